Background: an optimization exercise with open tools, aiming at small area. Do not read the settings as production practice. In this exercise RTL edits were held to simulation tests only and were not proved equivalent to the original. The runs stand in the order in which they began. Some may have run side by side, so a run need not build on the results above it, and the first need not be the original design. The series may have gaps, and a smaller design here may also do less where the tests do not look.

==> design.v <==
module met_shift_sat (
    input  wire signed [47:0] v,
    input  wire        [4:0]  s,
    output reg  signed [23:0] y,
    output reg                ovf
);
    reg signed [47:0] r;
    always @* begin
        if (s == 5'd0)
            r = v;
        else
            r = (v + (48'sd1 <<< (s - 5'd1))) >>> s;
        if (r > 48'sd8388607) begin
            y   = 24'sd8388607;
            ovf = 1'b1;
        end else if (r < -48'sd8388608) begin
            y   = -24'sd8388608;
            ovf = 1'b1;
        end else begin
            y   = r[23:0];
            ovf = 1'b0;
        end
    end
endmodule
module met_cic5 (
    input  wire               clk,
    input  wire               rst,
    input  wire               in_valid,
    input  wire               in_bit,
    input  wire               dec,
    output reg  signed [26:0] out,
    output reg                out_valid
);
    reg  [26:0] integ [0:4];
    reg  [26:0] dly   [0:4];
    reg  [26:0] integ_n [0:4];
    reg  [26:0] comb    [0:5];
    integer n;
    always @* begin
        integ_n[0] = integ[0] + (in_bit ? 27'd1 : 27'h7ffffff);
        for (n = 1; n < 5; n = n + 1)
            integ_n[n] = integ[n] + integ_n[n-1];
        comb[0] = integ_n[4];
        for (n = 0; n < 5; n = n + 1)
            comb[n+1] = comb[n] - dly[n];
    end
    always @(posedge clk) begin
        if (rst) begin
            for (n = 0; n < 5; n = n + 1) begin
                integ[n] <= 27'd0;
                dly[n]   <= 27'd0;
            end
            out       <= 27'sd0;
            out_valid <= 1'b0;
        end else begin
            out_valid <= in_valid & dec;
            if (in_valid) begin
                for (n = 0; n < 5; n = n + 1)
                    integ[n] <= integ_n[n];
                if (dec) begin
                    for (n = 0; n < 5; n = n + 1)
                        dly[n] <= comb[n];
                    out <= comb[5];
                end
            end
        end
    end
endmodule
module met_fir #(
    parameter integer NTAP = 23,
    parameter [NTAP*18-1:0] COEF = {NTAP*18{1'b0}}
) (
    input  wire               clk,
    input  wire               rst,
    input  wire               in_valid,
    input  wire signed [23:0] in_data,
    input  wire               in_ovf,
    input  wire               in_take,
    input  wire        [4:0]  sh,
    output reg                out_valid,
    output reg  signed [23:0] out_data,
    output reg                out_ovf
);
    reg signed [23:0] line  [0:NTAP-1];
    reg [NTAP-1:0]          fline;
    reg                     calc;
    reg signed [47:0]       acc;
    wire signed [23:0]      y;
    wire                    sat;
    integer t;
    always @* begin
        acc = 48'sd0;
        for (t = 0; t < NTAP; t = t + 1)
            acc = acc + $signed(COEF[t*18 +: 18]) * line[t];
    end
    met_shift_sat u_sat (.v(acc), .s(sh), .y(y), .ovf(sat));
    always @(posedge clk) begin
        if (rst) begin
            for (t = 0; t < NTAP; t = t + 1)
                line[t] <= 24'sd0;
            fline     <= {NTAP{1'b0}};
            calc      <= 1'b0;
            out_valid <= 1'b0;
            out_data  <= 24'sd0;
            out_ovf   <= 1'b0;
        end else begin
            calc      <= in_valid & in_take;
            out_valid <= calc;
            if (in_valid) begin
                line[0] <= in_data;
                for (t = 1; t < NTAP; t = t + 1)
                    line[t] <= line[t-1];
                fline <= {fline[NTAP-2:0], in_ovf};
            end
            if (calc) begin
                out_data <= y;
                out_ovf  <= sat | (|fline);
            end
        end
    end
endmodule
module met_decim (
    input  wire        clk,
    input  wire        rst,         
    input  wire        bit_valid,
    input  wire        bit_in,
    input  wire [4:0]  sh1,
    input  wire [4:0]  sh2,
    input  wire [4:0]  sh3,
    output reg         out_valid,
    output reg  [23:0] out_data,
    output reg         out_ovf,
    output reg         out_stuck
);
    localparam [23*18-1:0] C2 = {
        -18'sd112,  18'sd0,  18'sd724,   18'sd0, -18'sd2156, 18'sd0,
         18'sd5102, 18'sd0, -18'sd11210, 18'sd0,  18'sd40420,
         18'sd65536,
         18'sd40420, 18'sd0, -18'sd11210, 18'sd0, 18'sd5102, 18'sd0,
        -18'sd2156,  18'sd0,  18'sd724,   18'sd0, -18'sd112};
    localparam [27*18-1:0] C3 = {
        -18'sd29,   18'sd0,    18'sd293,  18'sd785,  18'sd928,  18'sd0,
        -18'sd2110, -18'sd4254, -18'sd4229, 18'sd0,   18'sd8758,
         18'sd19834, 18'sd29131,
         18'sd32858,
         18'sd29131, 18'sd19834, 18'sd8758, 18'sd0, -18'sd4229, -18'sd4254,
        -18'sd2110,  18'sd0,    18'sd928,  18'sd785,  18'sd293,  18'sd0,
        -18'sd29};
    reg  [7:0]  bitpos;
    wire        dec1 = (bitpos[4:0] == 5'd13);
    wire        take2 = bitpos[5];
    wire        take3 = (bitpos[7:5] == 3'b111);
    reg         last_bit;
    reg  [11:0] run;
    wire [11:0] run_n = (run != 12'd0 && bit_in == last_bit) ?
                        ((run == 12'd2048) ? run : run + 12'd1) : 12'd1;
    reg         s1_take2, s1_take3, s1_stuck;
    reg         s2_take3, s2_stuck;
    reg         s3_stuck;
    always @(posedge clk) begin
        if (rst) begin
            bitpos   <= 8'd0;
            last_bit <= 1'b0;
            run      <= 12'd0;
            s1_take2 <= 1'b0;
            s1_take3 <= 1'b0;
            s1_stuck <= 1'b0;
        end else if (bit_valid) begin
            bitpos   <= bitpos + 8'd1;
            last_bit <= bit_in;
            run      <= run_n;
            if (dec1) begin
                s1_take2 <= take2;
                s1_take3 <= take3;
                s1_stuck <= (run_n == 12'd2048);
            end
        end
    end
    wire signed [26:0] cic_out;
    wire               cic_valid;
    met_cic5 u_cic (
        .clk(clk), .rst(rst), .in_valid(bit_valid), .in_bit(bit_in), .dec(dec1),
        .out(cic_out), .out_valid(cic_valid));
    wire signed [23:0] s1_y;
    wire               s1_ovf;
    met_shift_sat u_sat1 (
        .v({{21{cic_out[26]}}, cic_out}), .s(sh1), .y(s1_y), .ovf(s1_ovf));
    wire               s2_valid;
    wire signed [23:0] s2_data;
    wire               s2_ovf;
    met_fir #(.NTAP(23), .COEF(C2)) u_fir2 (
        .clk(clk), .rst(rst), .in_valid(cic_valid), .in_data(s1_y), .in_ovf(s1_ovf),
        .in_take(s1_take2), .sh(sh2),
        .out_valid(s2_valid), .out_data(s2_data), .out_ovf(s2_ovf));
    wire               s3_valid;
    wire signed [23:0] s3_data;
    wire               s3_ovf;
    met_fir #(.NTAP(27), .COEF(C3)) u_fir3 (
        .clk(clk), .rst(rst), .in_valid(s2_valid), .in_data(s2_data), .in_ovf(s2_ovf),
        .in_take(s2_take3), .sh(sh3),
        .out_valid(s3_valid), .out_data(s3_data), .out_ovf(s3_ovf));
    always @(posedge clk) begin
        if (rst) begin
            s2_take3 <= 1'b0;
            s2_stuck <= 1'b0;
            s3_stuck <= 1'b0;
        end else begin
            if (cic_valid & s1_take2) begin
                s2_take3 <= s1_take3;
                s2_stuck <= s1_stuck;
            end
            if (s2_valid & s2_take3)
                s3_stuck <= s2_stuck;
        end
    end
    always @(posedge clk) begin
        if (rst) begin
            out_valid <= 1'b0;
            out_data  <= 24'd0;
            out_ovf   <= 1'b0;
            out_stuck <= 1'b0;
        end else begin
            out_valid <= s3_valid;
            if (s3_valid) begin
                out_data  <= s3_data;
                out_ovf   <= s3_ovf;
                out_stuck <= s3_stuck;
            end
        end
    end
endmodule
==> run.sh <==
#!/bin/bash
# synth_recipe.tcl (not shown) runs the flow's synth.tcl, then flattens the netlist and writes it again
# the make line also repeats each setting of config.mk as NAME=value (left out here)
make -C /OpenROAD-flow-scripts/flow DESIGN_CONFIG=/design/flow/config.mk WORK_HOME=/design/flow/orfs CLKGATE_MAP_FILE= SYNTH_SCRIPT=/design/flow/synth_recipe.tcl finish
==> config.mk <==
export PLATFORM = sky130hd
export DESIGN_NAME = met_decim
export DESIGN_NICKNAME = met_decim
export VERILOG_FILES = /design/flow/design.v
export SDC_FILE = /design/flow/constraint.sdc
export NUM_CORES = 4
export LEC_CHECK = 0
export CAP_MARGIN = 20
export CORE_MARGIN = 2
export CORE_UTILIZATION = 40
export SLEW_MARGIN = 20
==> constraint.sdc <==
create_clock -name core_clock -period 25.0 [get_ports {clk}]
set_input_delay 5.0000 -clock core_clock [delete_from_list [all_inputs] [get_ports {clk}]]
set_output_delay 5.0000 -clock core_clock [all_outputs]
set_load 0.01 [all_outputs]
==> results of run 1 <==
[per-layer routing]
metal  global-route usage  vias up  wire [um]
met5                    0        -        104
met4               0.0488       18      20800
met3               0.0326      776      47500
met2                0.359     4192     365000
met1                0.326   104000     386000
li1                     -    98400          -
[cells in the final DEF, fill, tap and decap left out, types with 37 or more instances in the layout]
cell | synthesis | layout
a2111oi_0 | 45 | 44
a211o_1 | 51 | 51
a211oi_1 | 227 | 225
a21boi_0 | 91 | 91
a21o_1 | 305 | 305
a21oi_1 | 1188 | 1187
a31o_2 | 42 | 42
a31oi_1 | 107 | 107
a41oi_1 | 45 | 45
and2_1 | 91 | 91
and3_1 | 164 | 164
buf_4 | 2 | 173
clkbuf_16 | 0 | 224
clkbuf_8 | 0 | 47
dfxtp_1 | 1656 | 1652
fa_1 | 4511 | 4511
ha_1 | 4578 | 4578
inv_1 | 7179 | 7177
mux2_2 | 57 | 57
mux2i_1 | 1525 | 1525
nand2_1 | 1092 | 1092
nand2b_1 | 173 | 173
nand3_1 | 377 | 377
nand4_1 | 67 | 67
nor2_1 | 2464 | 2461
nor2b_1 | 127 | 127
nor3_1 | 436 | 436
o211ai_1 | 117 | 117
o21a_1 | 135 | 135
o21ai_0 | 625 | 625
o21bai_1 | 209 | 209
o31ai_1 | 66 | 66
o41ai_1 | 39 | 37
or2_2 | 107 | 107
or3_1 | 154 | 154
xnor2_1 | 953 | 947
xor2_1 | 525 | 523
[worst max-delay path, delay by kind of cell (launching register included)]
family | cells | cell delay [ns]
simple gates | 9 | 2.24
compound gates | 25 | 8.09
flops | 1 | 0.60
fa+ha+maj | 16 | 6.79
xor+xnor | 3 | 0.94
buf+inv | 3 | 0.15
[flip-flops by register name (all words and copies together) (netlist names), 27 cells and up]
signal and cells:
u_fir3.fline 27, u_cic.integ 135, u_fir3.line 648, u_cic.out 27, u_cic.dly 135, u_fir2.line 552
[final cells by class]
class                           instances  share of cell area
Multi-Input combinational cell      21400               0.734
Sequential cell                      1656               0.108
Inverter                             7184              0.0875
Tap cell                             9577              0.0389
Clock buffer                          302              0.0206
Timing Repair Buffer                  228             0.00622
Clock inverter                        104             0.00501
Antenna cell                            3           0.0000244
[how the worst max path moves through the flow]
stage | end | slack, ns | start
floorplan | u_cic.out[26] | 8.41 | bit_in
global placement | u_cic.out[26] | 5.37 | bit_in
detailed placement | u_cic.out[26] | 5.47 | bit_in
CTS | u_fir3.out_data[14] | 6.09 | u_fir3.line[18][3]
global route | u_cic.out[26] | 4.85 | bit_in
finish | u_fir3.out_data[14] | 6.05 | u_fir3.line[18][3]
[metrics by stage]
stage / hold WS (ns) / worst slack (ns) / util
after floorplan: 0.432 / 8.41 / -
after global routing: 0.465 / 4.85 / 0.428
after global placement: 0.442 / 5.37 / 0.417
after CTS: 0.455 / 6.09 / 0.428
after detailed placement: 0.446 / 5.47 / 0.417
final: 0.452 / 6.05 / 0.428
[kinds of logic after synthesis]
family	after synthesis	synth area share
flops	1656	0.115
compound gates	3780	0.0860
fa+ha+maj	9091	0.511
buf+inv	7832	0.102
mux	1602	0.0566
simple gates	5411	0.0841
xor+xnor	1485	0.0453
==> summary.md, run 1 <==
| Metric | Value |
|---|---|
| Worst Path Required | `roughly 26 ns` |
| GR Overflow Total | `0` |
| DIE WIDTH | `approximately 850 um` |
| CTS clk-pin slew, worst paths | `roughly 0.06 ns` |
| H-tree lvl count | `4` |
| Crit-path slowest cell | `o41ai_2` |
| Post-Syn Nets | `about 40000` |
| RR Endpoint | `u_fir3.out_data[14]` |
| Yosys warns | `11` |
| Top cells by count, synth | `inv_1 (7179), ha_1 (4578), fa_1 (4511), nor2_1 (2464), dfxtp_1 (1656)` |
| Vias in the first global route | `between 200k and 250k` |
| Max_cap viols | `0` |
| Ys flop type | `dfxtp_1` |
| Hold Startpoint | `u_cic.dly[4][15]` |
| DRC | `0` |
| Reg-to-reg slack, setup | `6.05 ns` |
| First-pass GRT wire length | `between 1000000 and 1500000 um` |
| Hold EP | `u_cic.dly[4][15]` |
| WHS Path Cells | `2` |
| Final ANT Viol Nets | `0` |
| Crit path largest cell delay | `roughly 0.76 ns` |
| Worst path arrival time | `about 20 ns` |
| Status | `complete, no violations` |
| RSZ-0062 raised after global routing | `false` |
| Endpoint class of the critical path | `flop` |
| Share of cells above drive strength 1 | `0.0291` |
| Die height | `between 800 and 900 um` |
| Mapped Avg Cell Area | `9.36 um2` |
| Syn Inst Count | `about 30000` |
| Largest net degree at the start of global routing | `roughly 220` |
| Ys async rst share | `0` |
| Post-CTS Resized | `0` |
| Cell Area, Placed | `300000 um2` |
| Io pins | `between 40 and 50` |
| Root buffer cell | `clkbuf_16` |
| Hpwl dp | `~690000 um` |
| Postcts setup bufs | `0` |
| Max_slew headroom | `0.127` |
| Yosys top cell area share | `0.313` |
| Worst Setup Start Kind | `flop` |
| Starting density of the core | `0.401` |
| P&R area growth vs syn | `6.75%` |
| Via count | `207000` |
| Vias per cell | `5.13` |
| Largest area contributor in the netlist | `fa_1` |
| Clk buf depth | `4` |
| Synthesized area | `289000 um2` |
| Core box area | `721000 um2` |
| Iter 0 DRT Violations | `~13000` |
| Slew Viols, Final | `0` |
| Hold buffer count at cts | `0` |
| Crit-path max FO | `22` |
| Multi-input logic area | `around 230000 um2` |
| Worst-margin pin slew | `between 1 and 1.5 ns` |
| Post-route cell area | `308000 um2` |
| TritonCTS clock tree | `done` |
| CTS Buf Count | `roughly 220` |
| Hold WC Path Type | `flop to flop` |
| Count leader, synth | `inv_1` |
| Type of the worst setup path | `flop to flop` |
| Ranking of synthesized cells by area | `fa_1 (31%), ha_1 (20%), dfxtp_1 (11%)` |
| Reg2reg start | `u_fir3.line[18][3]` |
| Tot GR Track Use | `0.226` |
| GPL Wtd Cong | `about 0.98` |
| Fill count | `about 70000` |
| Full die area | `~730000 um2` |
| Port Buf Inserts | `45` |
| Number of synthesized register bits | `1656` |
| Seq. cell area | `~33000 um2` |
| Fmax | `52.8 MHz` |
| Fin crit share | `0.758` |
| Post-Route WL | `between 800000 and 900000 um` |
| Setup Viol. Count Final | `0` |
| Setup Skew | `slightly above 0.07 ns` |
| WL/cell | `~20 um` |
| Sequential area share after synthesis | `0.115` |
| Non-filler cells, final | `about 40000` |
| Cell count of the worst reg-to-reg path | `56` |
| Drt pass-1 iters | `6` |
| Row cnt | `about 310` |
| Final period demand of the worst path | `about 19 ns` |
| Placed Instances | `roughly 40000` |
| Post-synthesis cell type count | `around 120` |
| Sink Count | `approximately 1700` |
| Antenna violations before repair | `16` |
| Hold Fails Final Rpt | `0` |
| Setup TNS | `0 ns` |
| Worst-skew pair later-pin latency | `approximately 1.0 ns` |
| EDFF count, synth | `0` |
| Most used cell, CP | `fa_1` |
| Final-stage net count | `between 30000 and 40000` |
Power of run 1 is not shown: default switching activity piles up to over one toggle a cycle in this logic, so the estimate is an artifact.
==> run 2, diff against run 1 <==
==> design.v (replaced) <==
module met_decim (
    input  wire        clk,
    input  wire        rst,         
    input  wire        bit_valid,
    input  wire        bit_in,
    input  wire [4:0]  sh1,
    input  wire [4:0]  sh2,
    input  wire [4:0]  sh3,
    output reg         out_valid,
    output wire [23:0] out_data,
    output wire        out_ovf,
    output wire        out_stuck
);
    integer n1, n2, n3;
function [2:0] dig2(input [3:0] p, input [2:0] q);
  case ({p, q})
    {4'd0, 3'd2}: dig2 = 3'b001;
    {4'd0, 3'd3}: dig2 = 3'b110;
    {4'd1, 3'd1}: dig2 = 3'b001;
    {4'd1, 3'd2}: dig2 = 3'b001;
    {4'd1, 3'd3}: dig2 = 3'b101;
    {4'd1, 3'd4}: dig2 = 3'b101;
    {4'd1, 3'd5}: dig2 = 3'b001;
    {4'd2, 3'd1}: dig2 = 3'b001;
    {4'd2, 3'd2}: dig2 = 3'b001;
    {4'd2, 3'd3}: dig2 = 3'b110;
    {4'd2, 3'd5}: dig2 = 3'b110;
    {4'd3, 3'd0}: dig2 = 3'b010;
    {4'd3, 3'd1}: dig2 = 3'b101;
    {4'd3, 3'd2}: dig2 = 3'b101;
    {4'd3, 3'd5}: dig2 = 3'b001;
    {4'd3, 3'd6}: dig2 = 3'b001;
    {4'd4, 3'd0}: dig2 = 3'b110;
    {4'd4, 3'd1}: dig2 = 3'b110;
    {4'd4, 3'd3}: dig2 = 3'b001;
    {4'd4, 3'd5}: dig2 = 3'b001;
    {4'd4, 3'd6}: dig2 = 3'b001;
    {4'd4, 3'd7}: dig2 = 3'b101;
    {4'd5, 3'd1}: dig2 = 3'b001;
    {4'd5, 3'd2}: dig2 = 3'b010;
    {4'd5, 3'd3}: dig2 = 3'b101;
    {4'd5, 3'd4}: dig2 = 3'b010;
    {4'd5, 3'd5}: dig2 = 3'b101;
    {4'd5, 3'd6}: dig2 = 3'b010;
    {4'd5, 3'd7}: dig2 = 3'b010;
    {4'd6, 3'd1}: dig2 = 3'b001;
    {4'd6, 3'd2}: dig2 = 3'b010;
    {4'd6, 3'd3}: dig2 = 3'b101;
    {4'd6, 3'd4}: dig2 = 3'b010;
    {4'd6, 3'd5}: dig2 = 3'b101;
    {4'd6, 3'd6}: dig2 = 3'b010;
    {4'd6, 3'd7}: dig2 = 3'b010;
    {4'd7, 3'd0}: dig2 = 3'b110;
    {4'd7, 3'd1}: dig2 = 3'b110;
    {4'd7, 3'd3}: dig2 = 3'b001;
    {4'd7, 3'd5}: dig2 = 3'b001;
    {4'd7, 3'd6}: dig2 = 3'b001;
    {4'd7, 3'd7}: dig2 = 3'b101;
    {4'd8, 3'd0}: dig2 = 3'b010;
    {4'd8, 3'd1}: dig2 = 3'b101;
    {4'd8, 3'd2}: dig2 = 3'b101;
    {4'd8, 3'd5}: dig2 = 3'b001;
    {4'd8, 3'd6}: dig2 = 3'b001;
    {4'd9, 3'd1}: dig2 = 3'b001;
    {4'd9, 3'd2}: dig2 = 3'b001;
    {4'd9, 3'd3}: dig2 = 3'b110;
    {4'd9, 3'd5}: dig2 = 3'b110;
    {4'd10, 3'd1}: dig2 = 3'b001;
    {4'd10, 3'd2}: dig2 = 3'b001;
    {4'd10, 3'd3}: dig2 = 3'b101;
    {4'd10, 3'd4}: dig2 = 3'b101;
    {4'd10, 3'd5}: dig2 = 3'b001;
    {4'd11, 3'd2}: dig2 = 3'b001;
    {4'd11, 3'd3}: dig2 = 3'b110;
    default: dig2 = 3'b000;
  endcase
endfunction
function [2:0] dig3(input [4:0] t, input [2:0] q);
  case ({t, q})
    {5'd0, 3'd0}: dig3 = 3'b101;
    {5'd0, 3'd1}: dig3 = 3'b001;
    {5'd0, 3'd2}: dig3 = 3'b110;
    {5'd2, 3'd0}: dig3 = 3'b001;
    {5'd2, 3'd1}: dig3 = 3'b001;
    {5'd2, 3'd2}: dig3 = 3'b010;
    {5'd2, 3'd4}: dig3 = 3'b001;
    {5'd3, 3'd0}: dig3 = 3'b001;
    {5'd3, 3'd2}: dig3 = 3'b001;
    {5'd3, 3'd4}: dig3 = 3'b101;
    {5'd3, 3'd5}: dig3 = 3'b001;
    {5'd4, 3'd2}: dig3 = 3'b010;
    {5'd4, 3'd3}: dig3 = 3'b010;
    {5'd4, 3'd4}: dig3 = 3'b101;
    {5'd4, 3'd5}: dig3 = 3'b001;
    {5'd6, 3'd0}: dig3 = 3'b110;
    {5'd6, 3'd1}: dig3 = 3'b001;
    {5'd6, 3'd3}: dig3 = 3'b101;
    {5'd6, 3'd5}: dig3 = 3'b110;
    {5'd7, 3'd0}: dig3 = 3'b110;
    {5'd7, 3'd1}: dig3 = 3'b001;
    {5'd7, 3'd2}: dig3 = 3'b110;
    {5'd7, 3'd3}: dig3 = 3'b110;
    {5'd7, 3'd6}: dig3 = 3'b101;
    {5'd8, 3'd0}: dig3 = 3'b101;
    {5'd8, 3'd1}: dig3 = 3'b101;
    {5'd8, 3'd3}: dig3 = 3'b110;
    {5'd8, 3'd6}: dig3 = 3'b101;
    {5'd10, 3'd0}: dig3 = 3'b010;
    {5'd10, 3'd1}: dig3 = 3'b001;
    {5'd10, 3'd2}: dig3 = 3'b101;
    {5'd10, 3'd3}: dig3 = 3'b001;
    {5'd10, 3'd4}: dig3 = 3'b010;
    {5'd10, 3'd6}: dig3 = 3'b010;
    {5'd11, 3'd0}: dig3 = 3'b010;
    {5'd11, 3'd1}: dig3 = 3'b010;
    {5'd11, 3'd2}: dig3 = 3'b101;
    {5'd11, 3'd3}: dig3 = 3'b010;
    {5'd11, 3'd4}: dig3 = 3'b001;
    {5'd11, 3'd5}: dig3 = 3'b101;
    {5'd11, 3'd6}: dig3 = 3'b001;
    {5'd11, 3'd7}: dig3 = 3'b001;
    {5'd12, 3'd0}: dig3 = 3'b101;
    {5'd12, 3'd1}: dig3 = 3'b101;
    {5'd12, 3'd2}: dig3 = 3'b001;
    {5'd12, 3'd3}: dig3 = 3'b101;
    {5'd12, 3'd4}: dig3 = 3'b010;
    {5'd12, 3'd6}: dig3 = 3'b101;
    {5'd12, 3'd7}: dig3 = 3'b010;
    {5'd13, 3'd0}: dig3 = 3'b010;
    {5'd13, 3'd1}: dig3 = 3'b010;
    {5'd13, 3'd2}: dig3 = 3'b001;
    {5'd13, 3'd3}: dig3 = 3'b001;
    {5'd13, 3'd7}: dig3 = 3'b010;
    {5'd14, 3'd0}: dig3 = 3'b101;
    {5'd14, 3'd1}: dig3 = 3'b101;
    {5'd14, 3'd2}: dig3 = 3'b001;
    {5'd14, 3'd3}: dig3 = 3'b101;
    {5'd14, 3'd4}: dig3 = 3'b010;
    {5'd14, 3'd6}: dig3 = 3'b101;
    {5'd14, 3'd7}: dig3 = 3'b010;
    {5'd15, 3'd0}: dig3 = 3'b010;
    {5'd15, 3'd1}: dig3 = 3'b010;
    {5'd15, 3'd2}: dig3 = 3'b101;
    {5'd15, 3'd3}: dig3 = 3'b010;
    {5'd15, 3'd4}: dig3 = 3'b001;
    {5'd15, 3'd5}: dig3 = 3'b101;
    {5'd15, 3'd6}: dig3 = 3'b001;
    {5'd15, 3'd7}: dig3 = 3'b001;
    {5'd16, 3'd0}: dig3 = 3'b010;
    {5'd16, 3'd1}: dig3 = 3'b001;
    {5'd16, 3'd2}: dig3 = 3'b101;
    {5'd16, 3'd3}: dig3 = 3'b001;
    {5'd16, 3'd4}: dig3 = 3'b010;
    {5'd16, 3'd6}: dig3 = 3'b010;
    {5'd18, 3'd0}: dig3 = 3'b101;
    {5'd18, 3'd1}: dig3 = 3'b101;
    {5'd18, 3'd3}: dig3 = 3'b110;
    {5'd18, 3'd6}: dig3 = 3'b101;
    {5'd19, 3'd0}: dig3 = 3'b110;
    {5'd19, 3'd1}: dig3 = 3'b001;
    {5'd19, 3'd2}: dig3 = 3'b110;
    {5'd19, 3'd3}: dig3 = 3'b110;
    {5'd19, 3'd6}: dig3 = 3'b101;
    {5'd20, 3'd0}: dig3 = 3'b110;
    {5'd20, 3'd1}: dig3 = 3'b001;
    {5'd20, 3'd3}: dig3 = 3'b101;
    {5'd20, 3'd5}: dig3 = 3'b110;
    {5'd22, 3'd2}: dig3 = 3'b010;
    {5'd22, 3'd3}: dig3 = 3'b010;
    {5'd22, 3'd4}: dig3 = 3'b101;
    {5'd22, 3'd5}: dig3 = 3'b001;
    {5'd23, 3'd0}: dig3 = 3'b001;
    {5'd23, 3'd2}: dig3 = 3'b001;
    {5'd23, 3'd4}: dig3 = 3'b101;
    {5'd23, 3'd5}: dig3 = 3'b001;
    {5'd24, 3'd0}: dig3 = 3'b001;
    {5'd24, 3'd1}: dig3 = 3'b001;
    {5'd24, 3'd2}: dig3 = 3'b010;
    {5'd24, 3'd4}: dig3 = 3'b001;
    {5'd26, 3'd0}: dig3 = 3'b101;
    {5'd26, 3'd1}: dig3 = 3'b001;
    {5'd26, 3'd2}: dig3 = 3'b110;
    default: dig3 = 3'b000;
  endcase
endfunction
    reg  [7:0]  bitpos;
    reg         last_bit;
    reg  [11:0] run;
    reg         stk;
    wire [11:0] run_n = (run != 12'd0 && bit_in == last_bit) ?
                        ((run == 12'd2048) ? run : run + 12'd1) : 12'd1;
    wire        dec = bit_valid && (bitpos[4:0] == 5'd13);
    always @(posedge clk) begin
        if (rst) begin
            bitpos   <= 8'd0;
            last_bit <= 1'b0;
            run      <= 12'd0;
        end else if (bit_valid) begin
            bitpos   <= bitpos + 8'd1;
            last_bit <= bit_in;
            run      <= run_n;
            if (dec && bitpos[7:5] == 3'b111)
                stk <= (run_n == 12'd2048);
        end
    end
    reg  [26:0] i1, i2, i3, i4, i5;
    reg         ivalid;
    wire [26:0] i1n = (ivalid ? i1 : 27'd0) + (bit_in ? 27'd1 : {27{1'b1}});
    wire [26:0] i2n = (ivalid ? i2 : 27'd0) + i1n;
    wire [26:0] i3n = (ivalid ? i3 : 27'd0) + i2n;
    wire [26:0] i4n = (ivalid ? i4 : 27'd0) + i3n;
    wire [26:0] i5n = (ivalid ? i5 : 27'd0) + i4n;
    always @(posedge clk) begin
        if (rst)
            ivalid <= 1'b0;
        else if (bit_valid) begin
            ivalid <= 1'b1;
            i1 <= i1n; i2 <= i2n; i3 <= i3n; i4 <= i4n; i5 <= i5n;
        end
    end
    localparam [2:0] CS_IDLE = 3'd0, CS_WAIT = 3'd1, CS_COMB = 3'd2,
                     CS_SH = 3'd3, CS_RDY = 3'd4, CS_RDY2 = 3'd5;
    reg  [2:0]  cst;
    reg  [26:0] cr [0:4];          
    reg  [2:0]  cpos;
    reg         cvalid;
    reg  [26:0] c;
    reg  [4:0]  ccnt;
    reg         cr_bit;
    reg         codd;
    wire        comb_step = (cst == CS_COMB);
    wire [26:0] cd = cvalid ? cr[0] : 27'd0;
    wire [27:0] csum = {c, 1'b1} + (comb_step ? {~cd, 1'b1} : {27'd0, cr_bit});
    wire        sat1 = !(c[26:23] == 4'b0000 || c[26:23] == 4'b1111);
    wire [23:0] s1w  = sat1 ? {c[26], {23{~c[26]}}} : c[23:0];
    always @(posedge clk) begin
        for (n1 = 0; n1 < 4; n1 = n1 + 1)
            cr[n1] <= cr[n1+1];
        cr[4] <= comb_step ? c : cr[0];
    end
    reg  [23:0] orr [0:11];        
    reg  [23:0] err [0:5];         
    reg  [3:0]  opos;
    reg  [2:0]  epos;
    reg  [3:0]  ocnt;
    reg  [2:0]  ecnt;
    wire        o_ins = (cst == CS_RDY2) && (opos == 4'd0);
    wire        e_ins = (cst == CS_RDY) && !codd && (epos == 3'd0);
    always @(posedge clk) begin
        for (n2 = 0; n2 < 11; n2 = n2 + 1)
            orr[n2] <= orr[n2+1];
        orr[11] <= o_ins ? s1w : orr[0];
        for (n2 = 0; n2 < 5; n2 = n2 + 1)
            err[n2] <= err[n2+1];
        err[5] <= e_ins ? s1w : err[0];
    end
    localparam [1:0] A_IDLE = 2'd0, A_RUN = 2'd1, A_RND = 2'd2, A_XFER = 2'd3;
    reg  [1:0]  ast;
    reg  [41:0] a2;
    reg  [2:0]  aq;
    reg  [4:0]  f1age;             
    reg         w2;                
    wire        c_load = (cst == CS_RDY) && codd && (ast == A_IDLE) && (epos == 3'd0);
    wire [4:0]  f1age_n = sat1 ? 5'd0 : ((f1age == 5'd31) ? f1age : f1age + 5'd1);
    wire [2:0]  d2 = dig2(opos, 3'd7 - aq);     
    wire        o_valid = (4'd11 - opos) < ocnt;
    wire [24:0] o_mag = !o_valid ? 25'd0 :
                        d2[1] ? {orr[0], 1'b0} : d2[0] ? {orr[0][23], orr[0]} : 25'd0;
    wire        a_run = (ast == A_RUN);
    wire        a_neg = a_run & d2[2] & o_valid;
    wire [41:0] k2 = (sh2 == 5'd0) ? 42'd0 : (42'd1 << (sh2 - 5'd1));
    wire [41:0] a_b = a_run ? {{17{o_mag[24]}}, o_mag} : k2;
    wire [41:0] a_a = (a_run && opos == 4'd0) ? {a2[39:0], 2'b00} : a2;
    wire [42:0] a_sum = {a_a, 1'b1} + {a_b ^ {42{a_neg}}, a_neg};
    localparam [2:0] S_IDLE = 3'd0, S_SH = 3'd1, S_SAT = 3'd2, S_WAIT = 3'd3, S_PASS = 3'd4;
    reg  [2:0]  sst;
    reg  [41:0] s3;
    reg  [4:0]  scnt;
    reg         sw2;
    reg  [2:0]  sq;
    reg  [2:0]  pos3;
    reg  [1:0]  r3;                
    reg  [2:0]  jm;                
    reg         s3first;
    reg  [4:0]  f2age;
    reg         w3;
    reg  [41:0] ar [0:6];          
    wire        sat2 = !(s3[41:23] == 19'd0 || s3[41:23] == {19{1'b1}});
    wire        f2 = sat2 | sw2;
    wire [4:0]  f2age_n = f2 ? 5'd0 : ((f2age == 5'd31) ? f2age : f2age + 5'd1);
    wire [2:0]  dd = (pos3 >= jm) ? (pos3 - jm) : (pos3 + 3'd7 - jm);
    wire [5:0]  tt = {1'b0, dd, 2'b11} - {4'd0, r3};
    wire [2:0]  d3 = (tt > 6'd26) ? 3'b000 : dig3(tt[4:0], sq);
    wire        s_pass = (sst == S_PASS);
    wire        fresh = s_pass && (sq == 3'd0) && (s3first || (r3 == 2'd1 && dd == 3'd6));
    wire [41:0] k3 = (sh3 == 5'd0) ? 42'd0 : (42'd1 << (sh3 - 5'd1));
    wire [41:0] m3 = !s_pass ? 42'd0 :
                     d3[1] ? {s3[40:0], 1'b0} : d3[0] ? s3 : 42'd0;
    wire        neg3 = s_pass & d3[2];
    wire [42:0] sum3x = {(fresh ? k3 : ar[0]), 1'b1} + {m3 ^ {42{neg3}}, neg3};
    wire [41:0] sum3 = sum3x[42:1];
    always @(posedge clk) begin
        for (n3 = 0; n3 < 6; n3 = n3 + 1)
            ar[n3] <= ar[n3+1];
        ar[6] <= sum3;
    end
    reg         obusy;
    reg  [41:0] r3v;
    reg  [4:0]  rcnt;
    wire        sat3 = !(r3v[41:23] == 19'd0 || r3v[41:23] == {19{1'b1}});
    assign out_data  = sat3 ? {r3v[41], {23{~r3v[41]}}} : r3v[23:0];
    assign out_ovf   = sat3 | w3;
    assign out_stuck = stk;
    wire        capture = s_pass && r3 == 2'd3 && dd == 3'd0 && sq == 3'd2;
    always @(posedge clk) begin
        if (rst) begin
            cst    <= CS_IDLE;
            cpos   <= 3'd0;
            cvalid <= 1'b0;
            opos   <= 4'd0;
            epos   <= 3'd0;
            ocnt   <= 4'd0;
            ecnt   <= 3'd0;
            ast    <= A_IDLE;
            f1age  <= 5'd31;
            sst    <= S_IDLE;
            pos3   <= 3'd0;
            r3     <= 2'd0;
            jm     <= 3'd0;
            s3first <= 1'b1;
            f2age  <= 5'd31;
            obusy  <= 1'b0;
            out_valid <= 1'b0;
        end else begin
            cpos <= (cpos == 3'd4) ? 3'd0 : cpos + 3'd1;
            if (!o_ins) opos <= (opos == 4'd11) ? 4'd0 : opos + 4'd1;
            if (!e_ins) epos <= (epos == 3'd5) ? 3'd0 : epos + 3'd1;
            pos3 <= (pos3 == 3'd6) ? 3'd0 : pos3 + 3'd1;
            case (cst)
            CS_IDLE:
                if (dec) begin
                    c    <= i5n;
                    codd <= bitpos[5];
                    cst  <= CS_WAIT;
                end
            CS_WAIT:
                if (cpos == 3'd4) cst <= CS_COMB;
            CS_COMB: begin
                c <= csum[27:1];
                if (cpos == 3'd4) begin
                    cvalid <= 1'b1;
                    ccnt   <= sh1;
                    cr_bit <= 1'b0;
                    cst    <= CS_SH;
                end
            end
            CS_SH:
                if (ccnt >= 5'd4) begin
                    c      <= {{4{c[26]}}, c[26:4]};
                    cr_bit <= c[3];
                    ccnt   <= ccnt - 5'd4;
                end else if (ccnt != 5'd0) begin
                    c      <= {c[26], c[26:1]};
                    cr_bit <= c[0];
                    ccnt   <= ccnt - 5'd1;
                end else begin
                    c   <= csum[27:1];
                    cst <= CS_RDY;
                end
            CS_RDY:
                if (!codd) begin
                    if (epos == 3'd0) begin
                        if (ecnt != 3'd6) ecnt <= ecnt + 3'd1;
                        f1age <= f1age_n;
                        cst   <= CS_IDLE;
                    end
                end else if (c_load) begin
                    f1age <= f1age_n;
                    w2    <= (f1age_n <= 5'd22);
                    cst   <= CS_RDY2;
                end
            CS_RDY2:
                if (opos == 4'd0) begin
                    if (ocnt != 4'd12) ocnt <= ocnt + 4'd1;
                    cst <= CS_IDLE;
                end
            default: cst <= CS_IDLE;
            endcase
            if (c_load)
                a2 <= (ecnt == 3'd6) ? {{18{err[0][23]}}, err[0]} : 42'd0;
            case (ast)
            A_IDLE:
                if (o_ins) begin
                    aq  <= 3'd0;
                    ast <= A_RUN;
                end
            A_RUN: begin
                a2 <= a_sum[42:1];
                if (opos == 4'd11) begin
                    aq <= aq + 3'd1;
                    if (aq == 3'd7) ast <= A_RND;
                end
            end
            A_RND: begin
                a2  <= a_sum[42:1];
                ast <= A_XFER;
            end
            A_XFER:
                if (sst == S_IDLE) ast <= A_IDLE;
            endcase
            case (sst)
            S_IDLE:
                if (ast == A_XFER) begin
                    s3   <= a2;
                    scnt <= sh2;
                    sw2  <= w2;
                    sst  <= S_SH;
                end
            S_SH:
                if (scnt >= 5'd4) begin
                    s3   <= {{4{s3[41]}}, s3[41:4]};
                    scnt <= scnt - 5'd4;
                end else if (scnt != 5'd0) begin
                    s3   <= {s3[41], s3[41:1]};
                    scnt <= scnt - 5'd1;
                end else
                    sst <= S_SAT;
            S_SAT: begin
                if (sat2) s3 <= {{19{s3[41]}}, {23{~s3[41]}}};
                f2age <= f2age_n;
                if (r3 == 2'd3) w3 <= (f2age_n <= 5'd26);
                sst <= S_WAIT;
            end
            S_WAIT:
                if (pos3 == 3'd6) begin
                    sq  <= 3'd0;
                    sst <= S_PASS;
                end
            S_PASS:
                if (pos3 == 3'd6) begin
                    s3 <= {s3[39:0], 2'b00};
                    sq <= sq + 3'd1;
                    if (sq == 3'd7) begin
                        sst     <= S_IDLE;
                        s3first <= 1'b0;
                        r3      <= r3 + 2'd1;
                        if (r3 == 2'd3) jm <= (jm == 3'd6) ? 3'd0 : jm + 3'd1;
                    end
                end
            default: sst <= S_IDLE;
            endcase
            out_valid <= 1'b0;
            if (capture) begin
                r3v   <= sum3;
                rcnt  <= sh3;
                obusy <= 1'b1;
            end else if (obusy) begin
                if (rcnt >= 5'd4) begin
                    r3v  <= {{4{r3v[41]}}, r3v[41:4]};
                    rcnt <= rcnt - 5'd4;
                end else if (rcnt != 5'd0) begin
                    r3v  <= {r3v[41], r3v[41:1]};
                    rcnt <= rcnt - 5'd1;
                end else begin
                    obusy     <= 1'b0;
                    out_valid <= 1'b1;
                end
            end
        end
    end
endmodule
==> run 2 against run 1 <==
Effect of this change: die area decreased by 82%; register-to-register slack improved by 9.7 ns; routed wire length down 86%; critical path depth is 14 lower; critical endpoint is now c[26]; largest cell class is now flip-flops and latches.
==> summary.md, run 2 <==
| Metric | Value |
|---|---|
| Sink Count | `~1200` |
| Antenna violations before repair | `3` |
| Setup WS post-layout | `11.03 ns` |
| Tot GR Track Use | `0.174` |
| Multi-input logic area | `between 20000 and 25000 um2` |
| Post-route cell area | `58600 um2` |
| DRC | `0` |
| Final-stage net count | `approximately 5300` |
| Largest net degree at the start of global routing | `85` |
| Via count | `approximately 36000` |
| Core box area | `around 130000 um2` |
| Hold EP | `orr[7][15]` |
| Die height | `365 um` |
| Crit-path slowest cell | `inv_1` |
| Clk buf depth | `3` |
| Yosys warns | `5` |
| Fin crit share | `0.559` |
| Reg-to-reg slack, setup | `approximately 16 ns` |
| Fill count | `12000` |
| GR Overflow Total | `0` |
| Syn Inst Count | `roughly 5000` |
| Max reg flops | `between 200 and 300` |
| Count leader, synth | `dfxtp_1` |
| Post-Route WL | `between 100000 and 150000 um` |
| Hold Fails Final Rpt | `0` |
| Top reg by flops | `ar` |
| Sequential area share after synthesis | `0.539` |
| WHS Path Cells | `0` |
| Max_cap viols | `0` |
| Ys flop type | `dfxtp_1` |
| Ranking of synthesized cells by area | `dfxtp_1 (36%), edfxtp_1 (18%), ha_1 (7.1%)` |
| Full die area | `between 100000 and 150000 um2` |
| Worst Setup Start Kind | `input pin` |
| Cell Area, Placed | `~54000 um2` |
| Status | `complete, no violations` |
| P&R area growth vs syn | `12.5%` |
| Largest registers | `ar x294, orr x288, err x144` |
| Top cells by count, synth | `dfxtp_1 (930), nand2_1 (478), nor2_1 (373), a21oi_1 (343), edfxtp_1 (315)` |
| Hold Startpoint | `orr[8][15]` |
| Iter 0 DRT Violations | `~2600` |
| Number of synthesized register bits | `between 1000 and 1500` |
| WL/cell | `between 15 and 20 um` |
| Largest area contributor in the netlist | `dfxtp_1` |
| Most used cell, CP | `a21oi_1` |
| First-pass GRT wire length | `187000 um` |
| Yosys top cell area share | `0.358` |
| Final core utilization | `0.453` |
| Most frequent cells in the layout | `dfxtp_1 (929), nand2_1 (478), nor2_1 (370)` |
| Root buffer cell | `clkbuf_16` |
| CTS Buf Count | `between 100 and 150` |
| CTS clk-pin slew, worst paths | `roughly 0.060 ns` |
| Endpoint class of the critical path | `flop` |
| Worst-margin pin slew | `roughly 1.0 ns` |
| GPL Wtd Cong | `around 0.87` |
| Worst path arrival time | `roughly 15 ns` |
| Port Buf Inserts | `45` |
| Setup TNS | `0 ns` |
| RR Endpoint | `c[26]` |
| Vias in the first global route | `between 30000 and 40000` |
| Post-Syn Nets | `around 5300` |
| Io pins | `46` |
| Seq. cell area | `28100 um2` |
| Fmax | `71.6 MHz` |
| Max_slew headroom | `0.282` |
| Final ANT Viol Nets | `0` |
| Vias per cell | `5.18` |
| Hold WC Path Type | `flop to flop` |
| DIE WIDTH | `approximately 360 um` |
| Cell count of the worst reg-to-reg path | `between 40 and 50` |
| Slew Viols, Final | `0` |
| Post-CTS Resized | `0` |
| Drt pass-1 iters | `5` |
| Setup Skew | `around 0.073 ns` |
| Worst Path Required | `approximately 26 ns` |
| Setup Viol. Count Final | `0` |
| Row cnt | `132` |
| TritonCTS clock tree | `done` |
| Post-synthesis cell type count | `94` |
| H-tree lvl count | `3` |
| Reg2reg start | `ivalid` |
| Crit path largest cell delay | `about 0.74 ns` |
| Dpl ws | `about 10 ns` |
| Synthesized area | `around 52000 um2` |
| Type of the worst setup path | `input pin to flop` |
| EDFF count, synth | `315` |
| Ys async rst share | `0` |
| Starting density of the core | `0.403` |
| Mapped Avg Cell Area | `10.4 um2` |
| Worst-skew pair later-pin latency | `roughly 0.78 ns` |
| Share of cells above drive strength 1 | `0.0692` |
| Final period demand of the worst path | `~14 ns` |
| Crit-path max FO | `25` |
| RSZ-0062 raised after global routing | `false` |
| Most common cell after layout, fill and taps aside | `dfxtp_1` |
| Hpwl dp | `~82000 um` |
| Postcts setup bufs | `0` |
| Hold buffer count at cts | `0` |
==> run 2: changes by cell type in the layout (fill, tap and decap cells not counted), moves of 739 or more <==
cell and delta:
a21oi_1 -846, fa_1 -4503, ha_1 -4281, inv_1 -7039
mux2i_1 -1458, nor2_1 -2091, xnor2_1 -739
==> run 2: metal layers <==
metal  track usage  wire length [um]
met2         0.274             51500
met4        0.0519              2820
met1         0.248             57700
met5             0                 0
met3        0.0236              4600
==> run 2: metrics by stage <==
stage / hold slack (ns) / instances
after CTS: 0.295 / 6869
after global placement: 0.310 / 6643
final: 0.298 / 6871
after floorplan: 0.310 / 5017
after global routing: 0.302 / 6871
after detailed placement: 0.312 / 6643
==> run 2: worst max path at each step <==
stage	start	endpoint	depth (start not counted)
floorplan	bit_in	c[26]	41
global placement	bit_in	c[26]	42
detailed placement	bit_in	c[26]	42
CTS	bit_in	c[26]	42
global route	bit_in	c[26]	44
finish	bit_in	c[26]	42
==> run 2: cells by family after synthesis <==
| kind of cell | after synthesis | share of synthesized area |
|---|---|---|
| buffers and inverters | 342 | 0.0249 |
| xor gates and xnor gates | 301 | 0.0510 |
| AOI/OAI and AO/OA | 1258 | 0.155 |
| and+or+nand+nor | 1455 | 0.133 |
| DFF | 1245 | 0.539 |
| muxes | 110 | 0.0223 |
| adders and majority gates | 306 | 0.0746 |
==> run 2: area by class of cell <==
class	count	area share
Sequential cell	1245	0.479
Antenna cell	2	0.0000855
Clock buffer	164	0.0598
Timing Repair Buffer	86	0.0129
Multi-Input combinational cell	3430	0.389
Inverter	140	0.00897
Clock inverter	62	0.0120
Tap cell	1742	0.0372
==> run 2: critical path, delay by kind of cell <==
family                   cells  cell delay (ns)
AND/OR/NAND/NOR              6             1.27
XOR/XNOR                     4             0.58
AO/OA/AOI/OAI               25             4.68
adder cells (fa/ha/maj)      5             1.64
buffers and inverters        2             1.30
Power of run 2 is not shown: the default activity estimate is doubtful for this run.
==> run 3, diff against run 2 <==
--- a/config.mk
+++ b/config.mk
@@ -7,2 +7,3 @@
 export LEC_CHECK = 0
+export ABC_AREA = 1
 export CAP_MARGIN = 20
@@ -10,2 +11,3 @@
 export CORE_UTILIZATION = 40
+export CTS_BUF_LIST = sky130_fd_sc_hd__clkbuf_4
 export SLEW_MARGIN = 20
==> run 3 against run 2 <==
Effect of this change: setup slack gained 1.0 ns; sequential cell count is the same; core utilization shrank 0.18 points; cell count grew 21%; first-iteration DRC count grew 8.5%; sequential share of layout area shrank 1.2 points; synthesized cell count grew 21%; critical path depth grew 3; register-to-register slack gained 0.97 ns; worst hold slack lost 0.063 ns; critical endpoint unchanged.
==> summary.md, run 3 <==
| Metric | Value |
|---|---|
| Setup TNS | `0 ns` |
| Hpwl dp | `about 98000 um` |
| Crit-path slowest cell | `inv_1` |
| H-tree lvl count | `5` |
| Io pins | `46` |
| Setup Skew | `0.164 ns` |
| Final core utilization | `0.451` |
| Final ANT Viol Nets | `0` |
| DRC | `0` |
| Worst-margin pin slew | `1.07 ns` |
| CTS clk-pin slew, worst paths | `around 0.07 ns` |
| Starting density of the core | `0.403` |
| Port Buf Inserts | `45` |
| Max_cap viols | `0` |
| GR Overflow Total | `0` |
| Via count | `between 40000 and 50000` |
| Most common cell after layout, fill and taps aside | `nand2_1` |
| DIE WIDTH | `between 300 and 400 um` |
| Mapped Avg Cell Area | `roughly 8.9 um2` |
| Vias in the first global route | `between 30000 and 40000` |
| Hold WC Path Type | `flop to flop` |
| Largest area contributor in the netlist | `dfxtp_1` |
| Largest net degree at the start of global routing | `a little over 80` |
| Setup Viol. Count Final | `0` |
| Hold buffer count at cts | `0` |
| Most used cell, CP | `nand2_1` |
| Crit path largest cell delay | `0.79 ns` |
| Tot GR Track Use | `0.194` |
| Worst path arrival time | `13.90 ns` |
| TritonCTS clock tree | `done` |
| GPL Wtd Cong | `~0.9` |
| Root buffer cell | `clkbuf_4` |
| Status | `complete, no violations` |
| Max reg flops | `between 200 and 300` |
| Ys async rst share | `0` |
| Iter 0 DRT Violations | `~2800` |
| Post-Route WL | `134000 um` |
| Slew Viols, Final | `0` |
| RSZ-0062 raised after global routing | `false` |
| Largest registers | `ar x294, orr x288, err x144` |
| Ys flop type | `dfxtp_1` |
| Worst Path Required | `25.94 ns` |
| Sink Count | `1245` |
| Top cells by count, synth | `nand2_1 (1213), dfxtp_1 (930), inv_1 (717), o21ai_0 (541), a21oi_1 (451)` |
| Count leader, synth | `nand2_1` |
| Drt pass-1 iters | `7` |
| Share of cells above drive strength 1 | `0.0955` |
| Yosys top cell area share | `0.347` |
| Synthesized area | `about 54000 um2` |
| Worst-skew pair later-pin latency | `~1.3 ns` |
| Full die area | `137000 um2` |
| Setup WS post-layout | `~12 ns` |
| Fin crit share | `0.518` |
| Core box area | `between 100000 and 150000 um2` |
| Number of synthesized register bits | `approximately 1200` |
| Most frequent cells in the layout | `nand2_1 (1210), dfxtp_1 (929), inv_1 (716)` |
| Vias per cell | `approximately 5` |
| Endpoint class of the critical path | `flop` |
| First-pass GRT wire length | `~210000 um` |
| Antenna violations before repair | `6` |
| P&R area growth vs syn | `12.0%` |
| Yosys warns | `5` |
| Sequential area share after synthesis | `0.523` |
| Post-synthesis cell type count | `between 60 and 70` |
| Top reg by flops | `ar` |
| Worst Setup Start Kind | `input pin` |
| Row cnt | `roughly 130` |
| Type of the worst setup path | `input pin to flop` |
| Post-CTS Resized | `0` |
| Dpl ws | `roughly 11 ns` |
| Max_slew headroom | `0.285` |
| Fmax | `approximately 77 MHz` |
| CTS Buf Count | `328` |
| Ranking of synthesized cells by area | `dfxtp_1 (35%), edfxtp_1 (18%), nand2_1 (8.5%)` |
| EDFF count, synth | `roughly 320` |
| Final-stage net count | `~6600` |
| Clk buf depth | `4` |
| Post-Syn Nets | `approximately 6400` |
| Final period demand of the worst path | `~13 ns` |
| Syn Inst Count | `between 6000 and 7000` |
| Die height | `370 um` |
| Hold Fails Final Rpt | `0` |
| Postcts setup bufs | `0` |
| WL/cell | `between 15 and 20 um` |
| Crit-path max FO | `27` |
==> run 3: changes by cell type after synthesis, sizes merged, moves of 124 or more <==
| cell | before | now |
|---|---|---|
| inv | 138 | 729 |
| xnor2 | 209 | 80 |
| o21ai | 293 | 564 |
| nand2 | 478 | 1234 |
| and2 | 160 | 10 |
| nand3 | 82 | 206 |
==> run 3: cell type report <==
class	instances	area, um2
fill	13100	73200
sequential	1245	28100
multi-input combinational	3902	22200
clock buffer	465	3490
inverter	738	2780
tap	1768	2210
timing repair buffer	82	723
clock inverter	94	586
antenna	6	15.0
==> run 3: logic make-up (layout without fill, tap and decap cells) <==
kind of cell	count (synthesis)	in the layout	share of synthesized area
other cells	0	6	0
fa+ha+maj	305	305	0.0722
buf+inv	909	1379	0.0643
xor+xnor	262	262	0.0431
flops	1245	1245	0.523
simple gates	1964	1964	0.152
mux	2	2	0.000419
compound gates	1369	1369	0.145
==> run 3: worst paths after layout <==
check / from / slack [ns] / to / cells after the start
min reg2reg: err[4][21] / 0.23 / err[3][21] / 0
min: err[4][21] / 0.23 / err[3][21] / 0
max reg2reg: ivalid / 16.69 / c[26] / 42
max: bit_in / 12.04 / c[26] / 45
==> run 3: metal layers <==
layer,vias up,global-route usage,wire [um]
li1,21000,-,-
met1,19100,0.274,65500
met2,1177,0.296,58200
met5,-,0,13
met3,220,0.0336,7270
met4,2,0.0700,3260
==> run 3: critical path: cells and delay by family <==
kind	cells	cell delay [ns]
xor+xnor	5	0.89
simple gates	20	2.01
buf+inv	3	1.37
fa+ha+maj	5	1.94
compound gates	12	2.66
==> run 3: through the flow <==
step	instance area (um2)	cells	hold WS [ns]
5_1_grt	60100	8300	0.249
2_1_floorplan	53700	6056	0.310
3_5_place_dp	56000	7735	0.312
3_3_place_gp	56000	7735	0.310
6_report	60100	8300	0.235
4_1_cts	60100	8294	0.240
Power of run 3 is not shown: the default activity estimate is doubtful for this run.
==> run 4, diff against run 3 <==
--- a/config.mk
+++ b/config.mk
@@ -10,4 +10,4 @@
 export CORE_MARGIN = 2
-export CORE_UTILIZATION = 40
-export CTS_BUF_LIST = sky130_fd_sc_hd__clkbuf_4
+export CORE_UTILIZATION = 60
+export CTS_BUF_LIST = sky130_fd_sc_hd__clkbuf_8
 export SLEW_MARGIN = 20
==> run 4 against run 3 <==
Effect of this change: still clean; first-iteration DRC count grew 19%; critical path depth grew 1; count of clock-buffer cells in the layout fell by 228; highest routed layer unchanged.
==> summary.md, run 4 <==
| Metric | Value |
|---|---|
| Status | `complete, no violations` |
| Hold WC Path Type | `flop to flop` |
| Seq. cell area | `between 20000 and 30000 um2` |
| WL/cell | `approximately 18 um` |
| Syn Inst Count | `6056` |
| Row cnt | `between 100 and 150` |
| Setup Skew | `between 0.06 and 0.07 ns` |
| CP delay by family, top | `compound AO/OA/AOI/OAI gates` |
| Worst path arrival time | `about 14 ns` |
| Sequential area share after synthesis | `0.523` |
| Ranking of synthesized cells by area | `dfxtp_1 (35%), edfxtp_1 (18%), nand2_1 (8.5%)` |
| Crit path largest cell delay | `about 0.76 ns` |
| Most used cell, CP | `nand2_1` |
| Setup Viol. Count Final | `0` |
| Count leader, synth | `nand2_1` |
| Post-Route WL | `between 100000 and 150000 um` |
| Synthesized area | `around 54000 um2` |
| Number of synthesized register bits | `1245` |
| Antenna violations before repair | `3` |
| Worst Path Required | `roughly 26 ns` |
| Final period demand of the worst path | `13.20 ns` |
| Starting density of the core | `0.607` |
| Core box area | `approximately 90000 um2` |
| Clk buf depth | `3` |
| Placed Instances | `approximately 7100` |
| Yosys warns | `5` |
| First-pass GRT wire length | `211000 um` |
| Full die area | `~92000 um2` |
| Crit-path slowest cell | `inv_1` |
| Die height | `about 300 um` |
| Max_cap viols | `0` |
| Top cells by count, synth | `nand2_1 (1213), dfxtp_1 (930), inv_1 (717), o21ai_0 (541), a21oi_1 (451)` |
| DIE WIDTH | `slightly above 300 um` |
| Type of the worst setup path | `input pin to flop` |
| Root buffer cell | `clkbuf_8` |
| Hold buffer count at cts | `0` |
| Vias per cell | `between 5 and 6` |
| Post-Syn Nets | `roughly 6400` |
| Multi-input logic area | `22300 um2` |
| Final-stage net count | `about 6500` |
| CTS clk-pin slew, worst paths | `roughly 0.060 ns` |
| Most frequent cells in the layout | `nand2_1 (1210), dfxtp_1 (929), inv_1 (765)` |
| Fin crit share | `0.528` |
| GPL Wtd Cong | `around 1.0` |
| Setup TNS | `0 ns` |
| CTS Buf Count | `between 150 and 200` |
| Top reg by flops | `ar` |
| Post-CTS Resized | `0` |
| Non-filler cells, final | `between 7000 and 8000` |
| Fill count | `roughly 7200` |
| Iter 0 DRT Violations | `~3400` |
| Ys async rst share | `0` |
| Endpoint class of the critical path | `flop` |
| Worst Path Buf+Inv | `4` |
| Yosys top cell area share | `0.347` |
| Share of cells above drive strength 1 | `0.0682` |
| Port Buf Inserts | `45` |
| Mapped Avg Cell Area | `approximately 9 um2` |
| EDFF count, synth | `about 320` |
| Post-synthesis cell type count | `69` |
| Io pins | `46` |
| RSZ-0062 raised after global routing | `false` |
| Hpwl dp | `around 100000 um` |
| Max reg flops | `between 200 and 300` |
| GR Overflow Total | `0` |
| Final ANT Viol Nets | `0` |
| Fmax | `between 70 and 80 MHz` |
| Largest registers | `ar x294, orr x288, err x144` |
| Ys flop type | `dfxtp_1` |
| Worst-margin pin slew | `about 1.0 ns` |
| P&R area growth vs syn | `10.9%` |
| Drt pass-1 iters | `8` |
| Vias in the first global route | `slightly below 40000` |
| DRC | `0` |
| Worst Setup Start Kind | `input pin` |
| H-tree lvl count | `4` |
| Worst-skew pair later-pin latency | `between 0.9 and 1 ns` |
| Most common cell after layout, fill and taps aside | `nand2_1` |
| Tot GR Track Use | `0.292` |
| Sink Count | `between 1000 and 1500` |
| Slew Viols, Final | `0` |
| Via count | `between 40000 and 50000` |
| Largest area contributor in the netlist | `dfxtp_1` |
| Max_slew headroom | `0.304` |
| TritonCTS clock tree | `done` |
| Largest net degree at the start of global routing | `81` |
| Postcts setup bufs | `0` |
| Crit-path max FO | `27` |
| Hold Fails Final Rpt | `0` |
run 4: cell counts after synthesis:
Identical to the previous run, type by type.
run 4: through the flow:
stage / setup WS [ns] / hold slack [ns] / util / instance area [um2]
floorplan: 12.69 / 0.310 / - / 53700
global placement: 11.22 / 0.309 / 0.625 / 55300
detailed placement: 11.06 / 0.312 / 0.625 / 55300
CTS: 11.95 / 0.276 / 0.673 / 59600
global route: 10.75 / 0.298 / 0.673 / 59600
finish: 11.80 / 0.289 / 0.673 / 59600
run 4: final timing paths:
check | from | endpoint | slack (ns) | depth (start not counted)
min | ar[5][28] | ar[4][28] | 0.29 | 0
max | bit_in | c[26] | 11.80 | 46
max reg2reg | ivalid | c[26] | 15.85 | 45
min reg2reg | ar[5][28] | ar[4][28] | 0.29 | 0
run 4: layout make-up:
type / count / share of cell area
flip-flops and latches: 1245 / 0.471
multi-input cells: 3902 / 0.374
clock buffers: 237 / 0.0547
inverters: 738 / 0.0466
well taps: 1165 / 0.0245
clock inverters: 117 / 0.0171
repair buffers: 82 / 0.0122
diodes: 4 / 0.000168
run 4: routing by layer:
metal | vias to the layer above | GRT usage | routed length [um]
met5 | - | 0 | 12
met4 | 2 | 0.110 | 4580
met3 | 286 | 0.0445 | 7680
met2 | 1305 | 0.490 | 63500
met1 | 18900 | 0.383 | 59600
li1 | 20600 | - | -
run 4: cells by family after synthesis:
group | synth area share
AOI/OAI and AO/OA | 0.145
DFF | 0.523
buffers and inverters | 0.0643
xor gates and xnor gates | 0.0431
muxes | 0.000419
and+or+nand+nor | 0.152
adders and majority gates | 0.0722
Power of run 4 is not shown: the default activity estimate is doubtful for this run.
==> run 5, diff against run 4 <==
--- a/design.v
+++ b/design.v
@@ -207,7 +207,8 @@
     reg         ivalid;
-    wire [26:0] i1n = (ivalid ? i1 : 27'd0) + (bit_in ? 27'd1 : {27{1'b1}});
-    wire [26:0] i2n = (ivalid ? i2 : 27'd0) + i1n;
-    wire [26:0] i3n = (ivalid ? i3 : 27'd0) + i2n;
-    wire [26:0] i4n = (ivalid ? i4 : 27'd0) + i3n;
-    wire [26:0] i5n = (ivalid ? i5 : 27'd0) + i4n;
+    wire [26:0] i1n, i2n, i3n, i4n, i5n;
+    met_radd #(27) u_i1 (.a(ivalid ? i1 : 27'd0), .b({{26{~bit_in}}, 1'b1}), .ci(1'b0), .s(i1n));
+    met_radd #(27) u_i2 (.a(ivalid ? i2 : 27'd0), .b(i1n), .ci(1'b0), .s(i2n));
+    met_radd #(27) u_i3 (.a(ivalid ? i3 : 27'd0), .b(i2n), .ci(1'b0), .s(i3n));
+    met_radd #(27) u_i4 (.a(ivalid ? i4 : 27'd0), .b(i3n), .ci(1'b0), .s(i4n));
+    met_radd #(27) u_i5 (.a(ivalid ? i5 : 27'd0), .b(i4n), .ci(1'b0), .s(i5n));
     always @(posedge clk) begin
@@ -221,3 +222,3 @@
     localparam [2:0] CS_IDLE = 3'd0, CS_WAIT = 3'd1, CS_COMB = 3'd2,
-                     CS_SH = 3'd3, CS_RDY = 3'd4, CS_RDY2 = 3'd5;
+                     CS_SH = 3'd3, CS_RDY = 3'd4;
     reg  [2:0]  cst;
@@ -232,3 +233,5 @@
     wire [26:0] cd = cvalid ? cr[0] : 27'd0;
-    wire [27:0] csum = {c, 1'b1} + (comb_step ? {~cd, 1'b1} : {27'd0, cr_bit});
+    wire [26:0] csum;
+    met_radd #(27) u_cadd (.a(c), .b(comb_step ? ~cd : 27'd0),
+                           .ci(comb_step | cr_bit), .s(csum));
     wire        sat1 = !(c[26:23] == 4'b0000 || c[26:23] == 4'b1111);
@@ -246,3 +249,6 @@
     reg  [2:0]  ecnt;
-    wire        o_ins = (cst == CS_RDY2) && (opos == 4'd0);
+    reg         ev_rdy;            
+    reg         od_in;             
+    wire        o_ok;
+    wire        o_ins = (cst == CS_RDY) && codd && o_ok && (opos == 4'd0);
     wire        e_ins = (cst == CS_RDY) && !codd && (epos == 3'd0);
@@ -256,4 +262,5 @@
     end
-    localparam [1:0] A_IDLE = 2'd0, A_RUN = 2'd1, A_RND = 2'd2, A_XFER = 2'd3;
-    reg  [1:0]  ast;
+    localparam [2:0] A_IDLE = 3'd0, A_ALIGN = 3'd1, A_RUN = 3'd2, A_STALL = 3'd3,
+                     A_RND = 3'd4, A_XFER = 3'd5;
+    reg  [2:0]  ast;
     reg  [41:0] a2;
@@ -262,9 +269,12 @@
     reg         w2;                
-    wire        c_load = (cst == CS_RDY) && codd && (ast == A_IDLE) && (epos == 3'd0);
+    wire        c_load = (ast == A_IDLE) && ev_rdy && (epos == 3'd0);
+    wire        a_busy = (ast == A_ALIGN) || (ast == A_RUN) || (ast == A_STALL);
+    assign      o_ok = a_busy ? !od_in : (ast == A_IDLE && ev_rdy);
     wire [4:0]  f1age_n = sat1 ? 5'd0 : ((f1age == 5'd31) ? f1age : f1age + 5'd1);
-    wire [2:0]  d2 = dig2(opos, 3'd7 - aq);     
-    wire        o_valid = (4'd11 - opos) < ocnt;
+    wire [3:0]  tap2 = od_in ? opos : opos - 4'd1;
+    wire [2:0]  d2 = dig2(tap2, 3'd7 - aq);     
+    wire        o_valid = (4'd11 - opos) < ocnt && (od_in || opos != 4'd0);
     wire [24:0] o_mag = !o_valid ? 25'd0 :
                         d2[1] ? {orr[0], 1'b0} : d2[0] ? {orr[0][23], orr[0]} : 25'd0;
-    wire        a_run = (ast == A_RUN);
+    wire        a_run = (ast == A_RUN) && !o_ins;
     wire        a_neg = a_run & d2[2] & o_valid;
@@ -273,4 +283,6 @@
     wire [41:0] a_a = (a_run && opos == 4'd0) ? {a2[39:0], 2'b00} : a2;
-    wire [42:0] a_sum = {a_a, 1'b1} + {a_b ^ {42{a_neg}}, a_neg};
-    localparam [2:0] S_IDLE = 3'd0, S_SH = 3'd1, S_SAT = 3'd2, S_WAIT = 3'd3, S_PASS = 3'd4;
+    wire [41:0] a_sum;
+    met_radd #(42) u_aadd (.a(a_a), .b(a_b ^ {42{a_neg}}), .ci(a_neg), .s(a_sum));
+    localparam [2:0] S_IDLE = 3'd0, S_SH = 3'd1, S_SAT = 3'd2, S_WAIT = 3'd3, S_PASS = 3'd4,
+                     S_OWAIT = 3'd5, S_OSH = 3'd6;
     reg  [2:0]  sst;
@@ -299,4 +311,4 @@
     wire        neg3 = s_pass & d3[2];
-    wire [42:0] sum3x = {(fresh ? k3 : ar[0]), 1'b1} + {m3 ^ {42{neg3}}, neg3};
-    wire [41:0] sum3 = sum3x[42:1];
+    wire [41:0] sum3;
+    met_radd #(42) u_sadd (.a(fresh ? k3 : ar[0]), .b(m3 ^ {42{neg3}}), .ci(neg3), .s(sum3));
     always @(posedge clk) begin
@@ -306,10 +318,6 @@
     end
-    reg         obusy;
-    reg  [41:0] r3v;
-    reg  [4:0]  rcnt;
-    wire        sat3 = !(r3v[41:23] == 19'd0 || r3v[41:23] == {19{1'b1}});
-    assign out_data  = sat3 ? {r3v[41], {23{~r3v[41]}}} : r3v[23:0];
-    assign out_ovf   = sat3 | w3;
+    reg  [2:0]  oslot;
+    assign out_data  = sat2 ? {s3[41], {23{~s3[41]}}} : s3[23:0];
+    assign out_ovf   = sat2 | w3;
     assign out_stuck = stk;
-    wire        capture = s_pass && r3 == 2'd3 && dd == 3'd0 && sq == 3'd2;
     always @(posedge clk) begin
@@ -331,3 +339,4 @@
             f2age  <= 5'd31;
-            obusy  <= 1'b0;
+            ev_rdy <= 1'b0;
+            od_in  <= 1'b0;
             out_valid <= 1'b0;
@@ -348,3 +357,3 @@
             CS_COMB: begin
-                c <= csum[27:1];
+                c <= csum;
                 if (cpos == 3'd4) begin
@@ -366,3 +375,3 @@
                 end else begin
-                    c   <= csum[27:1];
+                    c   <= csum;
                     cst <= CS_RDY;
@@ -370,17 +379,11 @@
             CS_RDY:
-                if (!codd) begin
-                    if (epos == 3'd0) begin
-                        if (ecnt != 3'd6) ecnt <= ecnt + 3'd1;
-                        f1age <= f1age_n;
-                        cst   <= CS_IDLE;
-                    end
-                end else if (c_load) begin
+                if (e_ins) begin
+                    if (ecnt != 3'd6) ecnt <= ecnt + 3'd1;
                     f1age <= f1age_n;
-                    w2    <= (f1age_n <= 5'd22);
-                    cst   <= CS_RDY2;
-                end
-            CS_RDY2:
-                if (opos == 4'd0) begin
+                    cst   <= CS_IDLE;
+                end else if (o_ins) begin
                     if (ocnt != 4'd12) ocnt <= ocnt + 4'd1;
-                    cst <= CS_IDLE;
+                    f1age <= f1age_n;
+                    w2    <= (f1age_n <= 5'd22);
+                    cst   <= CS_IDLE;
                 end
@@ -388,7 +391,13 @@
             endcase
-            if (c_load)
-                a2 <= (ecnt == 3'd6) ? {{18{err[0][23]}}, err[0]} : 42'd0;
+            if (e_ins) ev_rdy <= 1'b1;
+            if (o_ins) od_in <= 1'b1;
             case (ast)
             A_IDLE:
-                if (o_ins) begin
+                if (c_load) begin
+                    a2     <= (ecnt == 3'd6) ? {{18{err[0][23]}}, err[0]} : 42'd0;
+                    ev_rdy <= 1'b0;
+                    ast    <= A_ALIGN;
+                end
+            A_ALIGN:
+                if (opos == 4'd11) begin
                     aq  <= 3'd0;
@@ -396,11 +405,18 @@
                 end
-            A_RUN: begin
-                a2 <= a_sum[42:1];
-                if (opos == 4'd11) begin
-                    aq <= aq + 3'd1;
-                    if (aq == 3'd7) ast <= A_RND;
+            A_RUN:
+                if (!o_ins) begin
+                    a2 <= a_sum;
+                    if (opos == 4'd11) begin
+                        aq <= aq + 3'd1;
+                        if (aq == 3'd7) begin
+                            od_in <= 1'b0;
+                            ast   <= A_RND;
+                        end else if (aq == 3'd3 && !od_in)
+                            ast <= A_STALL;
+                    end
                 end
-            end
+            A_STALL:
+                if (o_ins) ast <= A_RUN;
             A_RND: begin
-                a2  <= a_sum[42:1];
+                a2  <= a_sum;
                 ast <= A_XFER;
@@ -410,2 +426,3 @@
             endcase
+            out_valid <= 1'b0;
             case (sst)
@@ -443,3 +460,4 @@
                     if (sq == 3'd7) begin
-                        sst     <= S_IDLE;
+                        sst     <= (r3 == 2'd3) ? S_OWAIT : S_IDLE;
+                        oslot   <= jm;
                         s3first <= 1'b0;
@@ -449,21 +467,21 @@
                 end
-            default: sst <= S_IDLE;
-            endcase
-            out_valid <= 1'b0;
-            if (capture) begin
-                r3v   <= sum3;
-                rcnt  <= sh3;
-                obusy <= 1'b1;
-            end else if (obusy) begin
-                if (rcnt >= 5'd4) begin
-                    r3v  <= {{4{r3v[41]}}, r3v[41:4]};
-                    rcnt <= rcnt - 5'd4;
-                end else if (rcnt != 5'd0) begin
-                    r3v  <= {r3v[41], r3v[41:1]};
-                    rcnt <= rcnt - 5'd1;
+            S_OWAIT:
+                if (pos3 == oslot) begin
+                    s3   <= ar[0];
+                    scnt <= sh3;
+                    sst  <= S_OSH;
+                end
+            S_OSH:
+                if (scnt >= 5'd4) begin
+                    s3   <= {{4{s3[41]}}, s3[41:4]};
+                    scnt <= scnt - 5'd4;
+                end else if (scnt != 5'd0) begin
+                    s3   <= {s3[41], s3[41:1]};
+                    scnt <= scnt - 5'd1;
                 end else begin
-                    obusy     <= 1'b0;
                     out_valid <= 1'b1;
+                    sst       <= S_IDLE;
                 end
-            end
+            default: sst <= S_IDLE;
+            endcase
         end
@@ -471 +489,19 @@
 endmodule
+module met_radd #(
+    parameter integer W = 8
+) (
+    input  wire [W-1:0] a,
+    input  wire [W-1:0] b,
+    input  wire         ci,
+    output wire [W-1:0] s
+);
+    wire [W:0] c;
+    assign c[0] = ci;
+    genvar k;
+    generate
+        for (k = 0; k < W; k = k + 1) begin : g_bit
+            assign s[k]   = a[k] ^ b[k] ^ c[k];
+            assign c[k+1] = (a[k] & b[k]) | (a[k] & c[k]) | (b[k] & c[k]);
+        end
+    endgenerate
+endmodule
--- a/config.mk
+++ b/config.mk
@@ -7,7 +7,5 @@
 export LEC_CHECK = 0
-export ABC_AREA = 1
 export CAP_MARGIN = 20
 export CORE_MARGIN = 2
-export CORE_UTILIZATION = 60
-export CTS_BUF_LIST = sky130_fd_sc_hd__clkbuf_8
+export CORE_UTILIZATION = 40
 export SLEW_MARGIN = 20
==> run 5 against run 4 <==
Effect of this change: still clean on timing, DRC and antenna; routed wire length down 34%; register-to-register slack worse by 13 ns; clock skew down 0.026 ns; first-iteration DRC count down 47%; via count down 37%; count of clock-buffer cells in the layout down 67; sequential cell count down 42; critical path depth up 10; highest routed layer is now met4; cell count down 29%.
==> summary.md, run 5 <==
| Metric | Value |
|---|---|
| Status | `complete, no violations` |
| Top cells by count, synth | `dfxtp_1 (932), nand2_1 (322), edfxtp_1 (271), a21oi_1 (245), fa_1 (233)` |
| Type of the worst setup path | `input pin to flop` |
| Vias per cell | `4.90` |
| Seq. cell area | `26800 um2` |
| Port Buf Inserts | `45` |
| Setup Viol. Count Final | `0` |
| Worst Setup Start Kind | `input pin` |
| Dpl ws | `-0.326 ns` |
| Post-synthesis compound-gate area fraction | `0.0990` |
| Drt pass-1 iters | `7` |
| Ys async rst share | `0` |
| Antenna violations before repair | `0` |
| Yosys top cell area share | `0.418` |
| Post-Route WL | `89200 um` |
| Max reg flops | `approximately 290` |
| Io pins | `46` |
| DRC | `0` |
| Core box area | `between 100000 and 150000 um2` |
| Simple-gate share of the synthesized area | `0.0954` |
| Number of synthesized register bits | `approximately 1200` |
| Post-synthesis cell type count | `78` |
| Hold slack final | `about 0.30 ns` |
| Adder-cell share of the synthesized area | `0.120` |
| Crit-path slowest cell | `clkdlybuf4s50_1` |
| Fmax | `41.1 MHz` |
| Post-Syn Nets | `about 4000` |
| Syn Inst Count | `around 3700` |
| CTS clk-pin slew, worst paths | `approximately 0.060 ns` |
| Setup Skew | `roughly 0.039 ns` |
| Top reg by flops | `ar` |
| Iter 0 DRT Violations | `1773` |
| GPL Wtd Cong | `~0.87` |
| TritonCTS clock tree | `done` |
| Endpoint class of the critical path | `flop` |
| Die height | `~340 um` |
| Final ANT Viol Nets | `0` |
| Post-route cell area | `between 50000 and 60000 um2` |
| Multi-input logic area | `between 15000 and 20000 um2` |
| Multiplexer share of the synthesized area | `0.0279` |
| WHS Path Cells | `0` |
| Setup WS post-layout | `around 0.7 ns` |
| CTS Buf Count | `around 120` |
| Most common cell after layout, fill and taps aside | `dfxtp_1` |
| Cell Area, Placed | `about 47000 um2` |
| Cell count of the worst reg-to-reg path | `62` |
| Ranking of synthesized cells by area | `dfxtp_1 (42%), edfxtp_1 (18%), fa_1 (10%)` |
| Row cnt | `approximately 120` |
| Xor/xnor share of the synthesized area | `0.0225` |
| Max_slew headroom | `0.303` |
| Hpwl dp | `60700 um` |
| Clk buf depth | `3` |
| Mapped Avg Cell Area | `12.0 um2` |
| Final-stage net count | `4038` |
| Final period demand of the worst path | `between 20 and 25 ns` |
| Sequential area share after synthesis | `0.600` |
| DIE WIDTH | `338 um` |
| Most frequent cells in the layout | `dfxtp_1 (931), nand2_1 (322), edfxtp_1 (271)` |
| Hold Fails Final Rpt | `0` |
| H-tree lvl count | `3` |
| Largest registers | `ar x294, orr x288, err x144` |
| Largest family of logic cells by synthesized area | `adder cells` |
| P&R area growth vs syn | `13.4%` |
| # diodes | `0` |
| Vias in the first global route | `26100` |
| Tot GR Track Use | `0.156` |
| WL/cell | `about 17 um` |
| Setup TNS | `0 ns` |
| Postcts setup bufs | `0` |
| Crit-path max FO | `2` |
| Worst-margin pin slew | `roughly 1.0 ns` |
| Synthesized area | `roughly 45000 um2` |
| Fin crit share | `0.973` |
| First-pass GRT wire length | `144000 um` |
| Full die area | `114000 um2` |
| Ys flop type | `dfxtp_1` |
| Via count | `around 26000` |
| Crit path largest cell delay | `0.48 ns` |
| Yosys warns | `5` |
| Root buffer cell | `clkbuf_16` |
| EDFF count, synth | `approximately 270` |
| Count leader, synth | `dfxtp_1` |
| Worst path arrival time | `roughly 25 ns` |
| Max_cap viols | `0` |
| Sink Count | `about 1200` |
| Most used cell, CP | `fa_1` |
| Largest area contributor in the netlist | `dfxtp_1` |
| Hold WC Path Type | `flop to flop` |
| Worst Path Required | `~25 ns` |
| Largest net degree at the start of global routing | `75` |
| Starting density of the core | `0.404` |
| RSZ-0062 raised after global routing | `false` |
| Worst-skew pair later-pin latency | `around 0.7 ns` |
| Share of cells above drive strength 1 | `0.0848` |
| Fill count | `10000` |
| GR Overflow Total | `0` |
| Slew Viols, Final | `0` |
run 5: changes by cell type in the layout (fill, tap and decap cells not counted), sizes merged, moves of 209 or more:
| cell | previous run | this run |
|---|---|---|
| a21oi | 454 | 245 |
| fa | 8 | 233 |
| ha | 297 | 54 |
| inv | 790 | 214 |
| nand2 | 1234 | 322 |
| o21ai | 564 | 139 |
run 5: worst max-delay path: cells and delay by family:
kind,cells,cell delay (ns)
muxes,1,0.25
AOI/OAI and AO/OA,2,0.46
and+or+nand+nor,4,0.71
xor gates and xnor gates,1,0.19
adders and majority gates,40,17.20
buffers and inverters,8,0.96
run 5: kinds of logic after synthesis:
group	count (synthesis)
compound gates	691
xor+xnor	115
fa+ha+maj	287
buf+inv	396
flops	1203
mux	120
simple gates	902
run 5: worst paths after layout:
kind	from	to	slack, ns
worst max-delay path	sh2[2]	a2[41]	0.69
worst min-delay path	cr[4][17]	cr[3][17]	0.30
worst max register to register	opos[0]	a2[41]	2.64
worst min register to register	cr[4][17]	cr[3][17]	0.30
run 5: area by class of cell:
class / count / share of cell area
sequential: 1203 / 0.529
multi-input combinational: 2115 / 0.323
clock buffer: 170 / 0.0699
tap: 1488 / 0.0368
timing repair buffer: 92 / 0.0158
inverter: 203 / 0.0150
clock inverter: 49 / 0.0100
run 5: layer usage:
metal | up-vias | track usage | wire length (um)
li1 | 12700 | - | -
met4 | 0 | 0.0513 | 2460
met5 | - | 0 | 0
met3 | 147 | 0.0259 | 4120
met1 | 12700 | 0.220 | 42100
met2 | 554 | 0.243 | 40600
run 5: through the flow:
| stage | utilization | std cells |
|---|---|---|
| floorplan | - | 3714 |
| global placement | 0.421 | 5101 |
| detailed placement | 0.421 | 5101 |
| CTS | 0.458 | 5320 |
| global route | 0.458 | 5320 |
| finish | 0.458 | 5320 |
run 5: repair_timing:
item	4_1_cts	5_1_grt
gates resized for setup	0	3
hold buffers	0	0
hold endpoints to repair	0	0
setup endpoints to repair	0	1
Power of run 5 is not shown: the default activity estimate is doubtful for this run.
==> run 6, diff against run 5 <==
--- a/config.mk
+++ b/config.mk
@@ -10,2 +10,4 @@
 export CORE_UTILIZATION = 40
+export CTS_CLUSTER_DIAMETER = 100
+export CTS_CLUSTER_SIZE = 30
 export SLEW_MARGIN = 20
==> run 6 against run 5 <==
Effect of this change: core utilization down 2.2 points; cell area down 4.7%; maximum frequency about the same; sequential share of layout area up 2.6 points; global-route usage down 0.45 points; setup slack better by 0.018 ns; count of clock-buffer cells in the layout down 103; clock skew up 0.0063 ns; routed wire length down 2.1%; non-clock buffer count unchanged; largest cell class unchanged; highest routed layer unchanged.
==> summary.md, run 6 <==
| Metric | Value |
|---|---|
| Tot GR Track Use | `0.151` |
| Type of the worst setup path | `input pin to flop` |
| EDFF count, synth | `between 200 and 300` |
| Max_slew headroom | `0.304` |
| Setup Skew | `roughly 0.045 ns` |
| CTS clk-pin slew, worst paths | `between 0.1 and 0.15 ns` |
| Io pins | `between 40 and 50` |
| Max_cap viols | `0` |
| Post-synthesis cell type count | `78` |
| Yosys top cell area share | `0.418` |
| Antenna violations before repair | `1` |
| Syn Inst Count | `3714` |
| Sink Count | `around 1200` |
| WL/cell | `16.9 um` |
| Crit-path max FO | `2` |
| Synthesized area | `~45000 um2` |
| Drt pass-1 iters | `6` |
| Worst path arrival time | `approximately 25 ns` |
| GR Overflow Total | `0` |
| Sequential area share after synthesis | `0.600` |
| Share of cells above drive strength 1 | `0.0533` |
| CTS Buf Count | `52` |
| Final period demand of the worst path | `~24 ns` |
| Hold WC Path Type | `flop to flop` |
| Endpoint class of the critical path | `flop` |
| Starting density of the core | `0.404` |
| Reg2reg start | `opos[0]` |
| Core box area | `111000 um2` |
| Crit path from | `sh2[2]` |
| Ys async rst share | `0` |
| Largest net degree at the start of global routing | `75` |
| Setup Viol. Count Final | `0` |
| Final core utilization | `0.436` |
| Final ANT Viol Nets | `0` |
| Fmax | `between 40 and 50 MHz` |
| Hold Fails Final Rpt | `0` |
| RSZ-0062 raised after global routing | `false` |
| Yosys warns | `5` |
| Post-Syn Nets | `~4000` |
| Post-Route WL | `~87000 um` |
| P&R area growth vs syn | `8.04%` |
| Slew Viols, Final | `0` |
| Status | `complete, no violations` |
| Postcts setup bufs | `0` |
| Via count | `roughly 26000` |
| Worst Path Buf+Inv | `8` |
| Final-stage net count | `3973` |
| Post-route cell area | `48300 um2` |
| Row cnt | `about 120` |
| First-pass GRT wire length | `about 140000 um` |
| Port Buf Inserts | `45` |
| DRC | `0` |
| Hpwl dp | `a little over 60000 um` |
| Seq. cell area | `roughly 27000 um2` |
| Crit-path slowest cell | `clkdlybuf4s50_1` |
| Vias in the first global route | `~25000` |
| GPL Wtd Cong | `0.870` |
| Setup TNS | `0 ns` |
| Root buffer cell | `clkbuf_16` |
| Hold buffer count at cts | `0` |
| Clk buf depth | `3` |
| Number of synthesized register bits | `1203` |
| Top cells by count, synth | `dfxtp_1 (932), nand2_1 (322), edfxtp_1 (271), a21oi_1 (245), fa_1 (233)` |
| DIE WIDTH | `338 um` |
| Mapped Avg Cell Area | `approximately 12 um2` |
| Top reg by flops | `ar` |
| Worst Setup Start Kind | `input pin` |
| Worst-skew pair later-pin latency | `a little under 0.7 ns` |
| Crit path largest cell delay | `around 0.48 ns` |
| Fill count | `just over 10000` |
| Cell Area, Placed | `approximately 47000 um2` |
| Max reg flops | `roughly 300` |
| Largest area contributor in the netlist | `dfxtp_1` |
| TritonCTS clock tree | `done` |
| Ranking of synthesized cells by area | `dfxtp_1 (42%), edfxtp_1 (18%), fa_1 (10%)` |
| H-tree lvl count | `2` |
| Die height | `338 um` |
| Most used cell, CP | `fa_1` |
| Most common cell after layout, fill and taps aside | `dfxtp_1` |
| Count leader, synth | `dfxtp_1` |
| Worst Path Required | `approximately 25 ns` |
| Vias per cell | `around 5` |
| Fin crit share | `0.972` |
| Largest registers | `ar x294, orr x288, err x144` |
| Hold Startpoint | `cr[4][17]` |
| Ys flop type | `dfxtp_1` |
| CP delay by family, top | `adder cells` |
| Iter 0 DRT Violations | `between 1500 and 2000` |
| Most frequent cells in the layout | `dfxtp_1 (931), nand2_1 (322), edfxtp_1 (271)` |
| Worst-margin pin slew | `between 1 and 1.5 ns` |
| Multi-input logic area | `approximately 16000 um2` |
| Full die area | `between 100000 and 150000 um2` |
-- run 6: layer usage --
| metal | wire length [um] | global-route usage | share of wire | vias up |
|---|---|---|---|---|
| li1 | - | - | - | 12500 |
| met1 | 41800 | 0.218 | 0.48 | 12500 |
| met2 | 39800 | 0.237 | 0.46 | 458 |
| met3 | 3540 | 0.0194 | 0.040 | 121 |
| met4 | 2270 | 0.0463 | 0.026 | 0 |
| met5 | 0 | 0 | 0 | - |
-- run 6: final cells by class --
class,count,area share
well taps,1488,0.0386
clock buffers,67,0.0288
diodes,1,0.0000518
inverters,203,0.0158
clock inverters,16,0.00539
repair buffers,92,0.0166
multi-input cells,2115,0.340
flip-flops and latches,1203,0.555
-- run 6: repair_timing --
item / in CTS / in global routing
gates resized for setup: 0 / 3
hold endpoints to repair: 0 / 0
endpoints found under the setup margin: 0 / 1
-- run 6: cells by family after synthesis --
family / count (synthesis) / synth area share
flops: 1203 / 0.600
simple gates: 902 / 0.0954
compound gates: 691 / 0.0990
buf+inv: 396 / 0.0358
fa+ha+maj: 287 / 0.120
mux: 120 / 0.0279
xor+xnor: 115 / 0.0225
-- run 6: final timing paths --
check	cells past startpoint	endpoint	slack [ns]
worst max-delay path	56	a2[41]	0.70
worst min-delay path	0	cr[3][17]	0.30
worst max register to register	62	a2[41]	2.68
worst min register to register	0	cr[3][17]	0.30
-- run 6: metrics by stage --
step / setup slack [ns] / hold WS [ns] / instances
6_report: 0.703 / 0.295 / 5185
5_1_grt: 0.0390 / 0.301 / 5185
4_1_cts: 0.451 / 0.296 / 5184
3_5_place_dp: -0.326 / 0.312 / 5101
3_3_place_gp: -0.265 / 0.310 / 5101
2_1_floorplan: 0.927 / 0.310 / 3714
Power of run 6 is not shown: the default activity estimate is doubtful for this run.
==> run 7, diff against run 6 <==
--- a/design.v
+++ b/design.v
@@ -208,7 +208,10 @@
     wire [26:0] i1n, i2n, i3n, i4n, i5n;
-    met_radd #(27) u_i1 (.a(ivalid ? i1 : 27'd0), .b({{26{~bit_in}}, 1'b1}), .ci(1'b0), .s(i1n));
-    met_radd #(27) u_i2 (.a(ivalid ? i2 : 27'd0), .b(i1n), .ci(1'b0), .s(i2n));
-    met_radd #(27) u_i3 (.a(ivalid ? i3 : 27'd0), .b(i2n), .ci(1'b0), .s(i3n));
-    met_radd #(27) u_i4 (.a(ivalid ? i4 : 27'd0), .b(i3n), .ci(1'b0), .s(i4n));
-    met_radd #(27) u_i5 (.a(ivalid ? i5 : 27'd0), .b(i4n), .ci(1'b0), .s(i5n));
+    wire        bvr = bit_valid & ~rst;
+    wire [26:0] bv = {27{bvr}};
+    met_radd #(27) u_i1 (.a(ivalid ? i1 : 27'd0), .b({{26{bvr & ~bit_in}}, bvr}),
+                         .ci(1'b0), .s(i1n));
+    met_radd #(27) u_i2 (.a(ivalid ? i2 : 27'd0), .b(i1n & bv), .ci(1'b0), .s(i2n));
+    met_radd #(27) u_i3 (.a(ivalid ? i3 : 27'd0), .b(i2n & bv), .ci(1'b0), .s(i3n));
+    met_radd #(27) u_i4 (.a(ivalid ? i4 : 27'd0), .b(i3n & bv), .ci(1'b0), .s(i4n));
+    met_radd #(27) u_i5 (.a(ivalid ? i5 : 27'd0), .b(i4n & bv), .ci(1'b0), .s(i5n));
     always @(posedge clk) begin
@@ -216,6 +219,5 @@
             ivalid <= 1'b0;
-        else if (bit_valid) begin
+        else if (bit_valid)
             ivalid <= 1'b1;
-            i1 <= i1n; i2 <= i2n; i3 <= i3n; i4 <= i4n; i5 <= i5n;
-        end
+        i1 <= i1n; i2 <= i2n; i3 <= i3n; i4 <= i4n; i5 <= i5n;
     end
@@ -436,6 +438,3 @@
             S_SH:
-                if (scnt >= 5'd4) begin
-                    s3   <= {{4{s3[41]}}, s3[41:4]};
-                    scnt <= scnt - 5'd4;
-                end else if (scnt != 5'd0) begin
+                if (scnt != 5'd0) begin
                     s3   <= {s3[41], s3[41:1]};
@@ -474,6 +473,3 @@
             S_OSH:
-                if (scnt >= 5'd4) begin
-                    s3   <= {{4{s3[41]}}, s3[41:4]};
-                    scnt <= scnt - 5'd4;
-                end else if (scnt != 5'd0) begin
+                if (scnt != 5'd0) begin
                     s3   <= {s3[41], s3[41:1]};
==> run 7 against run 6 <==
Effect of this change: largest cell class unchanged; critical path depth fell by 1; register-to-register slack improved by 0.14 ns; critical path type unchanged; area after synthesis down 4.2%; core utilization up 0.10 points; cell count shrank 2.7%; sequential cell count is the same; highest routed layer unchanged; maximum frequency increased by 0.31%; count of clock-buffer cells in the layout is 4 lower.
==> summary.md, run 7 <==
| Metric | Value |
|---|---|
| Synthesized area | `about 43000 um2` |
| Port Buf Inserts | `45` |
| Largest area contributor in the netlist | `dfxtp_1` |
| GR Overflow Total | `0` |
| Endpoint class of the critical path | `flop` |
| Syn Inst Count | `approximately 3700` |
| Ranking of synthesized cells by area | `dfxtp_1 (50%), fa_1 (11%), edfxtp_1 (9.5%)` |
| Hpwl dp | `58200 um` |
| Worst-margin pin slew | `between 1 and 1.5 ns` |
| Top reg by flops | `ar` |
| Max reg flops | `294` |
| Final-stage net count | `just under 4000` |
| P&R area growth vs syn | `8.02%` |
| Max_slew headroom | `0.301` |
| Final core utilization | `0.437` |
| Die height | `between 300 and 400 um` |
| Setup Viol. Count Final | `0` |
| Sink Count | `around 1200` |
| Hold slack final | `slightly below 0.3 ns` |
| Worst-skew pair later-pin latency | `about 0.7 ns` |
| Core box area | `between 100000 and 150000 um2` |
| Largest registers | `ar x294, orr x288, err x144` |
| Hold Fails Final Rpt | `0` |
| Worst Path Buf+Inv | `8` |
| Max_cap viols | `0` |
| Fill count | `roughly 9900` |
| Crit path largest cell delay | `approximately 0.50 ns` |
| Post-Route WL | `approximately 83000 um` |
| Hold buffer count at cts | `0` |
| Worst Path Required | `between 20 and 30 ns` |
| CTS clk-pin slew, worst paths | `around 0.11 ns` |
| Type of the worst setup path | `input pin to flop` |
| Row cnt | `between 100 and 150` |
| Ys flop type | `dfxtp_1` |
| Share of cells above drive strength 1 | `0.0506` |
| DRC | `0` |
| Crit-path max FO | `2` |
| Worst Setup Start Kind | `input pin` |
| TritonCTS clock tree | `done` |
| Clk buf depth | `3` |
| DIE WIDTH | `roughly 330 um` |
| Tot GR Track Use | `0.152` |
| Vias per cell | `just under 5` |
| # diodes | `0` |
| Slew Viols, Final | `0` |
| Largest net degree at the start of global routing | `about 110` |
| Yosys top cell area share | `0.499` |
| Worst path arrival time | `24.63 ns` |
| Reg-to-reg slack, setup | `roughly 2.8 ns` |
| Status | `complete, no violations` |
| CP delay by family, top | `adder cells` |
| Sequential area share after synthesis | `0.595` |
| RR Endpoint | `a2[41]` |
| Fin crit share | `0.969` |
| Full die area | `around 110000 um2` |
| Vias in the first global route | `between 20000 and 25000` |
| GPL Wtd Cong | `roughly 0.85` |
| Via count | `roughly 25000` |
| Count leader, synth | `dfxtp_1` |
| Setup Skew | `0.0572 ns` |
| WL/cell | `approximately 16 um` |
| Post-synthesis cell type count | `83` |
| Fmax | `41.3 MHz` |
| Cell count of the worst reg-to-reg path | `61` |
| Most frequent cells in the layout | `dfxtp_1 (1066), nand2_1 (406), inv_1 (235)` |
| H-tree lvl count | `2` |
| Drt pass-1 iters | `9` |
| First-pass GRT wire length | `between 100000 and 150000 um` |
| Top cells by count, synth | `dfxtp_1 (1067), nand2_1 (407), inv_1 (237), fa_1 (233), nor2_1 (186)` |
| Yosys warns | `5` |
| Hold EP | `err[0][22]` |
| Multi-input logic area | `around 16000 um2` |
| RSZ-0062 raised after global routing | `false` |
| Post-Syn Nets | `approximately 4000` |
| Io pins | `46` |
| CTS Buf Count | `50` |
| Antenna violations before repair | `0` |
| Final period demand of the worst path | `roughly 24 ns` |
| WHS Path Cells | `0` |
| Post-CTS Resized | `0` |
| Number of synthesized register bits | `roughly 1200` |
| Reg2reg start | `opos[0]` |
| Most common cell after layout, fill and taps aside | `dfxtp_1` |
| Iter 0 DRT Violations | `around 1800` |
| Mapped Avg Cell Area | `approximately 12 um2` |
| Most used cell, CP | `fa_1` |
| Crit-path slowest cell | `fa_1` |
| Root buffer cell | `clkbuf_16` |
| Ys async rst share | `0` |
| Hold WC Path Type | `flop to flop` |
| Starting density of the core | `0.405` |
| Postcts setup bufs | `0` |
| Hold Startpoint | `err[1][22]` |
| Seq. cell area | `between 20000 and 30000 um2` |
| EDFF count, synth | `136` |
| Final ANT Viol Nets | `0` |
==> run 7: changes by cell type in the layout (fill, tap and decap cells not counted), moves of 43 or more <==
cell      before   now
dfxtp_1      931  1066
edfxtp_1     271   136
a21oi_1      243   157
nand2_1      322   406
xor2_1        81    23
and2_1       108    63
a22oi_1       44    87
==> run 7: final cells by class <==
class                      instances  share of cell area
tap                             1391              0.0377
timing repair buffer              86              0.0164
clock buffer                      63              0.0291
clock inverter                    14             0.00525
inverter                         241              0.0196
sequential                      1203               0.551
multi-input combinational       2049               0.341
==> run 7: stage by stage <==
step / setup TNS, ns / setup WS [ns] / instance area [um2] / instances
after floorplan: 0 / 1.19 / 42800 / 3679
after global placement: 0 / 0.138 / 44600 / 4970
after detailed placement: -0.0604 / -0.0604 / 44600 / 4970
after CTS: 0 / 0.690 / 46200 / 5047
after global routing: 0 / 0.0155 / 46200 / 5047
final: 0 / 0.779 / 46200 / 5047
==> run 7: worst reg2reg max path, delay by kind of cell, from the launching register on <==
kind	cells	cell delay [ns]
DFF	1	0.66
and+or+nand+nor	2	0.69
buffers and inverters	9	0.95
muxes	1	0.13
adders and majority gates	41	17.81
AOI/OAI and AO/OA	5	0.82
xor gates and xnor gates	3	0.88
==> run 7: how the worst max path moves through the flow <==
stage            from     end  depth (start not counted)
2_1_floorplan  sh2[3]  a2[41]                         54
3_3_place_gp   sh2[4]  a2[41]                         55
3_5_place_dp   sh2[4]  a2[41]                         55
4_1_cts        sh2[4]  a2[41]                         55
5_1_grt        sh2[4]  a2[41]                         55
6_report       sh2[4]  a2[41]                         55
==> run 7: layer usage <==
metal  wire length [um]  vias to the layer above  track usage  share of wire
met5                  0                        -            0              0
met4               1520                        0       0.0367          0.018
met3               3370                       91       0.0207          0.041
met2              38300                      413        0.249           0.46
met1              39600                    12100        0.215           0.48
li1                   -                    12200            -              -
==> run 7: cells by family after synthesis <==
group,share of synthesized area
and+or+nand+nor,0.0971
adders and majority gates,0.125
muxes,0.0277
xor gates and xnor gates,0.0163
buffers and inverters,0.0386
DFF,0.595
AOI/OAI and AO/OA,0.101
Power of run 7 is not shown: the default activity estimate is doubtful for this run.
==> run 8, diff against run 7 <==
--- a/design.v
+++ b/design.v
@@ -246,3 +246,3 @@
     reg  [23:0] orr [0:11];        
-    reg  [23:0] err [0:5];         
+    reg  [23:0] err [0:4];         
     reg  [3:0]  opos;
@@ -251,3 +251,2 @@
     reg  [2:0]  ecnt;
-    reg         ev_rdy;            
     reg         od_in;             
@@ -255,3 +254,3 @@
     wire        o_ins = (cst == CS_RDY) && codd && o_ok && (opos == 4'd0);
-    wire        e_ins = (cst == CS_RDY) && !codd && (epos == 3'd0);
+    wire        e_ins = (cst == CS_RDY) && !codd && (epos == 3'd0) && (ast == A_IDLE);
     always @(posedge clk) begin
@@ -260,5 +259,5 @@
         orr[11] <= o_ins ? s1w : orr[0];
-        for (n2 = 0; n2 < 5; n2 = n2 + 1)
+        for (n2 = 0; n2 < 4; n2 = n2 + 1)
             err[n2] <= err[n2+1];
-        err[5] <= e_ins ? s1w : err[0];
+        err[4] <= e_ins ? s1w : err[0];
     end
@@ -271,5 +270,4 @@
     reg         w2;                
-    wire        c_load = (ast == A_IDLE) && ev_rdy && (epos == 3'd0);
     wire        a_busy = (ast == A_ALIGN) || (ast == A_RUN) || (ast == A_STALL);
-    assign      o_ok = a_busy ? !od_in : (ast == A_IDLE && ev_rdy);
+    assign      o_ok = a_busy && !od_in;
     wire [4:0]  f1age_n = sat1 ? 5'd0 : ((f1age == 5'd31) ? f1age : f1age + 5'd1);
@@ -310,4 +308,5 @@
     wire [41:0] k3 = (sh3 == 5'd0) ? 42'd0 : (42'd1 << (sh3 - 5'd1));
-    wire [41:0] m3 = !s_pass ? 42'd0 :
-                     d3[1] ? {s3[40:0], 1'b0} : d3[0] ? s3 : 42'd0;
+    wire        two3 = s_pass & d3[1];
+    wire        one3 = s_pass & d3[0];
+    wire [41:0] m3 = ({s3[40:0], 1'b0} & {42{two3}}) | (s3 & {42{one3}});
     wire        neg3 = s_pass & d3[2];
@@ -320,3 +319,3 @@
     end
-    reg  [2:0]  oslot;
+    wire [2:0]  oslot = (jm == 3'd0) ? 3'd6 : jm - 3'd1;    
     assign out_data  = sat2 ? {s3[41], {23{~s3[41]}}} : s3[23:0];
@@ -341,3 +340,2 @@
             f2age  <= 5'd31;
-            ev_rdy <= 1'b0;
             od_in  <= 1'b0;
@@ -347,3 +345,3 @@
             if (!o_ins) opos <= (opos == 4'd11) ? 4'd0 : opos + 4'd1;
-            if (!e_ins) epos <= (epos == 3'd5) ? 3'd0 : epos + 3'd1;
+            if (!e_ins) epos <= (epos == 3'd4) ? 3'd0 : epos + 3'd1;
             pos3 <= (pos3 == 3'd6) ? 3'd0 : pos3 + 3'd1;
@@ -382,3 +380,3 @@
                 if (e_ins) begin
-                    if (ecnt != 3'd6) ecnt <= ecnt + 3'd1;
+                    if (ecnt != 3'd5) ecnt <= ecnt + 3'd1;
                     f1age <= f1age_n;
@@ -393,3 +391,2 @@
             endcase
-            if (e_ins) ev_rdy <= 1'b1;
             if (o_ins) od_in <= 1'b1;
@@ -397,5 +394,4 @@
             A_IDLE:
-                if (c_load) begin
-                    a2     <= (ecnt == 3'd6) ? {{18{err[0][23]}}, err[0]} : 42'd0;
-                    ev_rdy <= 1'b0;
+                if (e_ins) begin
+                    a2     <= (ecnt == 3'd5) ? {{18{err[0][23]}}, err[0]} : 42'd0;
                     ast    <= A_ALIGN;
@@ -460,3 +456,2 @@
                         sst     <= (r3 == 2'd3) ? S_OWAIT : S_IDLE;
-                        oslot   <= jm;
                         s3first <= 1'b0;
==> run 8 against run 7 <==
Effect of this change: register-to-register slack improved by 0.49 ns; sequential cell count down 28; core utilization is 0.31 points lower; routed wire length fell by 1.2%; non-clock buffer count rose by 6; worst hold slack improved by 0.017 ns; global-route usage shrank 0.42 points.
==> summary.md, run 8 <==
| Metric | Value |
|---|---|
| Setup TNS | `0 ns` |
| GR Layer Usage met2 | `0.236` |
| Port Buf Inserts | `45` |
| Syn Inst Count | `~3700` |
| Hold slack final | `0.314 ns` |
| Hold WC Path Type | `flop to flop` |
| TritonCTS clock tree | `done` |
| Cell Area, Placed | `around 45000 um2` |
| Fill count | `10000` |
| Most common cell after layout, fill and taps aside | `dfxtp_1` |
| Sequential area share after synthesis | `0.577` |
| Max_slew headroom | `0.260` |
| Non-filler cells, final | `5107` |
| Synthesized area | `between 40000 and 50000 um2` |
| Vias in the first global route | `approximately 24000` |
| Fin crit share | `0.966` |
| EDFF count, synth | `between 100 and 150` |
| Post-route cell area | `roughly 46000 um2` |
| Met3 usage | `0.0221` |
| CP delay by family, top | `adder cells` |
| Worst Path Required | `between 20 and 30 ns` |
| Worst Setup Start Kind | `input pin` |
| Final ANT Viol Nets | `0` |
| Largest net degree at the start of global routing | `108` |
| Worst Path Buf+Inv | `8` |
| Fmax | `about 41 MHz` |
| Core box area | `around 110000 um2` |
| Starting density of the core | `0.403` |
| Tot GR Track Use | `0.148` |
| Full die area | `about 110000 um2` |
| Drt pass-1 iters | `7` |
| DIE WIDTH | `between 300 and 400 um` |
| Type of the worst setup path | `input pin to flop` |
| First-pass GRT wire length | `133000 um` |
| GPL Wtd Cong | `around 0.83` |
| Number of synthesized register bits | `roughly 1200` |
| Clk buf depth | `3` |
| Status | `complete, no violations` |
| Root buffer cell | `clkbuf_16` |
| Ys flop type | `dfxtp_1` |
| Vias per cell | `4.89` |
| Reg-to-reg slack, setup | `3.31 ns` |
| Yosys warns | `5` |
| P&R area growth vs syn | `7.68%` |
| CTS Buf Count | `49` |
| Largest area contributor in the netlist | `dfxtp_1` |
| Setup Viol. Count Final | `0` |
| Worst path arrival time | `24.57 ns` |
| GRT Max-Usage Layer | `met2` |
| Final period demand of the worst path | `~24 ns` |
| Top cells by count, synth | `dfxtp_1 (1042), nand2_1 (415), inv_1 (235), fa_1 (233), o21ai_0 (223)` |
| Hpwl dp | `57500 um` |
| Met1 usage | `0.212` |
| Worst-margin pin slew | `1.11 ns` |
| Via count | `between 20000 and 25000` |
| Worst-skew pair later-pin latency | `roughly 0.68 ns` |
| Most used cell, CP | `fa_1` |
| Count leader, synth | `dfxtp_1` |
| Die height | `between 300 and 400 um` |
| Antenna violations before repair | `4` |
| Endpoint class of the critical path | `flop` |
| Iter 0 DRT Violations | `1926` |
| Row cnt | `120` |
| Post-synthesis cell type count | `89` |
| Crit-path max FO | `3` |
| Yosys top cell area share | `0.484` |
| Mapped Avg Cell Area | `11.5 um2` |
| Slew Viols, Final | `0` |
| Post-Syn Nets | `4052` |
| Most frequent cells in the layout | `dfxtp_1 (1038), nand2_1 (415), inv_1 (233)` |
| Share of cells above drive strength 1 | `0.0621` |
| Max_cap viols | `0` |
| Setup Skew | `around 0.043 ns` |
| Top reg by flops | `ar` |
| Io pins | `46` |
| Postcts setup bufs | `0` |
| CTS clk-pin slew, worst paths | `between 0.1 and 0.15 ns` |
| Post-Route WL | `between 80000 and 90000 um` |
| WL/cell | `around 16 um` |
| Crit-path slowest cell | `clkdlybuf4s50_1` |
| Ranking of synthesized cells by area | `dfxtp_1 (48%), fa_1 (11%), edfxtp_1 (9.3%)` |
| Placed Instances | `5029` |
| Crit path largest cell delay | `0.48 ns` |
| Ys async rst share | `0` |
| Largest registers | `ar x294, orr x288, cr x135` |
| RSZ-0062 raised after global routing | `false` |
| Final-stage net count | `roughly 4000` |
| Sink Count | `around 1200` |
| GR Overflow Total | `0` |
| Max reg flops | `294` |
| Hold Fails Final Rpt | `0` |
| DRC | `0` |
| H-tree lvl count | `2` |
==> run 8: changes by cell type in the layout (fill, tap and decap cells not counted), sizes merged, moves of 25 or more <==
cell   before   now
xnor2      53    93
mux2       36    67
a22o       40     3
dfxtp    1067  1042
o21ai     166   228
nor2      187   146
o21a        5    40
nand3      64    19
==> run 8: layout make-up <==
cell class	instances	area, um2	area share
sequential	1175	24900	0.536
multi-input combinational	2123	16600	0.357
tap	1403	1760	0.0378
clock buffer	61	1270	0.0274
inverter	237	890	0.0192
timing repair buffer	92	808	0.0174
clock inverter	15	221	0.00477
antenna	1	2.50	0.0000539
==> run 8: repair_timing <==
item                                   in CTS  in global routing
endpoints found under the hold margin       0                  0
hold buffers                                0                  0
setup endpoints to repair                   0                  1
gates resized for setup                     0                  6
==> run 8: through the flow <==
step                      worst slack [ns]  utilization
final                                0.841        0.434
after global routing                0.0459        0.434
after CTS                            0.495        0.434
after detailed placement            -0.198        0.420
after global placement              -0.163        0.420
after floorplan                      0.824            -
==> run 8: logic make-up (layout without fill, tap and decap cells) <==
family	after synthesis	count (layout)	synth area share
AO/OA/AOI/OAI	703	703	0.103
XOR/XNOR	119	119	0.0245
adder cells (fa/ha/maj)	295	295	0.126
buffers and inverters	441	405	0.0406
flip-flops	1175	1175	0.577
multiplexers	151	151	0.0370
other	0	1	0
AND/OR/NAND/NOR	855	855	0.0916
==> run 8: routing by layer <==
metal | wire length (um) | share of wire | vias up
met1 | 40100 | 0.49 | 12100
met3 | 3250 | 0.040 | 97
met4 | 1520 | 0.019 | 6
met2 | 36900 | 0.45 | 406
met5 | 36 | 0.00044 | -
li1 | - | - | 12400
==> run 8: worst paths after layout <==
| check | end | start | cells past startpoint |
|---|---|---|---|
| max | a2[41] | sh2[0] | 56 |
| min | orr[4][12] | orr[5][12] | 0 |
| max reg2reg | a2[41] | opos[0] | 62 |
| min reg2reg | orr[4][12] | orr[5][12] | 0 |
Power of run 8 is not shown: the default activity estimate is doubtful for this run.
==> run 9, diff against run 8 <==
==> design.v: back to that of run 7 <==
--- a/config.mk
+++ b/config.mk
@@ -9,4 +9,4 @@
 export CORE_MARGIN = 2
-export CORE_UTILIZATION = 40
-export CTS_CLUSTER_DIAMETER = 100
+export CORE_UTILIZATION = 65
+export CTS_CLUSTER_DIAMETER = 80
 export CTS_CLUSTER_SIZE = 30
==> run 9 against run 8 <==
Effect of this change: largest cell class unchanged; routed wire length is 5.6% higher; sequential cell count is 28 higher; first-iteration DRC count is 18% higher; via count is 3.0% higher; synthesized cell count is 1.6% lower; sequential share of layout area is 2.1 points higher; worst hold slack worse by 0.0011 ns; area after synthesis is 0.72% lower.
==> summary.md, run 9 <==
| Metric | Value |
|---|---|
| DIE WIDTH | `about 260 um` |
| Final period demand of the worst path | `approximately 24 ns` |
| Clk buf depth | `3` |
| Synthesized area | `roughly 43000 um2` |
| P&R area growth vs syn | `6.75%` |
| Via count | `roughly 26000` |
| Most frequent cells in the layout | `dfxtp_1 (1066), nand2_1 (407), inv_1 (236)` |
| Worst-skew pair later-pin latency | `~0.65 ns` |
| Worst-margin pin slew | `about 1.1 ns` |
| Row cnt | `between 90 and 100` |
| Starting density of the core | `0.653` |
| Worst Path Required | `approximately 25 ns` |
| Die height | `between 200 and 300 um` |
| H-tree lvl count | `2` |
| GPL Wtd Cong | `0.900` |
| Final ANT Viol Nets | `0` |
| Hpwl dp | `a little over 60000 um` |
| Count leader, synth | `dfxtp_1` |
| Placed Instances | `4447` |
| Cell Area, Placed | `between 40000 and 50000 um2` |
| Sink Count | `about 1200` |
| Top cells by count, synth | `dfxtp_1 (1067), nand2_1 (407), inv_1 (237), fa_1 (233), nor2_1 (186)` |
| Endpoint class of the critical path | `flop` |
| Core box area | `about 66000 um2` |
| Mapped Avg Cell Area | `about 12 um2` |
| Sequential area share after synthesis | `0.595` |
| Crit path largest cell delay | `about 0.51 ns` |
| Largest registers | `ar x294, orr x288, err x144` |
| Yosys warns | `5` |
| Hold WC Path Type | `flop to flop` |
| CTS clk-pin slew, worst paths | `0.11 ns` |
| Syn Inst Count | `3679` |
| Setup Viol. Count Final | `0` |
| Worst path arrival time | `between 20 and 25 ns` |
| Max_slew headroom | `0.251` |
| CTS Buf Count | `between 50 and 60` |
| Root buffer cell | `clkbuf_16` |
| TritonCTS clock tree | `done` |
| EDFF count, synth | `around 140` |
| Ys flop type | `dfxtp_1` |
| Most common cell after layout, fill and taps aside | `dfxtp_1` |
| # diodes | `0` |
| Status | `complete, no violations` |
| Vias in the first global route | `26100` |
| GR Overflow Total | `0` |
| Setup TNS | `0 ns` |
| Largest net degree at the start of global routing | `approximately 110` |
| Fmax | `between 40 and 50 MHz` |
| Tot GR Track Use | `0.257` |
| RSZ-0062 raised after global routing | `false` |
| Iter 0 DRT Violations | `2266` |
| Crit-path slowest cell | `fa_1` |
| Ys async rst share | `0` |
| Hold buffer count at cts | `0` |
| Fin crit share | `0.967` |
| Full die area | `67900 um2` |
| Most used cell, CP | `fa_1` |
| Ranking of synthesized cells by area | `dfxtp_1 (50%), fa_1 (11%), edfxtp_1 (9.5%)` |
| Vias per cell | `approximately 5.7` |
| Type of the worst setup path | `input pin to flop` |
| Setup Skew | `about 0.033 ns` |
| Reg-to-reg slack, setup | `2.73 ns` |
| Fill count | `about 4600` |
| Slew Viols, Final | `0` |
| Post-Syn Nets | `3985` |
| Non-filler cells, final | `about 4500` |
| Worst Setup Start Kind | `input pin` |
| Top reg by flops | `ar` |
| WL/cell | `~19 um` |
| Max reg flops | `between 200 and 300` |
| DRC | `0` |
| Crit-path max FO | `2` |
| Number of synthesized register bits | `1203` |
| Drt pass-1 iters | `7` |
| Hold Fails Final Rpt | `0` |
| Io pins | `between 40 and 50` |
| First-pass GRT wire length | `approximately 140000 um` |
| Post-route cell area | `45700 um2` |
| Largest area contributor in the netlist | `dfxtp_1` |
| Share of cells above drive strength 1 | `0.0527` |
| Final-stage net count | `3942` |
| Port Buf Inserts | `between 40 and 50` |
| Antenna violations before repair | `0` |
| Yosys top cell area share | `0.499` |
| Max_cap viols | `0` |
| Post-synthesis cell type count | `between 80 and 90` |
| Post-Route WL | `86400 um` |
-- run 9: metrics by stage --
| step | setup slack, ns | utilization | hold slack (ns) |
|---|---|---|---|
| 3_3_place_gp | -0.0651 | 0.671 | 0.310 |
| 6_report | 0.829 | 0.697 | 0.313 |
| 5_1_grt | 0.0260 | 0.697 | 0.327 |
| 2_1_floorplan | 1.19 | - | 0.310 |
| 4_1_cts | 0.393 | 0.697 | 0.315 |
| 3_5_place_dp | -0.223 | 0.671 | 0.312 |
-- run 9: final cells by class --
type,instances,area [um2],area share
Sequential cell,1203,25400,0.557
Timing Repair Buffer,90,783,0.0172
Tap cell,864,1080,0.0237
Clock inverter,17,313,0.00685
Clock buffer,63,1350,0.0296
Inverter,241,905,0.0198
Multi-Input combinational cell,2049,15800,0.346
-- run 9: path summary, 6_finish.rpt --
kind | start | cells after the start | endpoint
setup reg to reg | od_in | 59 | a2[41]
setup / recovery | sh2[3] | 55 | a2[41]
hold reg to reg | ar[6][27] | 0 | ar[5][27]
hold / removal | ar[6][27] | 0 | ar[5][27]
-- run 9: per-layer routing --
layer	vias to the layer above	wire, um	GRT usage
met5	-	0	0
met4	0	2310	0.0716
met3	146	3390	0.0257
met2	649	43100	0.449
met1	12700	37600	0.344
li1	12200	-	-
-- run 9: critical path: cells and delay by family --
family,cells,cell delay (ns)
xor gates and xnor gates,2,0.38
buffers and inverters,8,0.96
AOI/OAI and AO/OA,3,0.34
adders and majority gates,40,17.24
and+or+nand+nor,2,0.62
-- run 9: cells by family (layout without fill, tap and decap cells) --
family | count (synthesis) | after routing | synth area share
flip-flops | 1203 | 1203 | 0.595
AND/OR/NAND/NOR | 917 | 917 | 0.0971
XOR/XNOR | 77 | 77 | 0.0163
buffers and inverters | 427 | 411 | 0.0386
adder cells (fa/ha/maj) | 287 | 287 | 0.125
AO/OA/AOI/OAI | 654 | 654 | 0.101
multiplexers | 114 | 114 | 0.0277
-- run 9: what timing repair did --
item	in CTS	in global routing
endpoints found under the setup margin	0	1
endpoints found under the hold margin	0	0
gates resized for setup	0	4
setup buffers	0	0
Power of run 9 is not shown: the default activity estimate is doubtful for this run.
==> run 10, diff against run 9 <==
--- a/config.mk
+++ b/config.mk
@@ -9,4 +9,4 @@
 export CORE_MARGIN = 2
-export CORE_UTILIZATION = 65
-export CTS_CLUSTER_DIAMETER = 80
+export CORE_UTILIZATION = 55
+export CTS_CLUSTER_DIAMETER = 100
 export CTS_CLUSTER_SIZE = 30
==> run 10 against run 9 <==
Effect of this change: still clean; cell area rose by 0.19%; area after synthesis did not move; worst hold slack got worse by 0.0014 ns; setup slack worse by 0.046 ns; first-iteration DRC count is 16% lower; clock skew up 0.013 ns; register-to-register slack better by 0.16 ns; sequential cell count did not move; global-route usage fell by 4.1 points; critical path type unchanged; highest routed layer unchanged.
==> summary.md, run 10 <==
| Metric | Value |
|---|---|
| Hpwl dp | `60300 um` |
| Sink Count | `1203` |
| Ys flop type | `dfxtp_1` |
| Max_slew headroom | `0.337` |
| Type of the worst setup path | `input pin to flop` |
| P&R area growth vs syn | `6.96%` |
| Post-Route WL | `between 80000 and 90000 um` |
| Sequential area share after synthesis | `0.595` |
| Worst path arrival time | `~25 ns` |
| Crit-path slowest cell | `fa_1` |
| Hold buffer count at cts | `0` |
| Hold WC Path Type | `flop to flop` |
| Iter 0 DRT Violations | `roughly 1900` |
| Setup Skew | `between 0.04 and 0.05 ns` |
| H-tree lvl count | `2` |
| Setup WS post-layout | `a little under 0.8 ns` |
| WL/cell | `approximately 18 um` |
| Worst-margin pin slew | `0.994 ns` |
| Drt pass-1 iters | `7` |
| Post-Syn Nets | `between 3000 and 4000` |
| Slew Viols, Final | `0` |
| Die height | `approximately 280 um` |
| EDFF count, synth | `between 100 and 150` |
| Yosys top cell area share | `0.499` |
| Full die area | `roughly 80000 um2` |
| Io pins | `46` |
| Final period demand of the worst path | `24.22 ns` |
| Row cnt | `between 100 and 150` |
| CTS Buf Count | `48` |
| Root buffer cell | `clkbuf_16` |
| DIE WIDTH | `283 um` |
| CTS clk-pin slew, worst paths | `roughly 0.1 ns` |
| Max_cap viols | `0` |
| Fmax | `around 41 MHz` |
| Crit-path max FO | `2` |
| Crit path largest cell delay | `approximately 0.50 ns` |
| Port Buf Inserts | `45` |
| GPL Wtd Cong | `~0.88` |
| Most common cell after layout, fill and taps aside | `dfxtp_1` |
| Number of synthesized register bits | `~1200` |
| Worst Path Buf+Inv | `8` |
| Ys async rst share | `0` |
| Final-stage net count | `3943` |
| Ranking of synthesized cells by area | `dfxtp_1 (50%), fa_1 (11%), edfxtp_1 (9.5%)` |
| First-pass GRT wire length | `137000 um` |
| Mapped Avg Cell Area | `~12 um2` |
| Yosys warns | `5` |
| Count leader, synth | `dfxtp_1` |
| # diodes | `0` |
| Top reg by flops | `ar` |
| Hold Fails Final Rpt | `0` |
| Syn Inst Count | `roughly 3700` |
| Synthesized area | `42800 um2` |
| Fin crit share | `0.969` |
| Post-synthesis cell type count | `between 80 and 90` |
| Worst Setup Start Kind | `input pin` |
| Dpl ws | `-0.163 ns` |
| Max reg flops | `about 290` |
| Vias in the first global route | `25300` |
| DRC | `0` |
| GR Overflow Total | `0` |
| Setup Viol. Count Final | `0` |
| Most frequent cells in the layout | `dfxtp_1 (1066), nand2_1 (407), inv_1 (236)` |
| Endpoint class of the critical path | `flop` |
| Via count | `roughly 25000` |
| Worst Path Required | `~25 ns` |
| Clk buf depth | `3` |
| Largest area contributor in the netlist | `dfxtp_1` |
| Final ANT Viol Nets | `0` |
| Status | `complete, no violations` |
| Starting density of the core | `0.554` |
| Largest net degree at the start of global routing | `between 100 and 150` |
| Core box area | `between 70000 and 80000 um2` |
| Tot GR Track Use | `0.216` |
| Largest registers | `ar x294, orr x288, err x144` |
| Worst-skew pair later-pin latency | `about 0.66 ns` |
| Top cells by count, synth | `dfxtp_1 (1067), nand2_1 (407), inv_1 (237), fa_1 (233), nor2_1 (186)` |
| CP delay by family, top | `adder cells` |
| Most used cell, CP | `fa_1` |
| Antenna violations before repair | `0` |
| Share of cells above drive strength 1 | `0.0516` |
| Vias per cell | `roughly 5.4` |
| TritonCTS clock tree | `done` |
| RSZ-0062 raised after global routing | `false` |
==> run 10: layer usage <==
| metal | track usage | share of wire | vias to the layer above |
|---|---|---|---|
| li1 | - | - | 12200 |
| met1 | 0.303 | 0.46 | 12400 |
| met2 | 0.357 | 0.47 | 529 |
| met3 | 0.0217 | 0.037 | 129 |
| met4 | 0.0672 | 0.031 | 0 |
| met5 | 0 | 0 | - |
==> run 10: through the flow <==
| stage | utilization | instance area [um2] | instances | setup TNS, ns | hold slack [ns] |
|---|---|---|---|---|---|
| 2_1_floorplan | - | 42800 | 3679 | 0 | 0.310 |
| 6_report | 0.593 | 45800 | 4704 | 0 | 0.312 |
| 3_3_place_gp | 0.573 | 44200 | 4626 | -0.0565 | 0.310 |
| 5_1_grt | 0.593 | 45800 | 4704 | 0 | 0.302 |
| 3_5_place_dp | 0.573 | 44200 | 4626 | -0.163 | 0.312 |
| 4_1_cts | 0.592 | 45700 | 4703 | 0 | 0.304 |
==> run 10: kinds of logic after synthesis <==
| kind of cell | after synthesis | synth area share |
|---|---|---|
| flip-flops | 1203 | 0.595 |
| AND/OR/NAND/NOR | 917 | 0.0971 |
| AO/OA/AOI/OAI | 654 | 0.101 |
| buffers and inverters | 427 | 0.0386 |
| adder cells (fa/ha/maj) | 287 | 0.125 |
| multiplexers | 114 | 0.0277 |
| XOR/XNOR | 77 | 0.0163 |
==> run 10: final cells by class <==
type                       instances  area [um2]
clock buffer                      67        1310
clock inverter                    10         199
fill                            6390       31500
inverter                         241         905
multi-input combinational       2049       15800
sequential                      1203       25400
tap                             1040        1300
timing repair buffer              94         817
==> run 10: final timing paths <==
| check | slack, ns | cells after the start | from | end |
|---|---|---|---|---|
| setup / recovery | 0.78 | 55 | sh2[3] | a2[41] |
| setup reg to reg | 2.89 | 59 | od_in | a2[41] |
| hold / removal | 0.31 | 0 | orr[5][23] | orr[4][23] |
| hold reg to reg | 0.31 | 0 | orr[5][23] | orr[4][23] |
==> run 10: repair_timing <==
action / 4_1_cts / 5_1_grt
setup endpoints to repair: 0 / 1
gates resized for setup: 0 / 4
setup buffers: 0 / 0
==> run 10: worst reg2reg max path, delay by kind of cell, from the launching register on <==
kind | cells | cell delay, ns
and+or+nand+nor | 2 | 0.77
DFF | 1 | 0.73
AOI/OAI and AO/OA | 5 | 1.05
muxes | 1 | 0.20
xor gates and xnor gates | 3 | 1.20
adders and majority gates | 40 | 17.24
buffers and inverters | 8 | 0.76
Power of run 10 is not shown: the default activity estimate is doubtful for this run.

-- port drivers added, routing unchanged --
The results above use ideal ports. As a check the final layouts listed here were re-extracted and re-timed, cells and wires unchanged. Step 1 assumes that a clkbuf_16 drives the clock port and a buf_2 every other input. Step 2 adds t to the input delays and takes it off the output delays; t is the mean of the earliest and latest rising clock arrival at the registers after step 1. Input paths then give back, and output paths get back, about the clock's delay inside the block. a / b / c = ideal / step 1 / step 2; a / b = the first two.
| run | t, ns | slack for setup (ns) | hold WS [ns] | latest minus earliest clock arrival (ns) | pins driven straight from the clock port |
|---|---|---|---|---|---|
| run 1 | 1.128 | 6.047 / 6.047 / 5.333 | 0.452 / 0.452 / 0.452 | 0.118 / 0.118 | 1 |
| run 2 | 0.817 | 11.026 / 11.077 / 10.260 | 0.298 / 0.298 / 0.298 | 0.076 / 0.076 | 1 |
| run 3 | 1.300 | 12.038 / 12.083 / 10.783 | 0.235 / 0.235 / 0.235 | 0.174 / 0.175 | 1 |
| run 4 | 0.952 | 11.799 / 11.842 / 10.890 | 0.289 / 0.289 / 0.289 | 0.069 / 0.070 | 1 |
| run 5 | 0.746 | 0.685 / 0.731 / -0.015 | 0.295 / 0.295 / 0.295 | 0.041 / 0.042 | 1 |
| run 6 | 0.728 | 0.703 / 0.747 / 0.019 | 0.295 / 0.295 / 0.295 | 0.049 / 0.049 | 1 |
| run 7 | 0.726 | 0.779 / 0.825 / 0.100 | 0.297 / 0.297 / 0.297 | 0.061 / 0.061 | 1 |
| run 8 | 0.716 | 0.841 / 0.812 / 0.096 | 0.314 / 0.314 / 0.314 | 0.044 / 0.044 | 1 |
| run 9 | 0.696 | 0.829 / 0.867 / 0.171 | 0.313 / 0.313 / 0.313 | 0.040 / 0.040 | 1 |
| run 10 | 0.704 | 0.783 / 0.823 / 0.119 | 0.312 / 0.312 / 0.312 | 0.058 / 0.059 | 1 |
With both steps, setup timing fails in run 5, where it was met with ideal ports. For run 3, which loses most, drivers alone change the setup slack by +0.045 ns; drivers and shift together by -1.255 ns.
